Source: an optimization exercise on an open RTL-to-GDS flow (aim: small area, a short achievable clock period and few clock cycles per item). Production flows keep margins and buffers that such runs may drop.
Where RTL was checked, it was by simulation tests only, not by an equivalence proof against the original.
The runs stand in the order in which they began. Some may have run side by side, so a run need not build on the results above it, and the first need not be the original design.
Not every run is shown, and edits may drop behaviour that the tests do not exercise.
Function not checked in runs 2 and 3: the RTL went through the layout flow alone.

File: flow/design.v
module aes_sbox (
  input  wire [7:0] a,
  output reg  [7:0] y
);
  always @(*) begin
    case (a)
      8'h00: y = 8'h63;
      8'h01: y = 8'h7c;
      8'h02: y = 8'h77;
      8'h03: y = 8'h7b;
      8'h04: y = 8'hf2;
      8'h05: y = 8'h6b;
      8'h06: y = 8'h6f;
      8'h07: y = 8'hc5;
      8'h08: y = 8'h30;
      8'h09: y = 8'h01;
      8'h0a: y = 8'h67;
      8'h0b: y = 8'h2b;
      8'h0c: y = 8'hfe;
      8'h0d: y = 8'hd7;
      8'h0e: y = 8'hab;
      8'h0f: y = 8'h76;
      8'h10: y = 8'hca;
      8'h11: y = 8'h82;
      8'h12: y = 8'hc9;
      8'h13: y = 8'h7d;
      8'h14: y = 8'hfa;
      8'h15: y = 8'h59;
      8'h16: y = 8'h47;
      8'h17: y = 8'hf0;
      8'h18: y = 8'had;
      8'h19: y = 8'hd4;
      8'h1a: y = 8'ha2;
      8'h1b: y = 8'haf;
      8'h1c: y = 8'h9c;
      8'h1d: y = 8'ha4;
      8'h1e: y = 8'h72;
      8'h1f: y = 8'hc0;
      8'h20: y = 8'hb7;
      8'h21: y = 8'hfd;
      8'h22: y = 8'h93;
      8'h23: y = 8'h26;
      8'h24: y = 8'h36;
      8'h25: y = 8'h3f;
      8'h26: y = 8'hf7;
      8'h27: y = 8'hcc;
      8'h28: y = 8'h34;
      8'h29: y = 8'ha5;
      8'h2a: y = 8'he5;
      8'h2b: y = 8'hf1;
      8'h2c: y = 8'h71;
      8'h2d: y = 8'hd8;
      8'h2e: y = 8'h31;
      8'h2f: y = 8'h15;
      8'h30: y = 8'h04;
      8'h31: y = 8'hc7;
      8'h32: y = 8'h23;
      8'h33: y = 8'hc3;
      8'h34: y = 8'h18;
      8'h35: y = 8'h96;
      8'h36: y = 8'h05;
      8'h37: y = 8'h9a;
      8'h38: y = 8'h07;
      8'h39: y = 8'h12;
      8'h3a: y = 8'h80;
      8'h3b: y = 8'he2;
      8'h3c: y = 8'heb;
      8'h3d: y = 8'h27;
      8'h3e: y = 8'hb2;
      8'h3f: y = 8'h75;
      8'h40: y = 8'h09;
      8'h41: y = 8'h83;
      8'h42: y = 8'h2c;
      8'h43: y = 8'h1a;
      8'h44: y = 8'h1b;
      8'h45: y = 8'h6e;
      8'h46: y = 8'h5a;
      8'h47: y = 8'ha0;
      8'h48: y = 8'h52;
      8'h49: y = 8'h3b;
      8'h4a: y = 8'hd6;
      8'h4b: y = 8'hb3;
      8'h4c: y = 8'h29;
      8'h4d: y = 8'he3;
      8'h4e: y = 8'h2f;
      8'h4f: y = 8'h84;
      8'h50: y = 8'h53;
      8'h51: y = 8'hd1;
      8'h52: y = 8'h00;
      8'h53: y = 8'hed;
      8'h54: y = 8'h20;
      8'h55: y = 8'hfc;
      8'h56: y = 8'hb1;
      8'h57: y = 8'h5b;
      8'h58: y = 8'h6a;
      8'h59: y = 8'hcb;
      8'h5a: y = 8'hbe;
      8'h5b: y = 8'h39;
      8'h5c: y = 8'h4a;
      8'h5d: y = 8'h4c;
      8'h5e: y = 8'h58;
      8'h5f: y = 8'hcf;
      8'h60: y = 8'hd0;
      8'h61: y = 8'hef;
      8'h62: y = 8'haa;
      8'h63: y = 8'hfb;
      8'h64: y = 8'h43;
      8'h65: y = 8'h4d;
      8'h66: y = 8'h33;
      8'h67: y = 8'h85;
      8'h68: y = 8'h45;
      8'h69: y = 8'hf9;
      8'h6a: y = 8'h02;
      8'h6b: y = 8'h7f;
      8'h6c: y = 8'h50;
      8'h6d: y = 8'h3c;
      8'h6e: y = 8'h9f;
      8'h6f: y = 8'ha8;
      8'h70: y = 8'h51;
      8'h71: y = 8'ha3;
      8'h72: y = 8'h40;
      8'h73: y = 8'h8f;
      8'h74: y = 8'h92;
      8'h75: y = 8'h9d;
      8'h76: y = 8'h38;
      8'h77: y = 8'hf5;
      8'h78: y = 8'hbc;
      8'h79: y = 8'hb6;
      8'h7a: y = 8'hda;
      8'h7b: y = 8'h21;
      8'h7c: y = 8'h10;
      8'h7d: y = 8'hff;
      8'h7e: y = 8'hf3;
      8'h7f: y = 8'hd2;
      8'h80: y = 8'hcd;
      8'h81: y = 8'h0c;
      8'h82: y = 8'h13;
      8'h83: y = 8'hec;
      8'h84: y = 8'h5f;
      8'h85: y = 8'h97;
      8'h86: y = 8'h44;
      8'h87: y = 8'h17;
      8'h88: y = 8'hc4;
      8'h89: y = 8'ha7;
      8'h8a: y = 8'h7e;
      8'h8b: y = 8'h3d;
      8'h8c: y = 8'h64;
      8'h8d: y = 8'h5d;
      8'h8e: y = 8'h19;
      8'h8f: y = 8'h73;
      8'h90: y = 8'h60;
      8'h91: y = 8'h81;
      8'h92: y = 8'h4f;
      8'h93: y = 8'hdc;
      8'h94: y = 8'h22;
      8'h95: y = 8'h2a;
      8'h96: y = 8'h90;
      8'h97: y = 8'h88;
      8'h98: y = 8'h46;
      8'h99: y = 8'hee;
      8'h9a: y = 8'hb8;
      8'h9b: y = 8'h14;
      8'h9c: y = 8'hde;
      8'h9d: y = 8'h5e;
      8'h9e: y = 8'h0b;
      8'h9f: y = 8'hdb;
      8'ha0: y = 8'he0;
      8'ha1: y = 8'h32;
      8'ha2: y = 8'h3a;
      8'ha3: y = 8'h0a;
      8'ha4: y = 8'h49;
      8'ha5: y = 8'h06;
      8'ha6: y = 8'h24;
      8'ha7: y = 8'h5c;
      8'ha8: y = 8'hc2;
      8'ha9: y = 8'hd3;
      8'haa: y = 8'hac;
      8'hab: y = 8'h62;
      8'hac: y = 8'h91;
      8'had: y = 8'h95;
      8'hae: y = 8'he4;
      8'haf: y = 8'h79;
      8'hb0: y = 8'he7;
      8'hb1: y = 8'hc8;
      8'hb2: y = 8'h37;
      8'hb3: y = 8'h6d;
      8'hb4: y = 8'h8d;
      8'hb5: y = 8'hd5;
      8'hb6: y = 8'h4e;
      8'hb7: y = 8'ha9;
      8'hb8: y = 8'h6c;
      8'hb9: y = 8'h56;
      8'hba: y = 8'hf4;
      8'hbb: y = 8'hea;
      8'hbc: y = 8'h65;
      8'hbd: y = 8'h7a;
      8'hbe: y = 8'hae;
      8'hbf: y = 8'h08;
      8'hc0: y = 8'hba;
      8'hc1: y = 8'h78;
      8'hc2: y = 8'h25;
      8'hc3: y = 8'h2e;
      8'hc4: y = 8'h1c;
      8'hc5: y = 8'ha6;
      8'hc6: y = 8'hb4;
      8'hc7: y = 8'hc6;
      8'hc8: y = 8'he8;
      8'hc9: y = 8'hdd;
      8'hca: y = 8'h74;
      8'hcb: y = 8'h1f;
      8'hcc: y = 8'h4b;
      8'hcd: y = 8'hbd;
      8'hce: y = 8'h8b;
      8'hcf: y = 8'h8a;
      8'hd0: y = 8'h70;
      8'hd1: y = 8'h3e;
      8'hd2: y = 8'hb5;
      8'hd3: y = 8'h66;
      8'hd4: y = 8'h48;
      8'hd5: y = 8'h03;
      8'hd6: y = 8'hf6;
      8'hd7: y = 8'h0e;
      8'hd8: y = 8'h61;
      8'hd9: y = 8'h35;
      8'hda: y = 8'h57;
      8'hdb: y = 8'hb9;
      8'hdc: y = 8'h86;
      8'hdd: y = 8'hc1;
      8'hde: y = 8'h1d;
      8'hdf: y = 8'h9e;
      8'he0: y = 8'he1;
      8'he1: y = 8'hf8;
      8'he2: y = 8'h98;
      8'he3: y = 8'h11;
      8'he4: y = 8'h69;
      8'he5: y = 8'hd9;
      8'he6: y = 8'h8e;
      8'he7: y = 8'h94;
      8'he8: y = 8'h9b;
      8'he9: y = 8'h1e;
      8'hea: y = 8'h87;
      8'heb: y = 8'he9;
      8'hec: y = 8'hce;
      8'hed: y = 8'h55;
      8'hee: y = 8'h28;
      8'hef: y = 8'hdf;
      8'hf0: y = 8'h8c;
      8'hf1: y = 8'ha1;
      8'hf2: y = 8'h89;
      8'hf3: y = 8'h0d;
      8'hf4: y = 8'hbf;
      8'hf5: y = 8'he6;
      8'hf6: y = 8'h42;
      8'hf7: y = 8'h68;
      8'hf8: y = 8'h41;
      8'hf9: y = 8'h99;
      8'hfa: y = 8'h2d;
      8'hfb: y = 8'h0f;
      8'hfc: y = 8'hb0;
      8'hfd: y = 8'h54;
      8'hfe: y = 8'hbb;
      8'hff: y = 8'h16;
      default: y = 8'h00;
    endcase
  end
endmodule
module cmac_aes128 (
  input  wire         clk,
  input  wire         rst,         
  input  wire         in_valid,
  input  wire         in_key,
  input  wire         in_last,
  input  wire [4:0]   in_len,
  input  wire [127:0] in_data,
  output wire         in_ready,
  output reg          tag_valid,
  output reg  [127:0] tag
);
  function [7:0] xtime;
    input [7:0] b;
    xtime = {b[6:0], 1'b0} ^ (b[7] ? 8'h1b : 8'h00);
  endfunction
  function [127:0] dbl;
    input [127:0] x;
    dbl = {x[126:0], 1'b0} ^ (x[127] ? 128'h87 : 128'h0);
  endfunction
  function [7:0] rcon;
    input [3:0] r;
    case (r)
      4'd1:    rcon = 8'h01;
      4'd2:    rcon = 8'h02;
      4'd3:    rcon = 8'h04;
      4'd4:    rcon = 8'h08;
      4'd5:    rcon = 8'h10;
      4'd6:    rcon = 8'h20;
      4'd7:    rcon = 8'h40;
      4'd8:    rcon = 8'h80;
      4'd9:    rcon = 8'h1b;
      4'd10:   rcon = 8'h36;
      default: rcon = 8'h00;
    endcase
  endfunction
  function [31:0] mix_col;
    input [31:0] c;
    reg [7:0] a0, a1, a2, a3;
    begin
      a0 = c[31:24];
      a1 = c[23:16];
      a2 = c[15:8];
      a3 = c[7:0];
      mix_col = {xtime(a0) ^ (xtime(a1) ^ a1) ^ a2 ^ a3,
                 a0 ^ xtime(a1) ^ (xtime(a2) ^ a2) ^ a3,
                 a0 ^ a1 ^ xtime(a2) ^ (xtime(a3) ^ a3),
                 (xtime(a0) ^ a0) ^ a1 ^ a2 ^ xtime(a3)};
    end
  endfunction
  reg         busy;        
  reg         job_key;     
  reg         job_last;    
  reg [3:0]   round;       
  reg [2:0]   phase;       
  reg [127:0] st;          
  reg [95:0]  nst;         
  reg [127:0] rk;          
  reg [127:0] key;         
  reg [127:0] k1;          
  reg [127:0] k2;
  reg [127:0] chain;       
  assign in_ready = !busy;
  wire take = in_valid && in_ready;
  wire [1:0] col = phase[1:0] - 2'd1;
  reg  [31:0] sb_in;
  integer ri;
  always @(*) begin
    if (phase == 3'd0) begin
      sb_in = {rk[23:0], rk[31:24]};
    end else begin
      for (ri = 0; ri < 4; ri = ri + 1)
        sb_in[31-8*ri -: 8] = st[127-8*(ri + 4*((col + ri) % 4)) -: 8];
    end
  end
  wire [31:0] sb_out;
  genvar gi;
  generate
    for (gi = 0; gi < 4; gi = gi + 1) begin : g_sbox
      aes_sbox u_sbox (.a(sb_in[31-8*gi -: 8]), .y(sb_out[31-8*gi -: 8]));
    end
  endgenerate
  wire [31:0] nw0 = rk[127:96] ^ sb_out ^ {rcon(round), 24'h0};
  wire [31:0] nw1 = rk[95:64] ^ nw0;
  wire [31:0] nw2 = rk[63:32] ^ nw1;
  wire [31:0] nw3 = rk[31:0]  ^ nw2;
  wire final_round = (round == 4'd10);
  wire [31:0] rk_col  = rk[127-32*col -: 32];
  wire [31:0] col_out = (final_round ? sb_out : mix_col(sb_out)) ^ rk_col;
  wire [127:0] rnd_out = {nst, col_out};    
  reg [127:0] padded;
  integer bi;
  always @(*) begin
    for (bi = 0; bi < 16; bi = bi + 1) begin
      if (bi < in_len)
        padded[127-8*bi -: 8] = in_data[127-8*bi -: 8];
      else if (bi == in_len)
        padded[127-8*bi -: 8] = 8'h80;
      else
        padded[127-8*bi -: 8] = 8'h00;
    end
  end
  wire [127:0] msg_block = !in_last           ? in_data :
                           (in_len == 5'd16)  ? in_data ^ k1 :
                                                padded ^ k2;
  always @(posedge clk) begin
    if (rst) begin
      busy      <= 1'b0;
      job_key   <= 1'b0;
      job_last  <= 1'b0;
      round     <= 4'd0;
      phase     <= 3'd0;
      chain     <= 128'h0;
      tag_valid <= 1'b0;
    end else begin
      tag_valid <= 1'b0;
      if (take) begin
        busy     <= 1'b1;
        round    <= 4'd1;
        phase    <= 3'd0;
        job_key  <= in_key;
        job_last <= in_last;
        if (in_key) begin
          key <= in_data;
          rk  <= in_data;
          st  <= in_data;             
        end else begin
          rk  <= key;
          st  <= chain ^ msg_block ^ key;
        end
      end else if (busy) begin
        if (phase == 3'd0) begin
          rk    <= {nw0, nw1, nw2, nw3};
          phase <= 3'd1;
        end else if (phase != 3'd4) begin
          nst[95-32*col -: 32] <= col_out;
          phase <= phase + 3'd1;
        end else begin
          st    <= rnd_out;
          phase <= 3'd0;
          round <= round + 4'd1;
          if (final_round) begin
            busy <= 1'b0;
            if (job_key) begin
              k1    <= dbl(rnd_out);
              k2    <= dbl(dbl(rnd_out));
              chain <= 128'h0;
            end else if (job_last) begin
              tag       <= rnd_out;
              tag_valid <= 1'b1;
              chain     <= 128'h0;
            end else begin
              chain <= rnd_out;
            end
          end
        end
      end
    end
  end
endmodule
File: flow/config.mk
export PLATFORM = sky130hd
export DESIGN_NAME = cmac_aes128
export DESIGN_NICKNAME = cmac_aes128
export VERILOG_FILES = /design/flow/design.v
export SDC_FILE = /design/flow/constraint.sdc
export NUM_CORES = 4
export LEC_CHECK = 0
export CAP_MARGIN = 40
export CELL_PAD_IN_SITES_DETAIL_PLACEMENT = 2
export CELL_PAD_IN_SITES_GLOBAL_PLACEMENT = 2
export CORE_MARGIN = 2
export CORE_UTILIZATION = 30
export SLEW_MARGIN = 40
File: flow/run.sh
#!/bin/bash
# synth_recipe.tcl (not shown) runs the flow's synth.tcl, then flattens the netlist and writes it again
# the make line also repeats each setting of config.mk as NAME=value (left out here)
make -C /OpenROAD-flow-scripts/flow DESIGN_CONFIG=/design/flow/config.mk WORK_HOME=/design/flow/orfs CLKGATE_MAP_FILE= SYNTH_SCRIPT=/design/flow/synth_recipe.tcl finish
File: flow/constraint.sdc
create_clock -name core_clock -period 10.0 [get_ports {clk}]
set_input_delay 2.0000 -clock core_clock [delete_from_list [all_inputs] [get_ports {clk}]]
set_output_delay 2.0000 -clock core_clock [all_outputs]
set_load 0.01 [all_outputs]
==> results_dict.tcl, run 1 <==
set metrics [dict create \
    slew_headroom_pct 37.4 \
    fin_ws_ps 1760 \
    synth_ff_type "edfxtp_1" \
    syn_inst 6985 \
    synth_top_area_share_pct 35.8 \
    cts_tree "built" \
    cts_setup_buffers 0 \
    worst_slew_pin_slew_ps 932 \
    grt_pass1_vias 61900 \
    wl_um 371000 \
    hold_path.class "flop to flop" \
    hold_buffers 0 \
    rsz0062_at_grt "no" \
    critPathLaunch "phase[1]$_SDFFE_PP0P_" \
    drcViolationCount 0 \
    initial_utilization_pct 30.2 \
    std_cell_rows 166 \
    hold_viol 0 \
    dp_slack_ps 2020 \
    setup_tns_ps 0 \
    dp_hpwl_um 269000 \
    first_pass_iters 6 \
    ys_top_cells_by_count "nand2_1 (834), edfxtp_1 (739), nor2_1 (667)" \
    end_kind "flop" \
    chipHeight_um 459 \
    core-area_mm2 0.205 \
    crit_path_start_kind "flop" \
    viasPerCell 6.28 \
    maxCapViolations 0 \
    port_buffers 267 \
    antenna_found_initial 27 \
    gr-total-overflow 0 \
    worstPathRequired_ps 10460 \
    finalCritPeriodShare_pct 82.4 \
    final_cells 9794 \
    crit_arrival_ps 8690 \
    path_class "flop to flop" \
    syn-cell-area_mm2 0.0621 \
    drive_gt1_share_pct 10.6 \
    detail_route.iter0.violations 6756 \
    finalMaxSlewViolations 0 \
    cts.sinks 878 \
    netlist_top_cells_area "edfxtp_1 (36%), xnor2_1 (5.9%), o21ai_0 (5.3%)" \
    grt_use_total_pct 34.3 \
    grt_max_degree 120 \
    fillCellCount 22600 \
    htreeDepth 3 \
    cts_root_buffer "clkbuf_16" \
    num_vias 61500 \
    cts_buffers 97 \
    async_flop_share_pct 0 \
    ys_types 131 \
    clockBufferDepth 3 \
    gp_congestion 0.956 \
    yosys_register_bits 878 \
    syn_to_final_growth_pct 14.6 \
    min_from "chain[78]$_SDFFE_PP0P_" \
    ant_nets 0 \
    die_x_um 459 \
    rr_startpoint "phase[1]$_SDFFE_PP0P_" \
    wl_per_cell_um 37.9 \
    ys_seq_area_share_pct 40.2 \
    period_needed_ps 8240 \
    syn_area_per_cell_um2 8.89 \
    grt_pass1_wl_um 516000 \
    finClkSkew_ps 44.7 \
    clock.fmax_mhz 121 \
    status "timing/DRC/antenna clean" \
    clk_pin_slew_ps 60 \
    cts_resized 0 \
    yosysWarnings 2 \
    yosysTopAreaCell "edfxtp_1" \
    die-area_mm2 0.211 \
    dp_cells 9602 \
    syn-num-nets 7185 \
    yosysMostFrequentCell "nand2_1" \
    setup_viol 0 \
    nets 7214 \
    insertion_delay_ps 750 \
    pin_count 268 \
    synth_edf_count 739 \
    cp_max_fo 38 \
]
## metal layers
metal | track usage (%) | vias up | part of all wire, %
met5 | 0 | - | 0.049
met4 | 15.6 | 26 | 5.2
met3 | 4.91 | 526 | 6.8
met2 | 54.1 | 2553 | 45
met1 | 46.3 | 32500 | 43
li1 | - | 25900 | -
## sequential cells by signal, indices dropped and copies added (netlist names)
signal,cells
tag,128
chain,128
phase,3
job_key,1
round,4
busy,1
nst,96
st,128
rk,128
tag_valid,1
k2,4
key,128
k1,127
job_last,1
## logic make-up (layout without fill, tap and decap cells)
group,count (synthesis),in the layout,synth area share (%)
DFF,878,878,40.2
muxes,231,231,4.36
xor gates and xnor gates,595,595,8.75
other,0,9,0
adders and majority gates,63,63,1.27
AOI/OAI and AO/OA,2375,2375,25.3
buffers and inverters,792,904,5.73
and+or+nand+nor,2051,2051,14.3
## placed cells by master, fill, tap and decap left out, types with 26 or more instances in the layout
cell type        Yosys  layout
o21ai_1             33      33
o221ai_1            56      55
o21ai_0            652     649
a21oi_1            499     495
o211ai_1            83      83
a211oi_1           181     170
nand3_1            209     206
a31oi_1             87      85
nor2_1             667     651
a221oi_1            35      34
clkbuf_1           336      26
buf_4               51     236
edfxtp_1           739     739
nand3b_1            26      26
dfxtp_1            139     138
ha_1                62      58
o22ai_1            145     144
nor3_1              96      91
a22oi_1             84      84
xor2_1             152     150
clkbuf_16            0     100
a22o_1             111     111
and3_1              33      33
nand4_1             26      26
nand2_1            834     831
a311oi_1            37      36
clkdlybuf4s50_1      0     264
nor4_1              32      29
mux2_2             120     120
o311ai_0            40      39
xnor2_1            418     416
inv_1              179     179
mux2i_1             84      84
o31ai_1             40      38
## layout make-up
type,count,area (µm²),area share (%)
diodes,9,22.5,0.0317
clock buffers,137,2750,3.87
clock inverters,45,423,0.595
inverters,194,731,1.03
multi-input cells,5315,34000,47.8
flip-flops and latches,878,25000,35.1
well taps,2688,3360,4.73
repair buffers,528,4850,6.82
## worst paths after layout
path	to	slack (ps)	cells after the start
hold reg to reg	chain[78]$_SDFFE_PP0P_	470	2
setup reg to reg	tag[31]$_DFFE_PP_	1760	21
hold / removal	chain[78]$_SDFFE_PP0P_	470	2
setup / recovery	tag[31]$_DFFE_PP_	1760	21
## worst max-delay path, cell delays in order (launching register included)
cell and delay [ps]:
dfxtp_1 380, inv_1 140, ha_4 790, buf_4 470, mux2i_1 330, o221ai_2 180
buf_4 290, ha_1 790, inv_1 230, a21oi_1 220, nand3_1 370, a21oi_1 340
o21ai_0 140, o211ai_1 140, a31oi_1 230, o22ai_2 650, xor2_1 510, xor2_1 180
xnor2_1 520, xor2_1 480, nor2_1 80, a21oi_1 450
## metrics by stage
stage | util, % | hold WS, ps | area, µm²
CTS | 34.6 | 470 | 71000
global placement | 32.9 | 451 | 67600
detailed placement | 33.1 | 462 | 67900
global route | 34.6 | 487 | 71100
finish | 34.7 | 471 | 71100
floorplan | - | 444 | 62100
Testbench counts, summed over its fixed seeds: cycles 298,460, messages 960.
Power of run 1 is not shown: the default activity estimate is doubtful for this run.
==> run 2: changes to the inputs <==
==> flow/design.v (replaced) <==
module aes_sbox (
  input  wire [7:0] a,
  output wire [7:0] y
);
  wire [7:0] t;
  assign t[0] = a[0] ^ a[1] ^ a[2] ^ a[6] ^ a[7];
  assign t[1] = a[1] ^ a[2] ^ a[5] ^ a[6] ^ a[7];
  assign t[2] = a[2] ^ a[5];
  assign t[3] = a[3];
  assign t[4] = a[4] ^ a[6] ^ a[7];
  assign t[5] = a[2] ^ a[3];
  assign t[6] = a[1] ^ a[2] ^ a[3] ^ a[4] ^ a[5] ^ a[6];
  assign t[7] = a[1] ^ a[4] ^ a[6] ^ a[7];
  wire [3:0] h = t[7:4], l = t[3:0];
  function [3:0] gm;
    input [3:0] x, z;
    reg [6:0] p;
    begin
      p = 7'd0;
      p[0] = (x[0] & z[0]);
      p[1] = (x[0] & z[1]) ^ (x[1] & z[0]);
      p[2] = (x[0] & z[2]) ^ (x[1] & z[1]) ^ (x[2] & z[0]);
      p[3] = (x[0] & z[3]) ^ (x[1] & z[2]) ^ (x[2] & z[1]) ^ (x[3] & z[0]);
      p[4] = (x[1] & z[3]) ^ (x[2] & z[2]) ^ (x[3] & z[1]);
      p[5] = (x[2] & z[3]) ^ (x[3] & z[2]);
      p[6] = (x[3] & z[3]);
      gm = {p[3] ^ p[4] ^ p[5] ^ p[6], p[2] ^ p[6], p[1] ^ p[5] ^ p[6], p[0] ^ p[4] ^ p[5] ^ p[6]};
    end
  endfunction
  wire [3:0] hl = gm(h, l);
  wire [3:0] d;
  assign d[0] = h[1] ^ h[2] ^ h[3] ^ l[0] ^ l[2] ^ l[3] ^ hl[0];
  assign d[1] = h[1] ^ h[2] ^ l[3] ^ hl[1];
  assign d[2] = h[2] ^ h[3] ^ l[1] ^ l[3] ^ hl[2];
  assign d[3] = h[0] ^ h[1] ^ l[2] ^ l[3] ^ hl[3];
  reg [3:0] di;
  always @(*) begin
    case (d)
      4'h0: di = 4'h0;
      4'h1: di = 4'h1;
      4'h2: di = 4'hc;
      4'h3: di = 4'h8;
      4'h4: di = 4'h6;
      4'h5: di = 4'hf;
      4'h6: di = 4'h4;
      4'h7: di = 4'he;
      4'h8: di = 4'h3;
      4'h9: di = 4'hd;
      4'ha: di = 4'hb;
      4'hb: di = 4'ha;
      4'hc: di = 4'h2;
      4'hd: di = 4'h9;
      4'he: di = 4'h7;
      4'hf: di = 4'h5;
    endcase
  end
  wire [3:0] oh = gm(h, di);
  wire [3:0] ol = gm(h ^ l, di);
  wire [7:0] o = {oh, ol};
  assign y[0] = ~(o[0] ^ o[1] ^ o[4]);
  assign y[1] = ~(o[0] ^ o[2]);
  assign y[2] = o[0];
  assign y[3] = o[0] ^ o[1] ^ o[4] ^ o[6];
  assign y[4] = o[0] ^ o[3] ^ o[4];
  assign y[5] = ~(o[1] ^ o[3] ^ o[4]);
  assign y[6] = ~(o[4] ^ o[6] ^ o[7]);
  assign y[7] = o[2] ^ o[4] ^ o[5];
endmodule
module cmac_aes128 (
  input  wire         clk,
  input  wire         rst,         
  input  wire         in_valid,
  input  wire         in_key,
  input  wire         in_last,
  input  wire [4:0]   in_len,
  input  wire [127:0] in_data,
  output wire         in_ready,
  output reg          tag_valid,
  output wire [127:0] tag
);
  function [7:0] xtime;
    input [7:0] b;
    xtime = {b[6:0], 1'b0} ^ (b[7] ? 8'h1b : 8'h00);
  endfunction
  function [127:0] dbl;
    input [127:0] x;
    dbl = {x[126:0], 1'b0} ^ (x[127] ? 128'h87 : 128'h0);
  endfunction
  function [7:0] rcon;
    input [3:0] r;
    case (r)
      4'd1:    rcon = 8'h01;
      4'd2:    rcon = 8'h02;
      4'd3:    rcon = 8'h04;
      4'd4:    rcon = 8'h08;
      4'd5:    rcon = 8'h10;
      4'd6:    rcon = 8'h20;
      4'd7:    rcon = 8'h40;
      4'd8:    rcon = 8'h80;
      4'd9:    rcon = 8'h1b;
      4'd10:   rcon = 8'h36;
      default: rcon = 8'h00;
    endcase
  endfunction
  function [31:0] mix_col;
    input [31:0] c;
    reg [7:0] a0, a1, a2, a3, t;
    begin
      a0 = c[31:24];
      a1 = c[23:16];
      a2 = c[15:8];
      a3 = c[7:0];
      t  = a0 ^ a1 ^ a2 ^ a3;
      mix_col = {a0 ^ t ^ xtime(a0 ^ a1),
                 a1 ^ t ^ xtime(a1 ^ a2),
                 a2 ^ t ^ xtime(a2 ^ a3),
                 a3 ^ t ^ xtime(a3 ^ a0)};
    end
  endfunction
  reg         busy;        
  reg         job_key;     
  reg         job_last;    
  reg         in_msg;      
  reg [3:0]   round;       
  reg [127:0] st;          
  reg [127:0] rk;          
  reg [127:0] key;         
  reg [127:0] lk;          
  wire final_round = (round == 4'd10);
  assign in_ready = !busy || (final_round && !job_last && !job_key);
  wire take = in_valid && in_ready;
  assign tag = st;
  wire [127:0] sb;
  wire [31:0]  ksb;
  genvar gi;
  generate
    for (gi = 0; gi < 16; gi = gi + 1) begin : g_sbox
      aes_sbox u_sbox (
        .a(st[127-8*((gi % 4) + 4*(((gi / 4) + (gi % 4)) % 4)) -: 8]),
        .y(sb[127-8*gi -: 8]));
    end
    for (gi = 0; gi < 4; gi = gi + 1) begin : g_ksbox
      aes_sbox u_sbox (.a(rk[31-8*((gi + 1) % 4) -: 8]), .y(ksb[31-8*gi -: 8]));
    end
  endgenerate
  wire [31:0] nw0 = rk[127:96] ^ ksb ^ {rcon(round), 24'h0};
  wire [31:0] nw1 = rk[95:64] ^ nw0;
  wire [31:0] nw2 = rk[63:32] ^ nw1;
  wire [31:0] nw3 = rk[31:0]  ^ nw2;
  wire [127:0] krn = {nw0, nw1, nw2, nw3};
  wire [127:0] mc = {mix_col(sb[127:96]), mix_col(sb[95:64]),
                     mix_col(sb[63:32]),  mix_col(sb[31:0])};
  wire [127:0] rnd_out = (final_round ? sb : mc) ^ krn;
  wire [127:0] k1 = dbl(lk);
  wire [127:0] k2 = dbl(k1);
  reg [127:0] padded;
  integer bi;
  always @(*) begin
    for (bi = 0; bi < 16; bi = bi + 1) begin
      if (bi < in_len)
        padded[127-8*bi -: 8] = in_data[127-8*bi -: 8];
      else if (bi == in_len)
        padded[127-8*bi -: 8] = 8'h80;
      else
        padded[127-8*bi -: 8] = 8'h00;
    end
  end
  wire [127:0] blk = in_key             ? in_data :
                     !in_last           ? in_data ^ key :
                     (in_len == 5'd16)  ? in_data ^ k1 ^ key :
                                          padded ^ k2 ^ key;
  wire [127:0] base = busy   ? rnd_out :
                      in_msg ? st : 128'h0;
  always @(posedge clk) begin
    if (busy || take)
      st <= base ^ (take ? blk : 128'h0);
    rk <= take ? (in_key ? in_data : key) : krn;
    if (take && in_key)
      key <= in_data;
    if (busy && final_round && job_key)
      lk <= rnd_out;
  end
  always @(posedge clk) begin
    if (rst) begin
      busy      <= 1'b0;
      job_key   <= 1'b0;
      job_last  <= 1'b0;
      in_msg    <= 1'b0;
      round     <= 4'd0;
      tag_valid <= 1'b0;
    end else begin
      tag_valid <= busy && final_round && job_last;
      if (take) begin
        busy     <= 1'b1;
        round    <= 4'd1;
        job_key  <= in_key;
        job_last <= !in_key && in_last;
        in_msg   <= !in_key && !in_last;
      end else if (busy) begin
        round <= round + 4'd1;
        if (final_round)
          busy <= 1'b0;
      end
    end
  end
endmodule
==> results_dict.tcl, run 2 <==
set metrics [dict create \
    chipHeight_um 500 \
    cts_buffers 71 \
    r2r_slack_ps 770 \
    worst_slew_pin_slew_ps 973 \
    dp_hpwl_um 286000 \
    cts_tree "built" \
    drcViolationCount 0 \
    syn_inst 9094 \
    synth_compound_area_share_pct 21.8 \
    status "timing/DRC/antenna clean" \
    synth_edf_count 384 \
    ys_types 121 \
    synth-xor-area-share_pct 33.6 \
    rsz0062_at_grt "no" \
    end_kind "flop" \
    crit_path_frequent_cell "xnor2_1" \
    wl_per_cell_um 29.9 \
    detail_route.iter0.violations 5108 \
    async_flop_share_pct 0 \
    cp_max_fo 10 \
    period_needed_ps 9230 \
    slew_headroom_pct 34.6 \
    insertion_delay_ps 710 \
    ant_nets 0 \
    syn_area_per_cell_um2 8.12 \
    cp_slowest_stage_delay_ps 700 \
    antenna_found_initial 50 \
    grt_pass1_vias 74400 \
    crit_arrival_ps 9640 \
    hold_viol 0 \
    setup_tns_ps 0 \
    ys_top_cells_by_count "xnor2_1 (1,203), nand2_1 (1,069), nor2_1 (796)" \
    synthAdderAreaFrac_pct 1.85 \
    syn-num-nets 9338 \
    finalCritPeriodShare_pct 92.3 \
    cts_setup_buffers 0 \
    yosysTopAreaCell "edfxtp_1" \
    clockBufferDepth 3 \
    syn_to_final_growth_pct 13.0 \
    num_vias 71600 \
    gr-total-overflow 0 \
    cts_root_buffer "clkbuf_16" \
    grt_max_degree 162 \
    finClkSkew_ps 36.7 \
    maxCapViolations 0 \
    yosysWarnings 2 \
    yosys_register_bits 521 \
    grt_use_total_pct 28.5 \
    fillCellCount 27700 \
    worstPathRequired_ps 10410 \
    finalMaxSlewViolations 0 \
    rr_startpoint "rk[23]$_DFF_P_" \
    first_pass_iters 8 \
    final_cell_mix "xnor2_1 (1,155), nand2_1 (1,065), nor2_1 (793)" \
    nets 9324 \
    std_cell_rows 182 \
    layout_commonest_cell "xnor2_1" \
    final_cells 12400 \
    die_x_um 500 \
    port_buffers 267 \
    synthMuxAreaShare_pct 2.38 \
    hold_path.class "flop to flop" \
    syn-cell-area_mm2 0.0738 \
    yosysMostFrequentCell "xnor2_1" \
    path_class "flop to flop" \
    dp_cells 12200 \
    die-area_mm2 0.250 \
    synth_top_area_share_pct 15.6 \
    gp_congestion 0.897 \
    pin_count 268 \
    netlist_top_cells_area "edfxtp_1 (16%), xnor2_1 (14%), xor2_1 (8.1%)" \
    ys_seq_area_share_pct 19.3 \
    setup_viol 0 \
    grt_pass1_wl_um 535000 \
    cts.sinks 521 \
    wl_um 370000 \
    initial_utilization_pct 30.1 \
    synth_ff_type "edfxtp_1" \
    htreeDepth 3 \
    clock.fmax_mhz 108 \
    critPathLaunch "rk[23]$_DFF_P_" \
    crit_path_start_kind "flop" \
    clk_pin_slew_ps 60 \
    viasPerCell 5.79 \
    synth_comb_area_leader "XOR/XNOR gates" \
    cp_slowest_cell "or4b_2" \
    min_from "job_key$_SDFFE_PP0P_" \
    drive_gt1_share_pct 8.24 \
    synthSimpleGateAreaFrac_pct 16.5 \
    core-area_mm2 0.245 \
]
## run 2: cell count changes after synthesis, moves of 128 or more
cell,previous run,this run
a21oi_1,499,648
xor2_1,152,679
xnor3_1,5,214
nand2_1,834,1069
o21ai_0,652,515
nand2b_1,14,142
nor2_1,667,796
edfxtp_1,739,384
xnor2_1,418,1203
## run 2: path summary, 6_finish.rpt
| kind | to | cells past startpoint |
|---|---|---|
| min | job_key$_SDFFE_PP0P_ | 2 |
| max reg2reg | st[25]$_DFFE_PP_ | 25 |
| max | st[25]$_DFFE_PP_ | 25 |
| min reg2reg | job_key$_SDFFE_PP0P_ | 2 |
## run 2: stage by stage
step | utilization, % | cell area (µm²) | setup WS, ps | hold WS (ps)
4_1_cts | 33.9 | 83200 | 664 | 491
3_5_place_dp | 32.9 | 80800 | 737 | 482
6_report | 34.0 | 83400 | 768 | 488
5_1_grt | 34.0 | 83400 | 240 | 522
3_3_place_gp | 32.7 | 80200 | 217 | 463
2_1_floorplan | - | 73800 | 3060 | 446
## run 2: routing by layer
| layer | up-vias | wire [µm] | global-route usage, % |
|---|---|---|---|
| met5 | - | 166 | 0 |
| met4 | 28 | 14200 | 10.6 |
| met3 | 400 | 15600 | 3.04 |
| met2 | 1516 | 175000 | 47.8 |
| met1 | 37300 | 165000 | 37.7 |
| li1 | 32400 | - | - |
## run 2: kinds of logic after synthesis
family | after synthesis
AND/OR/NAND/NOR | 2740
buffers and inverters | 816
XOR/XNOR | 2271
flip-flops | 521
AO/OA/AOI/OAI | 2472
multiplexers | 164
adder cells (fa/ha/maj) | 110
## run 2: critical path: cells and delay by family (launching register included)
kind            cells  cell delay [ps]
xor+xnor           12             4830
simple gates        6             1520
compound gates      4             1140
fa+ha+maj           1              280
flops               1              670
buf+inv             2              490
## run 2: repair_timing
item,4_1_cts,5_1_grt
setup endpoints to repair,0,2
hold buffers,0,0
gates resized for setup,0,2
## run 2: layout make-up
cell class              count  area (µm²)  area share, %
diodes                     21        52.6         0.0630
clock buffers              92        1940           2.32
clock inverters            40         445          0.534
inverters                 191         734          0.880
multi-input cells        7757       57100           68.4
flip-flops and latches    521       14300           17.1
well taps                3220        4030           4.83
repair buffers            538        4870           5.84
Power of run 2 is not shown: default switching activity piles up to over one toggle a cycle in this logic, so the estimate is an artifact.
==> run 3: changes to the inputs <==
==> flow/design.v (replaced) <==
module aes_sbox (
  input  wire [7:0] a,
  output wire [7:0] y
);
  wire U0, U1, U2, U3, U4, U5, U6, U7;
  assign U0 = a[7];
  assign U1 = a[6];
  assign U2 = a[5];
  assign U3 = a[4];
  assign U4 = a[3];
  assign U5 = a[2];
  assign U6 = a[1];
  assign U7 = a[0];
  wire T1, T2, T3, T4, T5, T6, T7, T8, T9, T10, T11, T12;
  wire T13, T14, T15, T16, T17, T18, T19, T20, T21, T22, T23, T24;
  wire T25, T26, T27, M1, M2, M3, M4, M5, M6, M7, M8, M9;
  wire M10, M11, M12, M13, M14, M15, M16, M17, M18, M19, M20, M21;
  wire M22, M23, M24, M25, M26, M27, M28, M29, M30, M31, M32, M33;
  wire M34, M35, M36, M37, M38, M39, M40, M41, M42, M43, M44, M45;
  wire M46, M47, M48, M49, M50, M51, M52, M53, M54, M55, M56, M57;
  wire M58, M59, M60, M61, M62, M63, L0, L1, L2, L3, L4, L5;
  wire L6, L7, L8, L9, L10, L11, L12, L13, L14, L15, L16, L17;
  wire L18, L19, L20, L21, L22, L23, L24, L25, L26, L27, L28, L29;
  wire S0, S1, S2, S3, S4, S5, S6, S7;
  assign T1 = U0 ^ U3;
  assign T2 = U0 ^ U5;
  assign T3 = U0 ^ U6;
  assign T4 = U3 ^ U5;
  assign T5 = U4 ^ U6;
  assign T6 = T1 ^ T5;
  assign T7 = U1 ^ U2;
  assign T8 = U7 ^ T6;
  assign T9 = U7 ^ T7;
  assign T10 = T6 ^ T7;
  assign T11 = U1 ^ U5;
  assign T12 = U2 ^ U5;
  assign T13 = T3 ^ T4;
  assign T14 = T6 ^ T11;
  assign T15 = T5 ^ T11;
  assign T16 = T5 ^ T12;
  assign T17 = T9 ^ T16;
  assign T18 = U3 ^ U7;
  assign T19 = T7 ^ T18;
  assign T20 = T1 ^ T19;
  assign T21 = U6 ^ U7;
  assign T22 = T7 ^ T21;
  assign T23 = T2 ^ T22;
  assign T24 = T2 ^ T10;
  assign T25 = T20 ^ T17;
  assign T26 = T3 ^ T16;
  assign T27 = T1 ^ T12;
  assign M1 = T13 & T6;
  assign M2 = T23 & T8;
  assign M3 = T14 ^ M1;
  assign M4 = T19 & U7;
  assign M5 = M4 ^ M1;
  assign M6 = T3 & T16;
  assign M7 = T22 & T9;
  assign M8 = T26 ^ M6;
  assign M9 = T20 & T17;
  assign M10 = M9 ^ M6;
  assign M11 = T1 & T15;
  assign M12 = T4 & T27;
  assign M13 = M12 ^ M11;
  assign M14 = T2 & T10;
  assign M15 = M14 ^ M11;
  assign M16 = M3 ^ M2;
  assign M17 = M5 ^ T24;
  assign M18 = M8 ^ M7;
  assign M19 = M10 ^ M15;
  assign M20 = M16 ^ M13;
  assign M21 = M17 ^ M15;
  assign M22 = M18 ^ M13;
  assign M23 = M19 ^ T25;
  assign M24 = M22 ^ M23;
  assign M25 = M22 & M20;
  assign M26 = M21 ^ M25;
  assign M27 = M20 ^ M21;
  assign M28 = M23 ^ M25;
  assign M29 = M28 & M27;
  assign M30 = M26 & M24;
  assign M31 = M20 & M23;
  assign M32 = M27 & M31;
  assign M33 = M27 ^ M25;
  assign M34 = M21 & M22;
  assign M35 = M24 & M34;
  assign M36 = M24 ^ M25;
  assign M37 = M21 ^ M29;
  assign M38 = M32 ^ M33;
  assign M39 = M23 ^ M30;
  assign M40 = M35 ^ M36;
  assign M41 = M38 ^ M40;
  assign M42 = M37 ^ M39;
  assign M43 = M37 ^ M38;
  assign M44 = M39 ^ M40;
  assign M45 = M42 ^ M41;
  assign M46 = M44 & T6;
  assign M47 = M40 & T8;
  assign M48 = M39 & U7;
  assign M49 = M43 & T16;
  assign M50 = M38 & T9;
  assign M51 = M37 & T17;
  assign M52 = M42 & T15;
  assign M53 = M45 & T27;
  assign M54 = M41 & T10;
  assign M55 = M44 & T13;
  assign M56 = M40 & T23;
  assign M57 = M39 & T19;
  assign M58 = M43 & T3;
  assign M59 = M38 & T22;
  assign M60 = M37 & T20;
  assign M61 = M42 & T1;
  assign M62 = M45 & T4;
  assign M63 = M41 & T2;
  assign L0 = M61 ^ M62;
  assign L1 = M50 ^ M56;
  assign L2 = M46 ^ M48;
  assign L3 = M47 ^ M55;
  assign L4 = M54 ^ M58;
  assign L5 = M49 ^ M61;
  assign L6 = M62 ^ L5;
  assign L7 = M46 ^ L3;
  assign L8 = M51 ^ M59;
  assign L9 = M52 ^ M53;
  assign L10 = M53 ^ L4;
  assign L11 = M60 ^ L2;
  assign L12 = M48 ^ M51;
  assign L13 = M50 ^ L0;
  assign L14 = M52 ^ M61;
  assign L15 = M55 ^ L1;
  assign L16 = M56 ^ L0;
  assign L17 = M57 ^ L1;
  assign L18 = M58 ^ L8;
  assign L19 = M63 ^ L4;
  assign L20 = L0 ^ L1;
  assign L21 = L1 ^ L7;
  assign L22 = L3 ^ L12;
  assign L23 = L18 ^ L2;
  assign L24 = L15 ^ L9;
  assign L25 = L6 ^ L10;
  assign L26 = L7 ^ L9;
  assign L27 = L8 ^ L10;
  assign L28 = L11 ^ L14;
  assign L29 = L11 ^ L17;
  assign S0 = L6 ^ L24;
  assign S1 = ~(L16 ^ L26);
  assign S2 = ~(L19 ^ L28);
  assign S3 = L6 ^ L21;
  assign S4 = L20 ^ L22;
  assign S5 = L25 ^ L29;
  assign S6 = ~(L13 ^ L27);
  assign S7 = ~(L6 ^ L23);
  assign y[7] = S0;
  assign y[6] = S1;
  assign y[5] = S2;
  assign y[4] = S3;
  assign y[3] = S4;
  assign y[2] = S5;
  assign y[1] = S6;
  assign y[0] = S7;
endmodule
module cmac_aes128 (
  input  wire         clk,
  input  wire         rst,         
  input  wire         in_valid,
  input  wire         in_key,
  input  wire         in_last,
  input  wire [4:0]   in_len,
  input  wire [127:0] in_data,
  output wire         in_ready,
  output reg          tag_valid,
  output wire [127:0] tag
);
  function [7:0] xtime;
    input [7:0] b;
    xtime = {b[6:0], 1'b0} ^ (b[7] ? 8'h1b : 8'h00);
  endfunction
  function [127:0] dbl;
    input [127:0] x;
    dbl = {x[126:0], 1'b0} ^ (x[127] ? 128'h87 : 128'h0);
  endfunction
  function [7:0] rcon;
    input [3:0] r;
    case (r)
      4'd1:    rcon = 8'h01;
      4'd2:    rcon = 8'h02;
      4'd3:    rcon = 8'h04;
      4'd4:    rcon = 8'h08;
      4'd5:    rcon = 8'h10;
      4'd6:    rcon = 8'h20;
      4'd7:    rcon = 8'h40;
      4'd8:    rcon = 8'h80;
      4'd9:    rcon = 8'h1b;
      4'd10:   rcon = 8'h36;
      default: rcon = 8'h00;
    endcase
  endfunction
  function [31:0] mix_col;
    input [31:0] c;
    reg [7:0] a0, a1, a2, a3, t;
    begin
      a0 = c[31:24];
      a1 = c[23:16];
      a2 = c[15:8];
      a3 = c[7:0];
      t  = a0 ^ a1 ^ a2 ^ a3;
      mix_col = {a0 ^ t ^ xtime(a0 ^ a1),
                 a1 ^ t ^ xtime(a1 ^ a2),
                 a2 ^ t ^ xtime(a2 ^ a3),
                 a3 ^ t ^ xtime(a3 ^ a0)};
    end
  endfunction
  reg         busy;        
  reg         job_key;     
  reg         job_last;    
  reg         in_msg;      
  reg [3:0]   round;       
  reg [127:0] u;           
  reg [127:0] rk;          
  reg [127:0] key;         
  reg [127:0] lk;          
  wire final_round = (round == 4'd10);
  assign in_ready = !busy || (final_round && !job_last && !job_key);
  wire take = in_valid && in_ready;
  assign tag = u;
  wire [127:0] x = u ^ rk;    
  wire [127:0] sb;
  wire [31:0]  ksb;
  genvar gi;
  generate
    for (gi = 0; gi < 16; gi = gi + 1) begin : g_sbox
      aes_sbox u_sbox (
        .a(x[127-8*((gi % 4) + 4*(((gi / 4) + (gi % 4)) % 4)) -: 8]),
        .y(sb[127-8*gi -: 8]));
    end
    for (gi = 0; gi < 4; gi = gi + 1) begin : g_ksbox
      aes_sbox u_sbox (.a(rk[31-8*((gi + 1) % 4) -: 8]), .y(ksb[31-8*gi -: 8]));
    end
  endgenerate
  wire [31:0] nw0 = rk[127:96] ^ ksb ^ {rcon(round), 24'h0};
  wire [31:0] nw1 = rk[95:64] ^ nw0;
  wire [31:0] nw2 = rk[63:32] ^ nw1;
  wire [31:0] nw3 = rk[31:0]  ^ nw2;
  wire [127:0] krn = {nw0, nw1, nw2, nw3};
  wire [127:0] mc = {mix_col(sb[127:96]), mix_col(sb[95:64]),
                     mix_col(sb[63:32]),  mix_col(sb[31:0])};
  wire [127:0] fin = sb ^ krn;    
  wire [127:0] k1 = dbl(lk);
  wire [127:0] k2 = dbl(k1);
  reg [127:0] padded;
  integer bi;
  always @(*) begin
    for (bi = 0; bi < 16; bi = bi + 1) begin
      if (bi < in_len)
        padded[127-8*bi -: 8] = in_data[127-8*bi -: 8];
      else if (bi == in_len)
        padded[127-8*bi -: 8] = 8'h80;
      else
        padded[127-8*bi -: 8] = 8'h00;
    end
  end
  wire [127:0] blk = in_key             ? 128'h0 :
                     !in_last           ? in_data :
                     (in_len == 5'd16)  ? in_data ^ k1 :
                                          padded ^ k2;
  wire [127:0] base = busy   ? fin :
                      in_msg ? u : 128'h0;
  always @(posedge clk) begin
    if (busy && !final_round)
      u <= mc;
    else if (busy || take)
      u <= base ^ (take ? blk : 128'h0);
    rk <= take ? (in_key ? in_data : key) : krn;
    if (take && in_key)
      key <= in_data;
    if (busy && final_round && job_key)
      lk <= fin;
  end
  always @(posedge clk) begin
    if (rst) begin
      busy      <= 1'b0;
      job_key   <= 1'b0;
      job_last  <= 1'b0;
      in_msg    <= 1'b0;
      round     <= 4'd0;
      tag_valid <= 1'b0;
    end else begin
      tag_valid <= busy && final_round && job_last;
      if (take) begin
        busy     <= 1'b1;
        round    <= 4'd1;
        job_key  <= in_key;
        job_last <= !in_key && in_last;
        in_msg   <= !in_key && !in_last;
      end else if (busy) begin
        round <= round + 4'd1;
        if (final_round)
          busy <= 1'b0;
      end
    end
  end
endmodule
==> results_dict.tcl, run 3 <==
set metrics [dict create \
    ys_top_cells_by_count "xnor2_1 (1,356), nand2_1 (906), a21oi_1 (638)" \
    crit_path_frequent_cell "xnor2_1" \
    cp_max_fo 13 \
    slew_headroom_pct 33.1 \
    gp_congestion 0.943 \
    yosysTopAreaCell "xnor2_1" \
    layout_commonest_cell "xnor2_1" \
    final_cell_mix "xnor2_1 (1,260), nand2_1 (896), a21oi_1 (636)" \
    worstRegToRegCells 18 \
    finClkSkew_ps 44.2 \
    path_class "flop to flop" \
    cts_resized 0 \
    drive_gt1_share_pct 9.69 \
    ant_nets 0 \
    yosysMostFrequentCell "xnor2_1" \
    detail_route.iter0.violations 6725 \
    gr-total-overflow 0 \
    cts_buffers 71 \
    cts_root_buffer "clkbuf_16" \
    async_flop_share_pct 0 \
    hold_buffers 0 \
    syn-num-nets 8951 \
    setup_viol 0 \
    period_needed_ps 8720 \
    worst_slew_pin_slew_ps 996 \
    wl_um 417000 \
    maxCapViolations 0 \
    crit_path_start_kind "flop" \
    grt_use_total_pct 32.3 \
    core-area_mm2 0.243 \
    clk_pin_slew_ps 70 \
    ys_types 115 \
    die_x_um 498 \
    finalCritPeriodShare_pct 87.2 \
    cts.sinks 521 \
    syn_inst 8767 \
    std_cell_rows 181 \
    num_vias 74200 \
    fillCellCount 27400 \
    hold_path.class "flop to flop" \
    nets 9079 \
    yosysWarnings 1 \
    crit_arrival_ps 9150 \
    cts_setup_buffers 0 \
    cp_slowest_cell "dfxtp_1" \
    die-area_mm2 0.248 \
    finalMaxSlewViolations 0 \
    end_kind "flop" \
    viasPerCell 6.09 \
    setup_tns_ps 0 \
    syn-cell-area_mm2 0.0733 \
    synth_top_area_share_pct 16.2 \
    htreeDepth 3 \
    chipHeight_um 498 \
    initial_utilization_pct 30.2 \
    grt_pass1_wl_um 590000 \
    synth_edf_count 384 \
    status "timing/DRC/antenna clean" \
    grt_pass1_vias 75800 \
    dp_hpwl_um 325000 \
    grt_max_degree 85 \
    hold_path_depth 2 \
    netlist_top_cells_area "xnor2_1 (16%), edfxtp_1 (16%), xor2_1 (7.5%)" \
    wl_per_cell_um 34.3 \
    yosys_register_bits 521 \
    cp_slowest_stage_delay_ps 770 \
    clock.fmax_mhz 115 \
    rsz0062_at_grt "no" \
    insertion_delay_ps 730 \
    clockBufferDepth 3 \
    synth_ff_type "edfxtp_1" \
    syn_area_per_cell_um2 8.37 \
    worstPathRequired_ps 10430 \
    first_pass_iters 5 \
    port_buffers 267 \
    hold_viol 0 \
    antenna_found_initial 42 \
    ys_seq_area_share_pct 19.5 \
    drcViolationCount 0 \
    cts_tree "built" \
    pin_count 268 \
    syn_to_final_growth_pct 14.6 \
    path_cells "xor2_1, xnor2_2, xnor2_1, ha_1, xor2_1, xnor2_2, mux2i_1, nor2_1, nor2_1, a21o_1, nand4bb_1, xnor2_1, xnor3_1, xnor3_1, xnor2_1, xnor2_1, o22ai_1, a21oi_1" \
]
[run 3: changes by cell type in the layout (fill, tap and decap cells not counted), sizes merged, moves of 103 or more]
cell | before | now
nand2b | 142 | 34
a22o | 117 | 14
xnor2 | 1276 | 1477
nor2 | 801 | 612
inv | 187 | 82
nand2 | 1070 | 907
[run 3: path summary, 6_finish.rpt]
| kind | from | endpoint | slack, ps |
|---|---|---|---|
| max | rk[28]$_DFF_P_ | u[7]$_DFFE_PP_ | 1280 |
| min | job_key$_SDFFE_PP0P_ | job_key$_SDFFE_PP0P_ | 500 |
| max reg2reg | rk[28]$_DFF_P_ | u[7]$_DFFE_PP_ | 1280 |
| min reg2reg | job_key$_SDFFE_PP0P_ | job_key$_SDFFE_PP0P_ | 500 |
[run 3: logic make-up after synthesis]
logic type	after synthesis	share of synthesized area, %
adder cells (fa/ha/maj)	59	0.962
flip-flops	521	19.5
AND/OR/NAND/NOR	2298	14.0
AO/OA/AOI/OAI	2680	24.1
buffers and inverters	600	3.34
multiplexers	221	3.06
XOR/XNOR	2388	35.1
[run 3: critical path, delay by kind of cell (launching register included)]
kind | cells | cell delay (ps)
multiplexers | 1 | 530
adder cells (fa/ha/maj) | 1 | 350
AO/OA/AOI/OAI | 3 | 900
flip-flops | 1 | 770
AND/OR/NAND/NOR | 3 | 940
XOR/XNOR | 10 | 4920
[run 3: routing by layer]
| layer | global-route usage (%) | share of wire (%) | routed length [µm] |
|---|---|---|---|
| met3 | 3.39 | 5.3 | 22300 |
| met2 | 52.0 | 46 | 190000 |
| met5 | 0 | 0.030 | 126 |
| met4 | 11.4 | 3.8 | 15700 |
| met1 | 44.8 | 45 | 189000 |
[run 3: area by class of cell]
cell class              instances  area (µm²)  area share, %
multi-input cells            7646       57800           68.8
inverters                      80         308          0.366
repair buffers                575        5070           6.03
flip-flops and latches        521       14300           17.0
well taps                    3202        4010           4.77
clock inverters                35         459          0.546
clock buffers                  97        2080           2.48
diodes                         16        40.0         0.0476
[run 3: stage by stage]
| stage | setup WS [ps] | instance area (µm²) | hold slack [ps] | utilization (%) | instances |
|---|---|---|---|---|---|
| after floorplan | 3780 | 73300 | 444 | - | 8767 |
| after global placement | 384 | 80400 | 462 | 33.1 | 12000 |
| after detailed placement | 1480 | 81100 | 480 | 33.4 | 12000 |
| after CTS | 1410 | 83700 | 488 | 34.4 | 12200 |
| after global routing | 957 | 84100 | 535 | 34.6 | 12200 |
| final | 1280 | 84100 | 499 | 34.6 | 12200 |
Power of run 3 is left out for the same reason.
==> run 4: changes to the inputs <==
--- a/flow/design.v
+++ b/flow/design.v
@@ -237,11 +237,12 @@
       aes_sbox u_sbox (.a(rk[31-8*((gi + 1) % 4) -: 8]), .y(ksb[31-8*gi -: 8]));
     end
   endgenerate
-  wire [31:0] nw0 = rk[127:96] ^ ksb ^ {rcon(round), 24'h0};
-  wire [31:0] nw1 = rk[95:64] ^ nw0;
-  wire [31:0] nw2 = rk[63:32] ^ nw1;
-  wire [31:0] nw3 = rk[31:0]  ^ nw2;
-  wire [127:0] krn = {nw0, nw1, nw2, nw3};
+  wire [31:0] kt  = ksb ^ {rcon(round), 24'h0};
+  wire [31:0] pw0 = rk[127:96];
+  wire [31:0] pw1 = pw0 ^ rk[95:64];
+  wire [31:0] pw2 = pw1 ^ rk[63:32];
+  wire [31:0] pw3 = pw2 ^ rk[31:0];
+  wire [127:0] krn = {pw0 ^ kt, pw1 ^ kt, pw2 ^ kt, pw3 ^ kt};
   wire [127:0] mc = {mix_col(sb[127:96]), mix_col(sb[95:64]),
                      mix_col(sb[63:32]),  mix_col(sb[31:0])};
   wire [127:0] fin = sb ^ krn;    
--- a/flow/config.mk
+++ b/flow/config.mk
@@ -10,4 +10,5 @@
 export CELL_PAD_IN_SITES_GLOBAL_PLACEMENT = 2
 export CORE_MARGIN = 2
 export CORE_UTILIZATION = 30
+export SETUP_SLACK_MARGIN = 3
 export SLEW_MARGIN = 40
==> results_dict.tcl, run 4 <==
set metrics [dict create \
    yosys_register_bits 521 \
    finClkSkew_ps 34.4 \
    worstRegToRegCells 18 \
    synth_ff_type "edfxtp_1" \
    met1_usage_pct 43.3 \
    antenna_found_initial 40 \
    nets 9404 \
    finalMaxSlewViolations 0 \
    netlist_top_cells_area "xnor2_1 (17%), edfxtp_1 (16%), xor2_1 (7.1%)" \
    ant_nets 0 \
    global_route.peak_usage_layer "met2" \
    hold_path.class "flop to flop" \
    core-area_mm2 0.243 \
    syn-cell-area_mm2 0.0734 \
    grt_pass1_wl_um 594000 \
    synth_edf_count 384 \
    async_flop_share_pct 0 \
    grt_use_total_pct 32.3 \
    viasPerCell 6.15 \
    hold_path_depth 2 \
    whs_endpoint "job_last$_SDFFE_PP0P_" \
    first_pass_iters 7 \
    htreeDepth 3 \
    std_cell_rows 181 \
    wl_um 420000 \
    yosysTopAreaCell "xnor2_1" \
    syn_to_final_growth_pct 22.2 \
    crit_path_start_kind "flop" \
    cts_tree "built" \
    syn-num-nets 9087 \
    slew_headroom_pct 36.4 \
    hold_buffers 0 \
    insertion_delay_ps 720 \
    drcViolationCount 0 \
    clock.fmax_mhz 142 \
    layout_commonest_cell "xnor2_1" \
    ys_top_cells_by_count "xnor2_1 (1,417), nand2_1 (895), a21oi_1 (730)" \
    initial_utilization_pct 30.2 \
    clk_pin_slew_ps 60 \
    rr_startpoint "u[7]$_DFFE_PP_" \
    r2r_end "u[107]$_DFFE_PP_" \
    port_buffers 267 \
    syn_area_per_cell_um2 8.25 \
    ys_types 114 \
    end_kind "flop" \
    gr-total-overflow 0 \
    worst_slew_pin_slew_ps 948 \
    grt_max_degree 91 \
    min_from "job_last$_SDFFE_PP0P_" \
    finalCritPeriodShare_pct 70.3 \
    rsz0062_at_grt "yes" \
    die_x_um 499 \
    pin_count 268 \
    gp_congestion 0.929 \
    cts.sinks 521 \
    status "timing/DRC/antenna clean" \
    r2r_slack_ps 2970 \
    syn_inst 8903 \
    drive_gt1_share_pct 15.7 \
    gr-usage-met3_pct 4.76 \
    maxCapViolations 0 \
    cp_max_fo 7 \
    chipHeight_um 499 \
    use_met2_pct 52.2 \
    grt_pass1_vias 77800 \
    dp_hpwl_um 320000 \
    setup_viol 0 \
    path_class "flop to flop" \
    detail_route.iter0.violations 6761 \
    hold_viol 0 \
    num_vias 76800 \
    yosysWarnings 1 \
    synth_top_area_share_pct 16.9 \
    cts_buffers 71 \
    final_cell_mix "xnor2_1 (1,142), nand2_1 (871), a21oi_1 (723)" \
    crit_arrival_ps 7440 \
    yosysMostFrequentCell "xnor2_1" \
    cts_root_buffer "clkbuf_16" \
    clockBufferDepth 3 \
    period_needed_ps 7030 \
    die-area_mm2 0.249 \
    worstPathRequired_ps 10410 \
    wl_per_cell_um 33.7 \
    ys_seq_area_share_pct 19.4 \
    setup_tns_ps 0 \
]
run 4: cell count changes in the layout (fill, tap and decap cells not counted), sizes merged, moves of 19 or more:
cell and delta:
buf +197, xnor3 -20, xnor2 +27, xor2 -41, a211oi +25, a2bb2oi -19, nor2 -30, nor3 +70
a21oi +92, mux2i -26
run 4: worst max-delay path by stage:
stage                     startpoint          endpoint  slack (ps)  depth (start not counted)
CTS                  u[36]$_DFFE_PP_    u[4]$_DFFE_PP_        2750                         20
global placement      rk[42]$_DFF_P_   u[98]$_DFFE_PP_         640                         20
floorplan           u[110]$_DFFE_PP_   u[50]$_DFFE_PP_        3700                         19
finish                u[7]$_DFFE_PP_  u[107]$_DFFE_PP_        2970                         18
global route         u[20]$_DFFE_PP_   u[34]$_DFFE_PP_        2910                         22
detailed placement    u[1]$_DFFE_PP_  u[100]$_DFFE_PP_        1390                         18
run 4: per-stage QoR:
step | hold WS [ps] | util [%] | area, µm² | worst slack, ps | instances
2_1_floorplan | 444 | - | 73400 | 3700 | 8903
3_3_place_gp | 457 | 33.1 | 80400 | 635 | 12100
3_5_place_dp | 494 | 33.3 | 81000 | 1390 | 12100
4_1_cts | 502 | 35.6 | 86700 | 2750 | 12300
5_1_grt | 535 | 36.9 | 89700 | 2910 | 12500
6_report | 504 | 36.9 | 89700 | 2970 | 12500
run 4: critical path: stages, from the launching register on:
cell and delay, ps:
edfxtp_1 660, xnor2_4 360, xor2_2 390, xnor2_2 240, xnor2_2 350, ha_1 310
xnor2_1 250, xnor2_2 200, xor2_2 330, xnor3_1 340, and3_1 200, or4_1 560
xnor2_1 180, xnor2_1 350, xnor3_2 700, xor2_2 480, xnor2_1 190, xnor2_2 430
mux2i_1 180
run 4: cells by family after synthesis:
logic type	Yosys count	synth area share [%]
xor+xnor	2347	33.7
mux	197	2.75
buf+inv	624	3.45
flops	521	19.4
simple gates	2375	14.7
fa+ha+maj	58	0.948
compound gates	2781	25.0
run 4: layout make-up:
class	instances	area, µm²
fill	27000	153000
multi-input combinational	7761	61900
sequential	521	14400
timing repair buffer	772	6800
tap	3202	4010
clock buffer	104	2020
inverter	93	360
clock inverter	25	229
antenna	14	35.0
run 4: what timing repair did:
action | CTS | global route
setup endpoints to repair | 204 | 121
gates resized for setup | 414 | 263
cloned | 1 | 2
pin swaps | 35 | 64
setup buffers | 67 | 130
run 4: metal layers:
metal	part of all wire, %	up-vias
met1	43	40200
met2	46	2663
met3	6.6	596
met5	0.039	-
met4	4.5	24
li1	-	33300
Testbench counts for the RTL of run 4, summed over its fixed seeds: cycles 59,744, messages 960.
Power of run 4 is left out for the same reason.
==> run 5: changes to the inputs <==
==> flow/flow/run.sh (new file) <==
#!/bin/bash
# Layout flow: the standard layout (standard.sh, ORFS from synthesis to
# the final layout) with one change: a copy of ORFS's scripts folder in which
# the ABC script of the synthesis's technology mapping is flow/abc.script, an
# area-oriented mapping (ORFS's own scripts restructure the XOR-rich AES
# logic into much larger NAND networks). Every other step, setting and script
# is the standard flow's. make's output goes to flow.log, and each ORFS step
# writes its own log under orfs/logs/.
set -euo pipefail
cd "$(dirname "$0")/.."
W=$(pwd)
rm -rf "$W/scripts"
cp -r "$FLOW_HOME/scripts" "$W/scripts"
cp "$W/flow/abc.script" "$W/scripts/abc_area.script"
cp "$W/flow/abc.script" "$W/scripts/abc_speed.script"
bash "$W/standard.sh" SCRIPTS_DIR="$W/scripts" finish > "$W/flow.log" 2>&1
==> flow/flow/abc.script (new file) <==
&get -n
&st
&dch
&nf
&put
topo
stime -c
buffer -c
upsize -c
dnsize -c
==> flow/standard.sh (new file) <==
#!/bin/bash
# synth_recipe.tcl (not shown) runs the flow's synth.tcl, then flattens the netlist and writes it again
# the make line also repeats each setting of config.mk as NAME=value (left out here)
make -C /OpenROAD-flow-scripts/flow DESIGN_CONFIG=/design/flow/config.mk WORK_HOME=/design/flow/orfs CLKGATE_MAP_FILE= SYNTH_SCRIPT=/design/flow/synth_recipe.tcl "${@:-finish}"
==> flow/config.mk (replaced) <==
export PLATFORM = sky130hd
export DESIGN_NAME = cmac_aes128
export DESIGN_NICKNAME = cmac_aes128
export VERILOG_FILES = /design/flow/design.v
export SDC_FILE = /design/flow/constraint.sdc
export NUM_CORES = 4
export LEC_CHECK = 0
export ABC_AREA = 1
export CAP_MARGIN = 20
export CORE_MARGIN = 2
export CORE_UTILIZATION = 50
export SETUP_SLACK_MARGIN = 4
export SLEW_MARGIN = 20
removed: flow/run.sh
==> results_dict.tcl, run 5 <==
set metrics [dict create \
    status "timing/DRC/antenna clean" \
    finalMaxSlewViolations 0 \
    hold_viol 0 \
    gr-total-overflow 0 \
    cts_root_buffer "clkbuf_16" \
    crit_path_frequent_cell "xnor3_2" \
    die_x_um 337 \
    setup_viol 0 \
    hold_path.class "flop to flop" \
    worst-path-stages 19 \
    crit_path_start_kind "flop" \
    end_kind "flop" \
    crit_path_end "u[83]$_DFFE_PP_" \
    core-area_mm2 0.110 \
    viasPerCell 5.88 \
    htreeDepth 3 \
    initial_utilization_pct 50.3 \
    drcViolationCount 0 \
    met1_usage_pct 50.2 \
    final_cells 7659 \
    cts_tree "built" \
    grt_max_degree 163 \
    clockBufferDepth 3 \
    worstPathBufferInverterCount 2 \
    nets 6300 \
    rsz0062_at_grt "yes" \
    crit_arrival_ps 6420 \
    cp_slowest_stage_delay_ps 540 \
    maxCapViolations 0 \
    worstPathRequired_ps 10470 \
    syn_to_final_growth_pct 26.7 \
    num_vias 45100 \
    first_pass_iters 6 \
    pin_count 268 \
    grt_use_total_pct 36.1 \
    critPathLaunch "u[53]$_DFFE_PP_" \
    clk_pin_slew_ps 60 \
    syn_inst 5599 \
    setup_tns_ps 0 \
    period_needed_ps 5940 \
    wl_per_cell_um 27.8 \
    drive_gt1_share_pct 22.9 \
    fillCellCount 9068 \
    ys_seq_area_share_pct 25.7 \
    port_buffers 267 \
    synth_edf_count 384 \
    synth_ff_type "edfxtp_1" \
    yosysWarnings 1 \
    async_flop_share_pct 0 \
    worstRegToRegCells 19 \
    cts_buffers 69 \
    hold_buffers 0 \
    syn-cell-area_mm2 0.0555 \
    r2r_end "u[83]$_DFFE_PP_" \
    fin_util_pct 63.7 \
    clock.fmax_mhz 168 \
    yosysMostFrequentCell "xnor2_1" \
    finClkSkew_ps 33.6 \
    worst_slew_pin_slew_ps 1240 \
    ys_types 92 \
    yosysTopAreaCell "xnor2_1" \
    yosys_register_bits 521 \
    slew_headroom_pct 17.1 \
    grt_pass1_vias 42100 \
    rr_startpoint "u[53]$_DFFE_PP_" \
    ys_top_cells_by_count "xnor2_1 (1,342), xor2_1 (837), edfxtp_1 (384)" \
    die-area_mm2 0.114 \
    wl_um 213000 \
    min_from "key[59]$_DFFE_PP_" \
    finalCritPeriodShare_pct 59.4 \
    dp_hpwl_um 158000 \
    synth_top_area_share_pct 21.2 \
    syn_area_per_cell_um2 9.91 \
    syn-num-nets 5783 \
    detail_route.iter0.violations 5379 \
    std_cell_rows 122 \
    path_class "flop to flop" \
    cp_max_fo 8 \
    path_cells "xnor2_4, buf_12, xnor3_2, buf_4, xnor2_2, xor2_1, nand2b_1, xnor3_2, o211a_1, a31oi_1, or3b_4, xor2_4, xor2_4, xnor2_1, xnor3_2, xor2_1, xnor2_1, xnor3_2, o21ai_1" \
    antenna_found_initial 8 \
    cp_slowest_cell "xnor3_2" \
    gp_congestion 0.961 \
    dp_cells 7220 \
    layout_commonest_cell "xnor2_1" \
    final_cell_mix "xnor2_1 (1,047), xor2_1 (698), edfxtp_1 (384)" \
    cp_top_family "XOR/XNOR gates" \
    chipHeight_um 337 \
    grt_pass1_wl_um 298000 \
    r2r_slack_ps 4060 \
    global_route.peak_usage_layer "met2" \
    insertion_delay_ps 650 \
    ant_nets 0 \
    cts.sinks 521 \
    gr-usage-met3_pct 6.55 \
    use_met2_pct 54.4 \
    netlist_top_cells_area "xnor2_1 (21%), edfxtp_1 (21%), xor2_1 (13%)" \
]
-- run 5: cell count changes after synthesis, moves of 200 or more --
cell      delta
nor2_1     -264
o21ai_0    -276
nand2_1    -522
a21oi_1    -352
xor2_1     +243
clkbuf_1   -223
nand3_1    -200
nor3_1     -219
-- run 5: cell families (layout without fill, tap and decap cells) --
kind of cell | Yosys count | count (layout) | synth area share (%)
mux | 9 | 9 | 0.162
flops | 521 | 521 | 25.7
buf+inv | 303 | 871 | 2.18
xor+xnor | 2606 | 2606 | 50.0
fa+ha+maj | 46 | 46 | 1.04
other cells | 0 | 4 | 0
simple gates | 922 | 922 | 7.39
compound gates | 1192 | 1192 | 13.5
-- run 5: worst register-to-register path, stage by stage, from the launching register on --
cell	delay, ps
edfxtp_1	490
xnor2_4	190
buf_12	150
xnor3_2	460
buf_4	190
xnor2_2	190
xor2_1	240
nand2b_1	160
xnor3_2	510
o211a_1	310
a31oi_1	220
or3b_4	440
xor2_4	240
xor2_4	210
xnor2_1	160
xnor3_2	540
xor2_1	240
xnor2_1	230
xnor3_2	460
o21ai_1	150
-- run 5: what timing repair did --
item                       4_1_cts  5_1_grt
setup buffers                   72      241
pin swaps                       54      221
resized for setup              376      419
hold endpoints to repair         0        0
setup endpoints to repair      198      129
-- run 5: metal layers --
| layer | up-vias | wire length (µm) |
|---|---|---|
| li1 | 20100 | - |
| met1 | 22200 | 87700 |
| met2 | 2363 | 93300 |
| met3 | 396 | 20400 |
| met4 | 4 | 11200 |
| met5 | - | 30 |
-- run 5: worst min-delay path by stage --
stage / endpoint / cells after the start
6_report: rk[59]$_DFF_P_ / 2
5_1_grt: rk[33]$_DFF_P_ / 2
4_1_cts: rk[59]$_DFF_P_ / 2
3_5_place_dp: rk[59]$_DFF_P_ / 2
3_3_place_gp: rk[59]$_DFF_P_ / 2
2_1_floorplan: rk[59]$_DFF_P_ / 2
-- run 5: stage by stage --
| stage | hold WS [ps] | cell area [µm²] | setup slack (ps) |
|---|---|---|---|
| 2_1_floorplan | 431 | 55500 | 4370 |
| 3_3_place_gp | 439 | 59700 | 2610 |
| 3_5_place_dp | 442 | 59800 | 2700 |
| 4_1_cts | 462 | 65300 | 3940 |
| 5_1_grt | 499 | 70300 | 3870 |
| 6_report | 457 | 70300 | 4060 |
-- run 5: final cells by class --
| type | instances | area, µm² | area share (%) |
|---|---|---|---|
| diodes | 4 | 10.0 | 0.0142 |
| clock buffers | 98 | 2000 | 2.84 |
| clock inverters | 24 | 275 | 0.392 |
| inverters | 113 | 424 | 0.603 |
| multi-input cells | 4775 | 45700 | 65.0 |
| flip-flops and latches | 521 | 14300 | 20.4 |
| well taps | 1488 | 1860 | 2.65 |
| repair buffers | 636 | 5690 | 8.10 |
Power of run 5 is left out for the same reason.
==> run 6: changes to the inputs <==
==> flow/flow/abc.script (replaced) <==
&get -n
&st
&dch
&nf -R 1000
&put
topo
stime -c
buffer -c
upsize -c
dnsize -c
==> results_dict.tcl, run 6 <==
set metrics [dict create \
    first_pass_iters 8 \
    cp_slowest_stage_delay_ps 500 \
    crit_path_frequent_cell "xnor2_2" \
    yosysTopAreaCell "xnor2_1" \
    syn-cell-area_mm2 0.0516 \
    cp_max_fo 5 \
    grt_max_degree 132 \
    ys_top_cells_by_count "xnor2_1 (1,699), xor2_1 (867), nand2_1 (442)" \
    end_kind "flop" \
    synth_ff_type "edfxtp_1" \
    cts_buffers 68 \
    die_x_um 325 \
    synth_top_area_share_pct 28.9 \
    finalCritPeriodShare_pct 61.6 \
    wl_um 209000 \
    clockBufferDepth 3 \
    netlist_top_cells_area "xnor2_1 (29%), edfxtp_1 (22%), xor2_1 (15%)" \
    synth_edf_count 384 \
    cp_top_family "XOR/XNOR gates" \
    antenna_found_initial 2 \
    hold_viol 0 \
    cts_tree "built" \
    drive_gt1_share_pct 25.5 \
    finalMaxSlewViolations 0 \
    grt_pass1_wl_um 291000 \
    syn_area_per_cell_um2 9.10 \
    slew_headroom_pct 12.4 \
    status "timing/DRC/antenna clean" \
    cp_slowest_cell "xnor2_2" \
    insertion_delay_ps 670 \
    gp_congestion 0.996 \
    final_cells 7802 \
    min_from "key[62]$_DFFE_PP_" \
    async_flop_share_pct 0 \
    syn_inst 5666 \
    syn_to_final_growth_pct 38.8 \
    num_vias 45300 \
    rr_startpoint "rk[4]$_DFF_P_" \
    ys_types 63 \
    setup_viol 0 \
    htreeDepth 3 \
    dp_hpwl_um 152000 \
    period_needed_ps 6160 \
    chipHeight_um 325 \
    maxCapViolations 0 \
    grt_use_total_pct 37.0 \
    syn-num-nets 5850 \
    yosysMostFrequentCell "xnor2_1" \
    finClkSkew_ps 33.0 \
    final_cell_mix "xnor2_1 (1,180), xor2_1 (678), buf_4 (487)" \
    worstPathRequired_ps 10360 \
    detail_route.iter0.violations 5481 \
    grt_pass1_vias 41900 \
    setup_tns_ps 0 \
    worstPathBufferInverterCount 3 \
    clock.fmax_mhz 162 \
    std_cell_rows 117 \
    critPathLaunch "rk[4]$_DFF_P_" \
    die-area_mm2 0.106 \
    pin_count 268 \
    cts_root_buffer "clkbuf_16" \
    antenna_cells 0 \
    hold_buffers 0 \
    core-area_mm2 0.102 \
    gr-total-overflow 0 \
    rsz0062_at_grt "yes" \
    yosys_register_bits 521 \
    port_buffers 267 \
    hold_path.class "flop to flop" \
    wl_per_cell_um 26.8 \
    ys_seq_area_share_pct 27.7 \
    clk_pin_slew_ps 60 \
    dp_cells 7178 \
    crit_path_start_kind "flop" \
    ant_nets 0 \
    layout_commonest_cell "xnor2_1" \
    viasPerCell 5.81 \
    yosysWarnings 1 \
    drcViolationCount 0 \
    path_class "flop to flop" \
    nets 6562 \
    initial_utilization_pct 50.5 \
    worst_slew_pin_slew_ps 1310 \
    fillCellCount 7769 \
    crit_arrival_ps 6520 \
    cts.sinks 521 \
]
run 6: cell types whose count changed after synthesis, moves of 22 or more:
cell     previous run  this run
nand2_1           373       442
xnor3_2            22         0
o21ai_0           307       285
nor2_1            313       357
xor2_2             54        26
xnor2_4            36         6
xor2_1            837       867
xnor2_1          1342      1699
o21ai_1            59        96
xnor2_2           140        93
xnor3_1           147         1
run 6: cells by family (layout without fill, tap and decap cells):
group	after synthesis	in the layout	synth area share (%)
multiplexers	6	6	0.124
flip-flops	521	521	27.7
adder cells (fa/ha/maj)	46	46	1.12
buffers and inverters	305	1073	2.30
AO/OA/AOI/OAI	1118	1118	12.9
AND/OR/NAND/NOR	974	974	7.95
XOR/XNOR	2696	2696	47.9
run 6: path summary, 6_finish.rpt:
kind               endpoint  slack [ps]  depth (start not counted)
max          u[9]$_DFFE_PP_        3840                         26
min          rk[62]$_DFF_P_         470                          2
max reg2reg  u[9]$_DFFE_PP_        3840                         26
min reg2reg  rk[62]$_DFF_P_         470                          2
run 6: routing by layer:
layer,vias up,GRT usage (%),part of all wire (%)
li1,20300,-,-
met1,22100,50.7,40
met2,2485,57.3,45
met3,450,6.38,9.7
met4,2,16.4,5.3
met5,-,0,0.0043
run 6: area by class of cell:
cell class              count  area, µm²  area share [%]
clock inverters            26        312           0.435
flip-flops and latches    521      14400            20.1
well taps                1368       1710            2.39
multi-input cells        4840      45100            63.0
inverters                 123        462           0.645
repair buffers            824       7710            10.8
clock buffers             100       1890            2.63
run 6: what timing repair did:
| action | in CTS | in global routing |
|---|---|---|
| pin swaps | 112 | 262 |
| setup endpoints to repair | 285 | 127 |
| setup buffers | 157 | 341 |
| gates resized for setup | 572 | 579 |
run 6: worst reg2reg max path: stages (launching register included):
cell and delay (ps):
dfxtp_4 410, xnor2_4 300, buf_4 180, xnor2_1 110
nor2_1 240, xor2_2 300, xnor2_2 130, xnor2_2 160
nor2_2 180, xor2_1 250, mux2i_2 370, xnor2_2 210
xor2_1 260, nor2_1 120, xnor2_2 160, buf_4 180
xor2_1 170, xnor2_2 500, xnor2_4 250, xnor2_4 260
xnor2_1 160, buf_4 180, xnor2_2 140, xor2_1 230
a22oi_1 120, xnor2_1 220, o21ai_1 90
run 6: through the flow:
step,area (µm²),util (%),hold WS (ps),setup WS (ps)
after floorplan,51600,-,438,4320
after global placement,55800,54.7,458,1690
after detailed placement,55900,54.7,465,1870
after CTS,64100,62.8,469,3960
after global routing,71600,70.1,492,3770
final,71600,70.1,470,3840
Power of run 6 is left out for the same reason.
==> run 7: changes to the inputs <==
--- a/flow/design.v
+++ b/flow/design.v
@@ -264,12 +264,12 @@
                      !in_last           ? in_data :
                      (in_len == 5'd16)  ? in_data ^ k1 :
                                           padded ^ k2;
-  wire [127:0] base = busy   ? fin :
-                      in_msg ? u : 128'h0;
+  wire [127:0] base = busy             ? fin :
+                      in_msg || !take  ? u : 128'h0;
   always @(posedge clk) begin
     if (busy && !final_round)
       u <= mc;
-    else if (busy || take)
+    else
       u <= base ^ (take ? blk : 128'h0);
     rk <= take ? (in_key ? in_data : key) : krn;
     if (take && in_key)
--- a/flow/config.mk
+++ b/flow/config.mk
@@ -9,5 +9,7 @@
 export CAP_MARGIN = 20
 export CORE_MARGIN = 2
 export CORE_UTILIZATION = 50
+export CTS_CLUSTER_DIAMETER = 100
+export CTS_CLUSTER_SIZE = 50
 export SETUP_SLACK_MARGIN = 4
 export SLEW_MARGIN = 20
==> results_dict.tcl, run 7 <==
set metrics [dict create \
    status "timing/DRC/antenna clean" \
    cts_tree "built" \
    hold_path.class "flop to flop" \
    netlist_top_cells_area "xnor2_1 (26%), xor2_1 (16%), edfxtp_1 (15%)" \
    clk_pin_slew_ps 110 \
    yosysTopAreaCell "xnor2_1" \
    ys_top_cells_by_count "xnor2_1 (1,533), xor2_1 (960), nand2_1 (521)" \
    cts_buffers 34 \
    syn-cell-area_mm2 0.0516 \
    cp_max_fo 6 \
    antenna_found_initial 1 \
    crit_path_frequent_cell "xnor2_1" \
    r2r_end "u[20]$_DFF_P_" \
    ant_nets 0 \
    rr_startpoint "rk[9]$_DFF_P_" \
    ys_types 68 \
    setup_viol 0 \
    global_route.peak_usage_layer "met2" \
    grt_max_degree 129 \
    yosys_register_bits 521 \
    grt_pass1_vias 39500 \
    rsz0062_at_grt "yes" \
    worstPathRequired_ps 10520 \
    whs_endpoint "rk[27]$_DFF_P_" \
    syn_inst 5642 \
    std_cell_rows 117 \
    worstRegToRegCells 26 \
    cp_slowest_cell "xor2_2" \
    core-area_mm2 0.102 \
    worst_slew_pin_slew_ps 1180 \
    finalMaxSlewViolations 0 \
    synth_top_area_share_pct 26.0 \
    cts_root_buffer "clkbuf_16" \
    clock.fmax_mhz 170 \
    period_needed_ps 5880 \
    cts.sinks 521 \
    layout_commonest_cell "xnor2_1" \
    met1_usage_pct 46.8 \
    viasPerCell 5.61 \
    final_cell_mix "xnor2_1 (1,233), xor2_1 (847), nand2_1 (518)" \
    drive_gt1_share_pct 19.4 \
    cp_slowest_stage_delay_ps 520 \
    initial_utilization_pct 50.5 \
    hold_buffers 0 \
    min_from "key[27]$_DFFE_PP_" \
    port_buffers 267 \
    gr-usage-met3_pct 4.37 \
    synth_edf_count 256 \
    end_kind "flop" \
    synth_ff_type "dfxtp_1" \
    hold_path_depth 2 \
    die-area_mm2 0.106 \
    grt_pass1_wl_um 270000 \
    gr-total-overflow 0 \
    synthSimpleGateAreaFrac_pct 8.52 \
    wl_per_cell_um 25.3 \
    synth_comb_area_leader "XOR/XNOR gates" \
    die_x_um 325 \
    yosysWarnings 1 \
    gp_congestion 0.985 \
    syn-num-nets 5826 \
    r2r_slack_ps 4120 \
    ys_seq_area_share_pct 25.2 \
    synthAdderAreaFrac_pct 1.11 \
    use_met2_pct 54.4 \
    synthMuxAreaShare_pct 0.128 \
    synth_compound_area_share_pct 11.7 \
    htreeDepth 2 \
    detail_route.iter0.violations 4718 \
    finClkSkew_ps 44.3 \
    num_vias 41700 \
    path_class "flop to flop" \
    drcViolationCount 0 \
    synth-xor-area-share_pct 51.2 \
    nets 6234 \
    wl_um 188000 \
    finalCritPeriodShare_pct 58.8 \
    first_pass_iters 7 \
    crit_path_start_kind "flop" \
    chipHeight_um 325 \
    insertion_delay_ps 650 \
    crit_arrival_ps 6400 \
    grt_use_total_pct 34.0 \
    syn_area_per_cell_um2 9.15 \
    hold_viol 0 \
    pin_count 268 \
    clockBufferDepth 3 \
    async_flop_share_pct 0 \
    dp_hpwl_um 144000 \
    yosysMostFrequentCell "xnor2_1" \
    maxCapViolations 0 \
    syn_to_final_growth_pct 24.8 \
    setup_tns_ps 0 \
    cp_top_family "XOR/XNOR gates" \
    worstPathBufferInverterCount 3 \
    slew_headroom_pct 21.3 \
]
[run 7: cell count changes after synthesis, moves of 16 or more]
cell	change
edfxtp_1	-128
a21oi_1	-83
dfxtp_1	+128
xor2_2	+26
xnor2_4	+16
nand2_1	+79
inv_1	-22
xnor2_2	+72
o21ai_0	-29
xor2_1	+93
xnor2_1	-166
o21ai_1	-35
[run 7: worst max path at each step]
stage               endpoint      startpoint  cells after the start
6_report       u[20]$_DFF_P_   rk[9]$_DFF_P_                     26
3_5_place_dp   u[20]$_DFF_P_   rk[9]$_DFF_P_                     23
5_1_grt        u[26]$_DFF_P_   u[74]$_DFF_P_                     21
4_1_cts        u[10]$_DFF_P_   rk[6]$_DFF_P_                     24
3_3_place_gp   u[26]$_DFF_P_  rk[23]$_DFF_P_                     26
2_1_floorplan  u[15]$_DFF_P_   rk[4]$_DFF_P_                     25
[run 7: timing repair]
item	in CTS	in global routing
pin swaps	46	136
setup buffers	55	183
resized for setup	327	365
setup endpoints to repair	246	138
[run 7: per-layer routing]
layer / up-vias / wire [µm]
li1: 19300 / -
met2: 1778 / 86400
met3: 265 / 15500
met5: - / 0
met4: 0 / 8150
met1: 20400 / 77900
[run 7: cell type report]
class	instances	area, µm²
Fill cell	8615	37700
Inverter	107	402
Clock buffer	37	883
Multi-Input combinational cell	4829	42700
Timing Repair Buffer	557	5280
Tap cell	1368	1710
Sequential cell	521	13100
Antenna cell	1	2.50
Clock inverter	24	329
[run 7: metrics by stage]
stage | worst slack [ps] | util (%) | instances | area [µm²] | hold slack, ps
after floorplan | 4600 | - | 5642 | 51600 | 446
final | 4120 | 63.1 | 7444 | 64500 | 479
after detailed placement | 2780 | 54.6 | 7144 | 55800 | 465
after global routing | 3890 | 63.1 | 7443 | 64500 | 506
after CTS | 3910 | 58.9 | 7260 | 60100 | 484
after global placement | 2360 | 54.6 | 7143 | 55800 | 459
[run 7: logic make-up after synthesis]
group,after synthesis
buffers and inverters,292
multiplexers,6
AO/OA/AOI/OAI,978
AND/OR/NAND/NOR,1050
flip-flops,521
XOR/XNOR,2749
adder cells (fa/ha/maj),46
[run 7: tightest hold or removal path: cells and delay by family (launching register included)]
family | cells | cell delay (ps)
compound gates | 1 | 80
flops | 1 | 330
simple gates | 1 | 70
Testbench counts for the RTL of run 7, summed over its fixed seeds: cycles 59,744, messages 960.
Power of run 7 is left out for the same reason.
==> run 8: changes to the inputs <==
==> flow/flow/run.sh (replaced) <==
#!/bin/bash
# Layout flow: the standard layout (standard.sh, ORFS from synthesis to
# the final layout) with two changes:
#  - a copy of ORFS's scripts folder in which the ABC script of the
#    synthesis's technology mapping is flow/abc.script, an area-recovering
#    mapping (ORFS's own scripts turn the XOR-rich AES logic into much larger
#    NAND networks);
#  - every input and output port still gets its buffer, but a plain buf_2
#    (BUFFER_PORTS_ARGS) instead of the delay cell buffer_ports picks.
# Every other step, setting and script is the standard flow's. make's output
# goes to flow.log, and each ORFS step writes its own log under orfs/logs/.
set -euo pipefail
cd "$(dirname "$0")/.."
W=$(pwd)
rm -rf "$W/scripts"
cp -r "$FLOW_HOME/scripts" "$W/scripts"
cp "$W/flow/abc.script" "$W/scripts/abc_area.script"
cp "$W/flow/abc.script" "$W/scripts/abc_speed.script"
bash "$W/standard.sh" SCRIPTS_DIR="$W/scripts" \
  "BUFFER_PORTS_ARGS=-buffer_cell sky130_fd_sc_hd__buf_2" finish > "$W/flow.log" 2>&1
--- a/flow/config.mk
+++ b/flow/config.mk
@@ -9,7 +9,5 @@
 export CAP_MARGIN = 20
 export CORE_MARGIN = 2
 export CORE_UTILIZATION = 50
-export CTS_CLUSTER_DIAMETER = 100
-export CTS_CLUSTER_SIZE = 50
 export SETUP_SLACK_MARGIN = 4
 export SLEW_MARGIN = 20
==> results_dict.tcl, run 8 <==
set metrics [dict create \
    status "timing/DRC/antenna clean" \
    htreeDepth 3 \
    cp_max_fo 6 \
    end_kind "flop" \
    insertion_delay_ps 660 \
    gr-total-overflow 0 \
    finalCritPeriodShare_pct 58.9 \
    wl_um 189000 \
    ys_seq_area_share_pct 25.2 \
    worstRegToRegCells 24 \
    worstPathRequired_ps 10500 \
    cts_root_buffer "clkbuf_16" \
    initial_utilization_pct 50.5 \
    hold_path.class "flop to flop" \
    async_flop_share_pct 0 \
    hold_path_depth 2 \
    wl_per_cell_um 25.2 \
    synth_comb_area_leader "XOR/XNOR gates" \
    syn-num-nets 5826 \
    synth_top_area_share_pct 26.0 \
    synth_compound_area_share_pct 11.7 \
    yosysWarnings 1 \
    slew_headroom_pct 22.2 \
    ys_types 68 \
    syn_area_per_cell_um2 9.15 \
    syn_inst 5642 \
    worst_slew_pin_slew_ps 1170 \
    pin_count 268 \
    syn-cell-area_mm2 0.0516 \
    setup_viol 0 \
    finClkSkew_ps 31.4 \
    crit_arrival_ps 6390 \
    synthAdderAreaFrac_pct 1.11 \
    grt_pass1_vias 40300 \
    detail_route.iter0.violations 4405 \
    std_cell_rows 117 \
    grt_pass1_wl_um 272000 \
    chipHeight_um 325 \
    rsz0062_at_grt "yes" \
    layout_commonest_cell "xnor2_1" \
    drive_gt1_share_pct 24.0 \
    first_pass_iters 6 \
    synthSimpleGateAreaFrac_pct 8.52 \
    drcViolationCount 0 \
    dp_hpwl_um 144000 \
    port_buffers 267 \
    netlist_top_cells_area "xnor2_1 (26%), xor2_1 (16%), edfxtp_1 (15%)" \
    grt_use_total_pct 34.3 \
    yosys_register_bits 521 \
    gp_congestion 0.966 \
    viasPerCell 5.64 \
    crit_path_start_kind "flop" \
    yosysTopAreaCell "xnor2_1" \
    final_cell_mix "xnor2_1 (1,228), xor2_1 (841), nand2_1 (518)" \
    clk_pin_slew_ps 70 \
    antenna_found_initial 8 \
    synth_edf_count 256 \
    ys_top_cells_by_count "xnor2_1 (1,533), xor2_1 (960), nand2_1 (521)" \
    synthMuxAreaShare_pct 0.128 \
    syn_to_final_growth_pct 24.0 \
    clock.fmax_mhz 170 \
    die-area_mm2 0.106 \
    clockBufferDepth 3 \
    finalMaxSlewViolations 0 \
    num_vias 42200 \
    die_x_um 325 \
    ant_nets 0 \
    yosysMostFrequentCell "xnor2_1" \
    synth_ff_type "dfxtp_1" \
    hold_viol 0 \
    hold_buffers 0 \
    cts_buffers 67 \
    path_class "flop to flop" \
    grt_max_degree 160 \
    period_needed_ps 5890 \
    maxCapViolations 0 \
    setup_tns_ps 0 \
    cts_tree "built" \
    synth-xor-area-share_pct 51.2 \
    core-area_mm2 0.102 \
    cts.sinks 521 \
    nets 6240 \
]
-- run 8: cell counts after synthesis --
No cell type changed its count.
-- run 8: stage by stage --
step / instances / hold slack (ps) / setup WS (ps) / utilization [%] / instance area [µm²]
2_1_floorplan: 5642 / 446 / 4600 / - / 51600
3_3_place_gp: 7145 / 456 / 2550 / 53.3 / 54500
3_5_place_dp: 7147 / 461 / 2680 / 53.3 / 54500
4_1_cts: 7319 / 464 / 3830 / 58.5 / 59800
5_1_grt: 7483 / 490 / 3870 / 62.7 / 64000
6_report: 7484 / 463 / 4110 / 62.7 / 64000
-- run 8: cells by family (layout without fill, tap and decap cells) --
kind of cell / count (synthesis) / count (layout)
AO/OA/AOI/OAI: 978 / 978
XOR/XNOR: 2749 / 2749
adder cells (fa/ha/maj): 46 / 46
buffers and inverters: 292 / 761
flip-flops: 521 / 521
multiplexers: 6 / 6
other: 0 / 5
AND/OR/NAND/NOR: 1050 / 1050
-- run 8: final cells by class --
cell class,instances,area (µm²)
diodes,5,12.5
clock inverters,34,387
clock buffers,90,1830
well taps,1368,1710
inverters,107,402
flip-flops and latches,521,13100
fillers,8758,38100
multi-input cells,4829,42900
repair buffers,530,3700
-- run 8: worst max-delay path: stages, from the launching register on --
cell     delay, ps
dfxtp_2        490
xnor2_2        150
xnor2_2        280
xor2_1         210
ha_1           260
xnor2_1        140
xnor2_1        140
xnor2_1        270
inv_1          120
o21ai_1        220
xor2_2         250
xnor2_2        190
xnor2_1        180
nand2_1        160
xor2_4         320
xnor2_4        150
xnor2_2        560
xnor2_4        250
xor2_2         530
xnor2_1        190
xnor2_1        220
a22oi_1        100
xor2_1         200
nand2_1         70
o21ai_0         90
-- run 8: repair_timing --
| action | in CTS | in global routing |
|---|---|---|
| pin swaps | 40 | 126 |
| endpoints found under the hold margin | 0 | 0 |
| setup endpoints to repair | 252 | 140 |
| resized for setup | 318 | 387 |
| gates cloned | 0 | 0 |
| setup buffers | 48 | 158 |
-- run 8: worst paths after layout --
kind | startpoint | to | slack, ps
setup / recovery | rk[10]$_DFF_P_ | u[16]$_DFF_P_ | 4110
hold / removal | key[7]$_DFFE_PP_ | rk[7]$_DFF_P_ | 460
setup reg to reg | rk[10]$_DFF_P_ | u[16]$_DFF_P_ | 4110
hold reg to reg | key[7]$_DFFE_PP_ | rk[7]$_DFF_P_ | 460
-- run 8: layer usage --
layer | track usage (%) | share of wire [%] | vias up
met4 | 13.8 | 4.4 | 2
met2 | 54.9 | 46 | 1872
met5 | 0 | 0.0069 | -
li1 | - | - | 19300
met3 | 5.18 | 7.9 | 319
met1 | 46.3 | 41 | 20700
Power of run 8 is left out for the same reason.
==> run 9: changes to the inputs <==
--- a/flow/config.mk
+++ b/flow/config.mk
@@ -11,3 +11,4 @@
 export CORE_UTILIZATION = 50
 export SETUP_SLACK_MARGIN = 4
 export SLEW_MARGIN = 20
+export TNS_END_PERCENT = 0
==> results_dict.tcl, run 9 <==
set metrics [dict create \
    dp_slack_ps 2680 \
    synth_edf_count 256 \
    path_cells "xor2_4, xnor2_4, xnor2_1, ha_1, xnor2_1, xnor2_1, xnor2_2, o21ai_1, xor2_2, xor2_2, xnor2_2, nor2_4, xnor2_4, xor2_2, xor2_1, xnor2_4, xnor2_4, xor2_4, xor2_1, xnor2_1, a22oi_2, xnor2_1, a21oi_1" \
    gp_congestion 0.966 \
    die_x_um 325 \
    std_cell_rows 117 \
    hold_viol 0 \
    dp_hpwl_um 144000 \
    synthMuxAreaShare_pct 0.128 \
    pin_count 268 \
    async_flop_share_pct 0 \
    yosysMostFrequentCell "xnor2_1" \
    detail_route.iter0.violations 4249 \
    fin_ws_ps 4010 \
    worstPathRequired_ps 10510 \
    cp_max_fo 6 \
    grt_max_degree 160 \
    wl_per_cell_um 25.3 \
    chipHeight_um 325 \
    yosysWarnings 1 \
    syn_to_final_growth_pct 19.9 \
    die-area_mm2 0.106 \
    gr-total-overflow 0 \
    crit_path_start_kind "flop" \
    path_class "flop to flop" \
    setup_tns_ps 0 \
    drive_gt1_share_pct 20.8 \
    synthSimpleGateAreaFrac_pct 8.52 \
    syn_inst 5642 \
    yosys_register_bits 521 \
    status "timing/DRC/antenna clean" \
    cts_root_buffer "clkbuf_16" \
    cts.sinks 521 \
    cp_slowest_stage_delay_ps 460 \
    global_route.peak_usage_layer "met2" \
    use_met2_pct 54.4 \
    port_buffers 267 \
    cts_tree "built" \
    worstPathBufferInverterCount 0 \
    synth_compound_area_share_pct 11.7 \
    worst_slew_pin_slew_ps 1180 \
    clk_pin_slew_ps 70 \
    finClkSkew_ps 28.5 \
    antenna_found_initial 8 \
    drcViolationCount 0 \
    period_needed_ps 5990 \
    netlist_top_cells_area "xnor2_1 (26%), xor2_1 (16%), edfxtp_1 (15%)" \
    syn-cell-area_mm2 0.0516 \
    yosysTopAreaCell "xnor2_1" \
    dp_cells 7147 \
    wl_um 187000 \
    rsz0062_at_grt "yes" \
    clock.fmax_mhz 167 \
    final_cells 7392 \
    end_kind "flop" \
    syn_area_per_cell_um2 9.15 \
    nets 6144 \
    gr-usage-met3_pct 5.68 \
    ant_nets 0 \
    finalCritPeriodShare_pct 59.9 \
    grt_use_total_pct 34.0 \
    finalMaxSlewViolations 0 \
    ys_types 68 \
    crit_arrival_ps 6500 \
    grt_pass1_vias 40100 \
    htreeDepth 3 \
    final_cell_mix "xnor2_1 (1,299), xor2_1 (867), nand2_1 (519)" \
    core-area_mm2 0.102 \
    ys_seq_area_share_pct 25.2 \
    viasPerCell 5.64 \
    syn-num-nets 5826 \
    synth_top_area_share_pct 26.0 \
    first_pass_iters 7 \
    synthAdderAreaFrac_pct 1.11 \
    synth_ff_type "dfxtp_1" \
    met1_usage_pct 45.8 \
    initial_utilization_pct 50.5 \
    synth-xor-area-share_pct 51.2 \
    clockBufferDepth 3 \
    hold_buffers 0 \
    synth_comb_area_leader "XOR/XNOR gates" \
    cp_slowest_cell "dfxtp_2" \
    layout_commonest_cell "xnor2_1" \
    num_vias 41700 \
    hold_path.class "flop to flop" \
    crit_path_frequent_cell "xnor2_1" \
    grt_pass1_wl_um 270000 \
    cp_top_family "XOR/XNOR gates" \
    slew_headroom_pct 21.1 \
    cts_buffers 67 \
    maxCapViolations 0 \
    ys_top_cells_by_count "xnor2_1 (1,533), xor2_1 (960), nand2_1 (521)" \
    setup_viol 0 \
    insertion_delay_ps 660 \
]
-- run 9: cell counts after synthesis --
No cell type changed its count.
-- run 9: logic make-up after synthesis --
kind of cell | after synthesis
multiplexers | 6
adder cells (fa/ha/maj) | 46
buffers and inverters | 292
AND/OR/NAND/NOR | 1050
XOR/XNOR | 2749
AO/OA/AOI/OAI | 978
flip-flops | 521
-- run 9: timing repair --
item | 4_1_cts | 5_1_grt
gates resized for setup | 212 | 319
pin swaps | 18 | 73
setup endpoints to repair | 252 | 212
setup buffers | 23 | 88
-- run 9: area by class of cell --
cell class	instances	area (µm²)
sequential	521	13100
fill	8989	40300
timing repair buffer	434	2810
tap	1368	1710
antenna	9	22.5
inverter	107	402
clock buffer	90	1830
clock inverter	34	387
multi-input combinational	4829	41700
-- run 9: worst paths after layout --
| check | cells past startpoint | slack, ps | from | to |
|---|---|---|---|---|
| min reg2reg | 2 | 460 | key[7]$_DFFE_PP_ | rk[7]$_DFF_P_ |
| min | 2 | 460 | key[7]$_DFFE_PP_ | rk[7]$_DFF_P_ |
| max reg2reg | 23 | 4010 | rk[5]$_DFF_P_ | u[10]$_DFF_P_ |
| max | 23 | 4010 | rk[5]$_DFF_P_ | u[10]$_DFF_P_ |
-- run 9: through the flow --
step / utilization, % / hold WS, ps / instance area, µm²
2_1_floorplan: - / 446 / 51600
3_3_place_gp: 53.3 / 456 / 54500
3_5_place_dp: 53.3 / 461 / 54500
4_1_cts: 57.4 / 464 / 58600
5_1_grt: 60.6 / 492 / 61900
6_report: 60.6 / 465 / 61900
-- run 9: metal layers --
layer | vias to the layer above | wire length (µm)
li1 | 19200 | -
met1 | 20400 | 77100
met2 | 1822 | 85700
met3 | 318 | 15600
met4 | 0 | 8350
met5 | - | 0
-- run 9: worst reg2reg max path: cells and delay by family, from the launching register on --
kind	cells	cell delay, ps
compound gates	3	360
flops	1	460
fa+ha+maj	1	280
xor+xnor	18	4670
simple gates	1	70
Power of run 9 is left out for the same reason.
==> run 10: changes to the inputs <==
==> flow/flow/abc.script (replaced) <==
&get -n
&st
&dch
&nf
&put
topo
stime -c
buffer -c
upsize -c
dnsize -c
==> results_dict.tcl, run 10 <==
set metrics [dict create \
    status "timing/DRC/antenna clean" \
    path_class "flop to flop" \
    chipHeight_um 329 \
    synth_top_area_share_pct 23.6 \
    cts.sinks 521 \
    grt_max_degree 130 \
    slew_headroom_pct 21.4 \
    pin_count 268 \
    antenna_found_initial 8 \
    finalMaxSlewViolations 0 \
    period_needed_ps 6030 \
    die-area_mm2 0.108 \
    cts_tree "built" \
    maxCapViolations 0 \
    gp_congestion 0.961 \
    detail_route.iter0.violations 4835 \
    die_x_um 329 \
    ys_seq_area_share_pct 24.6 \
    yosys_register_bits 521 \
    finalCritPeriodShare_pct 60.3 \
    critPathLaunch "rk[51]$_DFF_P_" \
    drive_gt1_share_pct 16.5 \
    worst_slew_pin_slew_ps 1180 \
    first_pass_iters 8 \
    min_from "key[30]$_DFFE_PP_" \
    final_cell_mix "xnor2_1 (1,266), xor2_1 (830), nand2_1 (382)" \
    dp_hpwl_um 151000 \
    hold_buffers 0 \
    hold_path.class "flop to flop" \
    initial_utilization_pct 50.3 \
    core-area_mm2 0.105 \
    layout_commonest_cell "xnor2_1" \
    std_cell_rows 119 \
    yosysTopAreaCell "xnor2_1" \
    synth_edf_count 256 \
    syn-cell-area_mm2 0.0528 \
    yosysWarnings 1 \
    cts_root_buffer "clkbuf_16" \
    synth_ff_type "dfxtp_1" \
    ant_nets 0 \
    syn_to_final_growth_pct 14.9 \
    dp_cells 7088 \
    clk_pin_slew_ps 60 \
    num_vias 42300 \
    crit_arrival_ps 6510 \
    cts_buffers 67 \
    final_cells 7246 \
    clockBufferDepth 3 \
    finClkSkew_ps 35.8 \
    port_buffers 267 \
    rsz0062_at_grt "yes" \
    async_flop_share_pct 0 \
    clock.fmax_mhz 166 \
    htreeDepth 3 \
    ys_top_cells_by_count "xnor2_1 (1,422), xor2_1 (913), nand2_1 (384)" \
    setup_tns_ps 0 \
    cp_max_fo 5 \
    dp_slack_ps 2820 \
    syn_area_per_cell_um2 9.46 \
    hold_viol 0 \
    syn_inst 5576 \
    gr-total-overflow 0 \
    worstPathRequired_ps 10480 \
    viasPerCell 5.84 \
    insertion_delay_ps 660 \
    grt_pass1_wl_um 281000 \
    syn-num-nets 5760 \
    nets 5984 \
    grt_use_total_pct 35.5 \
    wl_um 196000 \
    setup_viol 0 \
    fin_ws_ps 3970 \
    rr_startpoint "rk[51]$_DFF_P_" \
    drcViolationCount 0 \
    wl_per_cell_um 27.1 \
    end_kind "flop" \
    yosysMostFrequentCell "xnor2_1" \
    fin_util_pct 57.8 \
    grt_pass1_vias 40500 \
    netlist_top_cells_area "xnor2_1 (24%), xor2_1 (15%), edfxtp_1 (15%)" \
    crit_path_start_kind "flop" \
    fillCellCount 9292 \
    ys_types 75 \
]
## run 10: cell types whose count changed after synthesis, moves of 29 or more
| cell | before | now |
|---|---|---|
| o21ai_0 | 256 | 294 |
| nand2_1 | 521 | 384 |
| xor3_1 | 0 | 29 |
| a21oi_1 | 299 | 365 |
| o21ai_1 | 61 | 26 |
| xnor3_1 | 2 | 147 |
| xnor2_2 | 165 | 81 |
| xor2_1 | 960 | 913 |
| xnor2_1 | 1533 | 1422 |
## run 10: worst max-delay path: stages (launching register included)
cell	delay [ps]
dfxtp_1	640
xnor2_2	210
xnor2_2	370
xnor2_2	180
xnor2_1	240
ha_1	270
xnor3_1	400
xnor2_2	190
a21oi_1	250
xor2_2	310
xnor2_1	200
nor2b_1	260
xor2_1	410
xnor3_1	410
xor3_1	470
xor2_1	390
xnor2_1	180
xnor2_2	330
a21oi_1	120
## run 10: cell type report
class	instances	area, µm²	share of cell area [%]
clock inverters	29	328	0.541
flip-flops and latches	521	13000	21.5
repair buffers	349	2040	3.36
clock buffers	93	1880	3.09
well taps	1391	1740	2.87
multi-input cells	4770	41300	68.0
inverters	91	342	0.563
diodes	2	5.00	0.00826
## run 10: final timing paths
check                                       to  slack [ps]  cells past startpoint
worst min-delay path            rk[30]$_DFF_P_         470                      2
worst max register to register   u[82]$_DFF_P_        3970                     18
worst min register to register  rk[30]$_DFF_P_         470                      2
worst max-delay path             u[82]$_DFF_P_        3970                     18
## run 10: logic make-up (layout without fill, tap and decap cells)
logic type	Yosys count	after routing	synth area share [%]
AO/OA/AOI/OAI	1121	1121	13.2
AND/OR/NAND/NOR	947	947	7.80
flip-flops	521	521	24.6
XOR/XNOR	2647	2647	51.0
other	0	2	0
adder cells (fa/ha/maj)	46	46	1.09
multiplexers	9	9	0.173
buffers and inverters	285	562	2.14
## run 10: timing repair
action	in CTS	in global routing
gates cloned	0	0
setup buffers	9	25
gates resized for setup	141	230
setup endpoints to repair	193	183
pin swaps	5	21
## run 10: per-layer routing
metal	global-route usage, %	routed length, µm	vias to the layer above
met2	54.8	87100	2033
met5	0	20	-
met4	15.2	9750	2
met1	48.9	80900	20700
met3	5.97	18700	351
li1	-	-	19200
## run 10: metrics by stage
step / hold WS (ps) / area [µm²]
after floorplan: 431 / 52800
after global placement: 441 / 55600
after detailed placement: 452 / 55600
after CTS: 469 / 58900
after global routing: 497 / 60600
final: 466 / 60600
Power of run 10 is left out for the same reason.

[afterwards: timing with drivers on the ports]
The results above use ideal ports. As a check the final layouts listed here were re-extracted and re-timed, cells and wires unchanged.
Step 1 assumes that a clkbuf_16 drives the clock port and a buf_2 every other input.
Step 2 also shifts input and output timing later by t, the mid clock arrival at the registers, as if the neighbouring blocks saw the same clock.
Slacks: ideal / step 1 / step 2; pairs: ideal / step 1.
| run | t (ns) | setup slack, ns | clock arrival spread, ns | worst slew at a driven data input, ns |
|---|---|---|---|---|
| run 1 | 0.812 | 1.763 / 1.763 / 1.763 | 0.046 / 0.046 | 0.08 |
| run 2 | 0.772 | 0.768 / 0.768 / 0.768 | 0.037 / 0.037 | 0.29 |
| run 3 | 0.782 | 1.284 / 1.284 / 1.284 | 0.045 / 0.045 | 0.22 |
| run 4 | 0.794 | 2.968 / 2.968 / 2.822 | 0.035 / 0.035 | 0.22 |
| run 5 | 0.708 | 4.055 / 4.055 / 3.716 | 0.035 / 0.035 | 0.18 |
| run 6 | 0.724 | 3.844 / 3.844 / 3.544 | 0.036 / 0.037 | 0.10 |
| run 7 | 0.693 | 4.117 / 4.117 / 4.083 | 0.046 / 0.046 | 0.11 |
| run 8 | 0.712 | 4.109 / 4.109 / 4.109 | 0.031 / 0.031 | 0.12 |
| run 9 | 0.714 | 4.010 / 4.010 / 4.010 | 0.029 / 0.029 | 0.12 |
| run 10 | 0.718 | 3.970 / 3.970 / 3.970 | 0.036 / 0.036 | 0.12 |
After both steps setup and hold are still met in every run listed. For run 5, which loses most, drivers alone change the setup slack by 0.000 ns; drivers and shift together by -0.339 ns.
